From an optimization exercise on the open Yosys and OpenROAD flow, aimed at small area, a short achievable clock period and few clock cycles per item; shortcuts taken in it are not production practice.
RTL that was checked went through simulation tests only; none was proved equivalent to the original.
The runs stand in the order in which they began. Some may have run side by side, so a run need not build on the results above it, and the first need not be the original design.
Not every run is shown, and edits may drop behaviour that the tests do not exercise.
For runs 1 and 2, only the layout was checked, not whether the RTL still works.

==> design.v <==
module sha2_krom (
    input  wire [6:0]  t,
    input  wire        is256,
    output reg  [63:0] k
);
    reg [31:0] k256;
    reg [63:0] k512;
    always @(*) begin
        case (t[5:0])
            6'd0: k256 = 32'h428a2f98;
            6'd1: k256 = 32'h71374491;
            6'd2: k256 = 32'hb5c0fbcf;
            6'd3: k256 = 32'he9b5dba5;
            6'd4: k256 = 32'h3956c25b;
            6'd5: k256 = 32'h59f111f1;
            6'd6: k256 = 32'h923f82a4;
            6'd7: k256 = 32'hab1c5ed5;
            6'd8: k256 = 32'hd807aa98;
            6'd9: k256 = 32'h12835b01;
            6'd10: k256 = 32'h243185be;
            6'd11: k256 = 32'h550c7dc3;
            6'd12: k256 = 32'h72be5d74;
            6'd13: k256 = 32'h80deb1fe;
            6'd14: k256 = 32'h9bdc06a7;
            6'd15: k256 = 32'hc19bf174;
            6'd16: k256 = 32'he49b69c1;
            6'd17: k256 = 32'hefbe4786;
            6'd18: k256 = 32'h0fc19dc6;
            6'd19: k256 = 32'h240ca1cc;
            6'd20: k256 = 32'h2de92c6f;
            6'd21: k256 = 32'h4a7484aa;
            6'd22: k256 = 32'h5cb0a9dc;
            6'd23: k256 = 32'h76f988da;
            6'd24: k256 = 32'h983e5152;
            6'd25: k256 = 32'ha831c66d;
            6'd26: k256 = 32'hb00327c8;
            6'd27: k256 = 32'hbf597fc7;
            6'd28: k256 = 32'hc6e00bf3;
            6'd29: k256 = 32'hd5a79147;
            6'd30: k256 = 32'h06ca6351;
            6'd31: k256 = 32'h14292967;
            6'd32: k256 = 32'h27b70a85;
            6'd33: k256 = 32'h2e1b2138;
            6'd34: k256 = 32'h4d2c6dfc;
            6'd35: k256 = 32'h53380d13;
            6'd36: k256 = 32'h650a7354;
            6'd37: k256 = 32'h766a0abb;
            6'd38: k256 = 32'h81c2c92e;
            6'd39: k256 = 32'h92722c85;
            6'd40: k256 = 32'ha2bfe8a1;
            6'd41: k256 = 32'ha81a664b;
            6'd42: k256 = 32'hc24b8b70;
            6'd43: k256 = 32'hc76c51a3;
            6'd44: k256 = 32'hd192e819;
            6'd45: k256 = 32'hd6990624;
            6'd46: k256 = 32'hf40e3585;
            6'd47: k256 = 32'h106aa070;
            6'd48: k256 = 32'h19a4c116;
            6'd49: k256 = 32'h1e376c08;
            6'd50: k256 = 32'h2748774c;
            6'd51: k256 = 32'h34b0bcb5;
            6'd52: k256 = 32'h391c0cb3;
            6'd53: k256 = 32'h4ed8aa4a;
            6'd54: k256 = 32'h5b9cca4f;
            6'd55: k256 = 32'h682e6ff3;
            6'd56: k256 = 32'h748f82ee;
            6'd57: k256 = 32'h78a5636f;
            6'd58: k256 = 32'h84c87814;
            6'd59: k256 = 32'h8cc70208;
            6'd60: k256 = 32'h90befffa;
            6'd61: k256 = 32'ha4506ceb;
            6'd62: k256 = 32'hbef9a3f7;
            6'd63: k256 = 32'hc67178f2;
            default: k256 = 32'h0;
        endcase
    end
    always @(*) begin
        case (t)
            7'd0: k512 = 64'h428a2f98d728ae22;
            7'd1: k512 = 64'h7137449123ef65cd;
            7'd2: k512 = 64'hb5c0fbcfec4d3b2f;
            7'd3: k512 = 64'he9b5dba58189dbbc;
            7'd4: k512 = 64'h3956c25bf348b538;
            7'd5: k512 = 64'h59f111f1b605d019;
            7'd6: k512 = 64'h923f82a4af194f9b;
            7'd7: k512 = 64'hab1c5ed5da6d8118;
            7'd8: k512 = 64'hd807aa98a3030242;
            7'd9: k512 = 64'h12835b0145706fbe;
            7'd10: k512 = 64'h243185be4ee4b28c;
            7'd11: k512 = 64'h550c7dc3d5ffb4e2;
            7'd12: k512 = 64'h72be5d74f27b896f;
            7'd13: k512 = 64'h80deb1fe3b1696b1;
            7'd14: k512 = 64'h9bdc06a725c71235;
            7'd15: k512 = 64'hc19bf174cf692694;
            7'd16: k512 = 64'he49b69c19ef14ad2;
            7'd17: k512 = 64'hefbe4786384f25e3;
            7'd18: k512 = 64'h0fc19dc68b8cd5b5;
            7'd19: k512 = 64'h240ca1cc77ac9c65;
            7'd20: k512 = 64'h2de92c6f592b0275;
            7'd21: k512 = 64'h4a7484aa6ea6e483;
            7'd22: k512 = 64'h5cb0a9dcbd41fbd4;
            7'd23: k512 = 64'h76f988da831153b5;
            7'd24: k512 = 64'h983e5152ee66dfab;
            7'd25: k512 = 64'ha831c66d2db43210;
            7'd26: k512 = 64'hb00327c898fb213f;
            7'd27: k512 = 64'hbf597fc7beef0ee4;
            7'd28: k512 = 64'hc6e00bf33da88fc2;
            7'd29: k512 = 64'hd5a79147930aa725;
            7'd30: k512 = 64'h06ca6351e003826f;
            7'd31: k512 = 64'h142929670a0e6e70;
            7'd32: k512 = 64'h27b70a8546d22ffc;
            7'd33: k512 = 64'h2e1b21385c26c926;
            7'd34: k512 = 64'h4d2c6dfc5ac42aed;
            7'd35: k512 = 64'h53380d139d95b3df;
            7'd36: k512 = 64'h650a73548baf63de;
            7'd37: k512 = 64'h766a0abb3c77b2a8;
            7'd38: k512 = 64'h81c2c92e47edaee6;
            7'd39: k512 = 64'h92722c851482353b;
            7'd40: k512 = 64'ha2bfe8a14cf10364;
            7'd41: k512 = 64'ha81a664bbc423001;
            7'd42: k512 = 64'hc24b8b70d0f89791;
            7'd43: k512 = 64'hc76c51a30654be30;
            7'd44: k512 = 64'hd192e819d6ef5218;
            7'd45: k512 = 64'hd69906245565a910;
            7'd46: k512 = 64'hf40e35855771202a;
            7'd47: k512 = 64'h106aa07032bbd1b8;
            7'd48: k512 = 64'h19a4c116b8d2d0c8;
            7'd49: k512 = 64'h1e376c085141ab53;
            7'd50: k512 = 64'h2748774cdf8eeb99;
            7'd51: k512 = 64'h34b0bcb5e19b48a8;
            7'd52: k512 = 64'h391c0cb3c5c95a63;
            7'd53: k512 = 64'h4ed8aa4ae3418acb;
            7'd54: k512 = 64'h5b9cca4f7763e373;
            7'd55: k512 = 64'h682e6ff3d6b2b8a3;
            7'd56: k512 = 64'h748f82ee5defb2fc;
            7'd57: k512 = 64'h78a5636f43172f60;
            7'd58: k512 = 64'h84c87814a1f0ab72;
            7'd59: k512 = 64'h8cc702081a6439ec;
            7'd60: k512 = 64'h90befffa23631e28;
            7'd61: k512 = 64'ha4506cebde82bde9;
            7'd62: k512 = 64'hbef9a3f7b2c67915;
            7'd63: k512 = 64'hc67178f2e372532b;
            7'd64: k512 = 64'hca273eceea26619c;
            7'd65: k512 = 64'hd186b8c721c0c207;
            7'd66: k512 = 64'heada7dd6cde0eb1e;
            7'd67: k512 = 64'hf57d4f7fee6ed178;
            7'd68: k512 = 64'h06f067aa72176fba;
            7'd69: k512 = 64'h0a637dc5a2c898a6;
            7'd70: k512 = 64'h113f9804bef90dae;
            7'd71: k512 = 64'h1b710b35131c471b;
            7'd72: k512 = 64'h28db77f523047d84;
            7'd73: k512 = 64'h32caab7b40c72493;
            7'd74: k512 = 64'h3c9ebe0a15c9bebc;
            7'd75: k512 = 64'h431d67c49c100d4c;
            7'd76: k512 = 64'h4cc5d4becb3e42b6;
            7'd77: k512 = 64'h597f299cfc657e2a;
            7'd78: k512 = 64'h5fcb6fab3ad6faec;
            7'd79: k512 = 64'h6c44198c4a475817;
            default: k512 = 64'h0;
        endcase
    end
    always @(*) begin
        if (is256) k = {32'h0, k256};
        else       k = k512;
    end
endmodule
module sha2_core (
    input  wire         clk,
    input  wire         rst,         
    input  wire         in_valid,
    output wire         in_ready,
    input  wire [63:0]  in_data,
    input  wire         in_first,    
    input  wire [1:0]   in_mode,     
    output reg          out_valid,
    output wire [511:0] digest
);
    localparam [1:0] MODE_256 = 2'd0;
    localparam [1:0] MODE_384 = 2'd1;
    localparam [1:0] ST_LOAD  = 2'd0;
    localparam [1:0] ST_ROUND = 2'd1;
    localparam [1:0] ST_FINAL = 2'd2;
    reg  [1:0]  state;
    reg  [3:0]  beat;
    reg  [6:0]  t;
    reg         is256;
    reg  [63:0] H [0:7];
    reg  [63:0] w [0:15];
    reg  [63:0] a, b, c, d, e, f, g, h;
    assign in_ready = (state == ST_LOAD);
    assign digest = {H[0], H[1], H[2], H[3], H[4], H[5], H[6], H[7]};
    wire        cur256    = (beat == 4'd0) ? (in_mode == MODE_256) : is256;
    wire        last_beat = cur256 ? (beat == 4'd7) : (beat == 4'd15);
    wire [6:0]  last_t    = is256 ? 7'd63 : 7'd79;
    wire [63:0] mask      = is256 ? 64'h0000_0000_ffff_ffff : 64'hffff_ffff_ffff_ffff;
    reg [63:0] iv [0:7];
    always @(*) begin
        if (in_mode == MODE_256) begin
            iv[0] = 64'h0000_0000_6a09_e667;
            iv[1] = 64'h0000_0000_bb67_ae85;
            iv[2] = 64'h0000_0000_3c6e_f372;
            iv[3] = 64'h0000_0000_a54f_f53a;
            iv[4] = 64'h0000_0000_510e_527f;
            iv[5] = 64'h0000_0000_9b05_688c;
            iv[6] = 64'h0000_0000_1f83_d9ab;
            iv[7] = 64'h0000_0000_5be0_cd19;
        end else if (in_mode == MODE_384) begin
            iv[0] = 64'hcbbb_9d5d_c105_9ed8;
            iv[1] = 64'h629a_292a_367c_d507;
            iv[2] = 64'h9159_015a_3070_dd17;
            iv[3] = 64'h152f_ecd8_f70e_5939;
            iv[4] = 64'h6733_2667_ffc0_0b31;
            iv[5] = 64'h8eb4_4a87_6858_1511;
            iv[6] = 64'hdb0c_2e0d_64f9_8fa7;
            iv[7] = 64'h47b5_481d_befa_4fa4;
        end else begin
            iv[0] = 64'h6a09_e667_f3bc_c908;
            iv[1] = 64'hbb67_ae85_84ca_a73b;
            iv[2] = 64'h3c6e_f372_fe94_f82b;
            iv[3] = 64'ha54f_f53a_5f1d_36f1;
            iv[4] = 64'h510e_527f_ade6_82d1;
            iv[5] = 64'h9b05_688c_2b3e_6c1f;
            iv[6] = 64'h1f83_d9ab_fb41_bd6b;
            iv[7] = 64'h5be0_cd19_137e_2179;
        end
    end
    wire [63:0] k_t;
    sha2_krom u_krom (.t(t), .is256(is256), .k(k_t));
    wire [31:0] a32 = a[31:0];
    wire [31:0] e32 = e[31:0];
    wire [63:0] bsig0_256 = {32'h0, {a32[1:0],  a32[31:2]}  ^ {a32[12:0], a32[31:13]} ^ {a32[21:0], a32[31:22]}};
    wire [63:0] bsig1_256 = {32'h0, {e32[5:0],  e32[31:6]}  ^ {e32[10:0], e32[31:11]} ^ {e32[24:0], e32[31:25]}};
    wire [63:0] bsig0_512 = {a[27:0], a[63:28]} ^ {a[33:0], a[63:34]} ^ {a[38:0], a[63:39]};
    wire [63:0] bsig1_512 = {e[13:0], e[63:14]} ^ {e[17:0], e[63:18]} ^ {e[40:0], e[63:41]};
    wire [63:0] bsig0 = is256 ? bsig0_256 : bsig0_512;
    wire [63:0] bsig1 = is256 ? bsig1_256 : bsig1_512;
    wire [63:0] ch  = (e & f) ^ (~e & g);
    wire [63:0] maj = (a & b) ^ (a & c) ^ (b & c);
    wire [63:0] t1 = h + bsig1 + ch + k_t + w[0];
    wire [63:0] t2 = bsig0 + maj;
    wire [31:0] w1_32  = w[1][31:0];
    wire [31:0] w14_32 = w[14][31:0];
    wire [63:0] ssig0_256 = {32'h0, {w1_32[6:0],   w1_32[31:7]}   ^ {w1_32[17:0],  w1_32[31:18]}  ^ (w1_32 >> 3)};
    wire [63:0] ssig1_256 = {32'h0, {w14_32[16:0], w14_32[31:17]} ^ {w14_32[18:0], w14_32[31:19]} ^ (w14_32 >> 10)};
    wire [63:0] ssig0_512 = {w[1][0:0],   w[1][63:1]}   ^ {w[1][7:0],   w[1][63:8]}   ^ (w[1] >> 7);
    wire [63:0] ssig1_512 = {w[14][18:0], w[14][63:19]} ^ {w[14][60:0], w[14][63:61]} ^ (w[14] >> 6);
    wire [63:0] ssig0 = is256 ? ssig0_256 : ssig0_512;
    wire [63:0] ssig1 = is256 ? ssig1_256 : ssig1_512;
    wire [63:0] w_next = ssig1 + w[9] + ssig0 + w[0];
    integer i;
    always @(posedge clk) begin
        out_valid <= 1'b0;
        if (rst) begin
            state <= ST_LOAD;
            beat  <= 4'd0;
            t     <= 7'd0;
        end else begin
            case (state)
                ST_LOAD: begin
                    if (in_valid) begin
                        if (beat == 4'd0) begin
                            is256 <= (in_mode == MODE_256);
                            if (in_first) begin
                                for (i = 0; i < 8; i = i + 1)
                                    H[i] <= iv[i];
                            end
                        end
                        if (cur256) begin
                            for (i = 0; i < 14; i = i + 1)
                                w[i] <= w[i+2];
                            w[14] <= {32'h0, in_data[63:32]};
                            w[15] <= {32'h0, in_data[31:0]};
                        end else begin
                            for (i = 0; i < 15; i = i + 1)
                                w[i] <= w[i+1];
                            w[15] <= in_data;
                        end
                        if (last_beat) begin
                            beat  <= 4'd0;
                            t     <= 7'd0;
                            state <= ST_ROUND;
                            a <= H[0];
                            b <= H[1];
                            c <= H[2];
                            d <= H[3];
                            e <= H[4];
                            f <= H[5];
                            g <= H[6];
                            h <= H[7];
                        end else begin
                            beat <= beat + 4'd1;
                        end
                    end
                end
                ST_ROUND: begin
                    h <= g;
                    g <= f;
                    f <= e;
                    e <= (d + t1) & mask;
                    d <= c;
                    c <= b;
                    b <= a;
                    a <= (t1 + t2) & mask;
                    for (i = 0; i < 15; i = i + 1)
                        w[i] <= w[i+1];
                    w[15] <= w_next & mask;
                    t <= t + 7'd1;
                    if (t == last_t)
                        state <= ST_FINAL;
                end
                ST_FINAL: begin
                    H[0] <= (H[0] + a) & mask;
                    H[1] <= (H[1] + b) & mask;
                    H[2] <= (H[2] + c) & mask;
                    H[3] <= (H[3] + d) & mask;
                    H[4] <= (H[4] + e) & mask;
                    H[5] <= (H[5] + f) & mask;
                    H[6] <= (H[6] + g) & mask;
                    H[7] <= (H[7] + h) & mask;
                    out_valid <= 1'b1;
                    state     <= ST_LOAD;
                end
                default: state <= ST_LOAD;
            endcase
        end
    end
endmodule
==> run.sh <==
#!/bin/bash
# synth_recipe.tcl (not shown) runs the flow's synth.tcl, then flattens the netlist and writes it again
# the make line also repeats each setting of config.mk as NAME=value (left out here)
make -C /OpenROAD-flow-scripts/flow DESIGN_CONFIG=/design/flow/config.mk WORK_HOME=/design/flow/orfs CLKGATE_MAP_FILE= SYNTH_SCRIPT=/design/flow/synth_recipe.tcl finish
==> config.mk <==
export PLATFORM = sky130hd
export DESIGN_NAME = sha2_core
export DESIGN_NICKNAME = sha2_core
export VERILOG_FILES = /design/flow/design.v
export SDC_FILE = /design/flow/constraint.sdc
export NUM_CORES = 4
export LEC_CHECK = 0
export CAP_MARGIN = 20
export CORE_MARGIN = 2
export CORE_UTILIZATION = 30
export PLACE_DENSITY = 0.45
export SLEW_MARGIN = 20
export SYNTH_MEMORY_MAX_BITS = 16384
==> constraint.sdc <==
create_clock -name core_clock -period 12.0 [get_ports {clk}]
set_input_delay 2.4000 -clock core_clock [delete_from_list [all_inputs] [get_ports {clk}]]
set_output_delay 2.4000 -clock core_clock [all_outputs]
set_load 0.01 [all_outputs]
==> results of run 1 <==
==> worst max path at each step <==
stage | end | slack, ps | startpoint
6_report | a[63] | 1550 | e[18]
4_1_cts | a[63] | 1730 | e[18]
3_3_place_gp | a[63] | 1820 | e[18]
3_5_place_dp | a[63] | 1880 | e[18]
5_1_grt | a[63] | 1150 | e[18]
2_1_floorplan | w[0][0] | -15170 | rst
==> critical path: cells and delay by family (launching register included) <==
kind	cells	cell delay (ps)
flip-flops	1	660
AND/OR/NAND/NOR	8	1520
buffers and inverters	4	250
XOR/XNOR	4	750
AO/OA/AOI/OAI	14	4130
adder cells (fa/ha/maj)	7	2790
==> metal layers <==
metal  vias to the layer above  routed length [um]
met1                     62670              316400
li1                      54930                   -
met4                        14               37250
met2                      4669              330700
met5                         -                  90
met3                       989               50210
==> layout make-up <==
cell class	instances	area, um^2
timing repair buffer	826	8009
sequential	2159	63730
inverter	681	2557
clock inverter	148	1449
tap	6732	8423
multi-input combinational	11420	83250
clock buffer	364	7707
fill	52050	333300
antenna	23	57.56
==> sequential cells by signal, indices dropped and copies added (netlist names), 4 cells and up <==
name	flops
b	64
a	64
f	64
h	64
u_krom.k512	64
beat	4
e	64
u_krom.k256	32
H	512
g	64
t	7
w	1024
c	64
d	64
==> cells in the mapped netlist, types with 21 or more instances <==
library cell     n  area share
buf_1           60      0.0015
o2111ai_1       22      0.0013
fa_1           391       0.051
and3_1          86      0.0035
a21o_1         545       0.027
o21ai_1         67      0.0022
o21a_1          79      0.0039
maj3_1          30      0.0020
a211oi_1       126      0.0062
o21ai_0       1128       0.037
nor4_1          23     0.00094
inv_1          677       0.017
ha_1           778       0.064
and2_1          65      0.0027
a21boi_0        24      0.0012
or2_2           24     0.00098
xnor2_1        840       0.048
clkbuf_1       788       0.019
xor2_1         564       0.032
a21oi_1        987       0.032
or3_1           34      0.0014
o221ai_1        25      0.0014
o211ai_1        65      0.0032
dfxtp_1        110       0.014
nand2b_1       205      0.0084
o21bai_1       133      0.0065
nor3_1         113      0.0037
a211o_1         21      0.0012
buf_2           58      0.0019
nor2_1         693       0.017
nand4_1        135      0.0055
a41oi_1         27      0.0015
o22ai_1         40      0.0016
a31oi_1        135      0.0055
mux2_2        1010       0.074
a311oi_1        23      0.0013
nand2_1       2141       0.053
mux2i_1         22      0.0014
o31ai_1         80      0.0039
a221oi_1        36      0.0021
nand3_1        198      0.0065
nor2b_1        145      0.0059
edfxtp_1      2049        0.40
a31o_2          26      0.0015
==> metrics by stage <==
| stage | util | setup WS (ps) |
|---|---|---|
| CTS | 0.3444 | 1726 |
| global placement | 0.3263 | 1817 |
| global route | 0.3445 | 1146 |
| finish | 0.3445 | 1546 |
| detailed placement | 0.3264 | 1879 |
| floorplan | - | -15170 |
==> placed cells by master, fill, tap and decap left out, types with 126 or more instances in the layout <==
| cell type | instances |
|---|---|
| mux2_2 | 1010 |
| a21oi_1 | 987 |
| buf_4 | 214 |
| a31oi_1 | 134 |
| inv_1 | 675 |
| nor2b_1 | 145 |
| clkdlybuf4s50_1 | 583 |
| xor2_1 | 564 |
| o21ai_0 | 1124 |
| edfxtp_1 | 2049 |
| xnor2_1 | 840 |
| ha_1 | 773 |
| nand3_1 | 198 |
| clkbuf_16 | 292 |
| a211oi_1 | 126 |
| nand2_1 | 2134 |
| nor2_1 | 677 |
| o21bai_1 | 133 |
| nand4_1 | 135 |
| nand2b_1 | 203 |
| fa_1 | 391 |
| a21o_1 | 545 |
==> cells by family after synthesis <==
group                    Yosys count
AO/OA/AOI/OAI                   3827
XOR/XNOR                        1404
adder cells (fa/ha/maj)         1199
buffers and inverters           1603
flip-flops                      2159
multiplexers                    1032
AND/OR/NAND/NOR                 3955
==> run summary, run 1 <==
Routing:
- The number of remaining DRC errors is 0.
- Dividing the detail-routed via count by the number of cells gives 5.515.
- The post-route antenna net violation count is 0.
- The routed length per placed instance is 32.87 um.
- The first TritonRoute pass finished after 6 iterations.
- The routed wire length is 734600 um.
- The routed via count is 123300.
- The detailed router's first-iteration violation count is 14190.

Global route:
- The number of global-route vias before repair is 119100.
- For met3 alone, demand over resource in global routing was 0.04801.
- The number of antenna violations at the first check in global routing came to 51.
- The busiest layer in global routing is met2.
- The total track usage is 0.2740.
- Entering global routing, the biggest net connects 183 pins.
- For met2 alone, demand over resource in global routing was 0.4333.
- The first global-routing pass estimated 1001000 um of wire.
- The final global-route overflow total is 0.
- The met1 demand-to-capacity share in global routing is 0.3677.

Worst setup path:
- The slowest cell on the critical path is edfxtp_1.
- The worst endpoint required time is 12670 ps.
- For the worst flop-to-flop path, the logic depth is 37.
- STA puts the critical path data arrival time at 11120 ps.
- The delay of the slowest cell on the worst path is 660 ps.
- The type of element launching the critical path is a flip-flop.
- Along the worst path, the maximum fanout reaches 9.
- The startpoint identified for the worst register-to-register timing path is e[18].
- STA classifies the critical path endpoint as a flip-flop.
- The critical path is of the reg2reg type.
- The worst register-to-register path has a setup slack of 1550 ps.
- The endpoint of the lowest-slack register-to-register path is a[63].
- Among the stages of the critical path, the cell type that occurs most often is fa_1.

Synth:
- The synthesized instance count is 15180.
- The total nets after synthesis is 16420.
- Of the total synthesized cell area, the portion taken by XOR and XNOR cells is 0.08044.
- The async set-reset flop share out of synthesis is 0.
- During synthesis, Yosys emitted a total of 5 warnings.
- The post-synthesis share of cell area spent on and, or, nand and nor gates is 0.1140.
- The number of distinct library cells after synthesis is 109.
- Yosys mapped a number of flops with a built-in enable equal to 2049.
- The synthesized area per cell is 10.07 um^2.
- The post-synthesis cell area is 0.1529 mm^2.
- Among all flip-flop cells after synthesis, the most frequent one is edfxtp_1.
- The share of synthesized area occupied by flip-flops and latches is 0.4169.
- Of the total synthesized cell area, the portion taken by full adders, half adders and majority gates is 0.1168.
- By area, the combinational part of the netlist is dominated by compound AO/OA/AOI/OAI gates.
- Measured against the total synthesized area, the mux share comes to 0.07584.
- The synthesized-area fraction occupied by ao, oa, aoi and oai cells is 0.1556.
- The number of storage elements in the synthesis netlist is 2159.

Clock network:
- The number of hold buffers added after CTS was 0.
- After clock tree synthesis, the clock-pin slew on the worst setup and hold paths is 60 ps.
- The CTS H-tree depth is 5.
- In this run the clock root is driven by a clkbuf_16.
- The clock insertion delay at the later pin of the skew report is 1020 ps.
- TritonCTS created 285 clock buffers.
- The clock net sink count is 2159.
- The clock tree from TritonCTS is built.
- The number of resized instances in the post-cts repair step is 0.
- The longest clock path from root to sink contains 4 buffers.
- The post-CTS setup buffer count is 0.

Timing:
- The total negative slack is 0 ps.
- The upper clock frequency limit is 95.66 MHz.
- The smallest clock period supported by the final layout is computed as 10450 ps.
- Of the available clock period, the critical path in the final layout requires 0.8712.
- The number of endpoints failing setup at the final stage is 0.
- The worst clock skew on the final layout is 112.4 ps.
- The worst pin sits at a relative slew slack of 0.1348.
- Setup repair after global routing left no endpoint under its margin.
- The final count of pins violating max slew is 0.
- The final hold slack is 497.8 ps.
- The final hold violation count is 0.
- For the pin with the worst max-slew slack, the measured transition is 1287 ps.

Place:
- The final estimated routing congestion in global placement is 1.021.
- Buffers placed on the I/O ports in this run total 583.
- The number of cells in the design after placement is 21820.
- Detailed placement ended at an HPWL of 575900 um.
- The placement-stage cell area is 0.1659 mm^2.

Hold path:
- The worst-case hold path end point is beat[1].
- The worst hold path class is reg2reg.
- The startpoint identified for the worst hold timing path is beat[1].
- The number of instances on the worst hold path is 2.

Die:
- The placeable core area is 0.5084 mm^2.
- From bottom edge to top edge, the die measures 717.8 um.
- The count of boundary I/O pins is 584.
- For this configuration, the core starts out at a cell density of 0.3007.
- The overall die area is 0.5153 mm^2.
- The die is 717.8 um wide.
- After floorplanning, the core was divided into 262 placement rows.

Flow run:
- The tool flagged a number of max-cap violations equal to 0.

Layout:
- The layout cell share with drive strength beyond 1 is 0.1155.
- Relative to the synthesized area, the layout overhead comes to 14.59%.
- The final instance area is 0.1752 mm^2.
- The final layout contains 16610 nets.
- For this run, the number of standard cells in the final layout without fillers is 22350.

Outcome:
- The run finished with no timing, DRC or antenna violations.
Power of run 1 is not shown: the default activity estimate is doubtful for this run.
==> run 2: changes to the inputs <==
==> design.v (replaced) <==
module sha2_krom (
    input  wire [6:0]  t,
    output reg  [63:0] k
);
    always @(*) begin
        case (t)
            7'd0: k = 64'h428a2f98d728ae22;
            7'd1: k = 64'h7137449123ef65cd;
            7'd2: k = 64'hb5c0fbcfec4d3b2f;
            7'd3: k = 64'he9b5dba58189dbbc;
            7'd4: k = 64'h3956c25bf348b538;
            7'd5: k = 64'h59f111f1b605d019;
            7'd6: k = 64'h923f82a4af194f9b;
            7'd7: k = 64'hab1c5ed5da6d8118;
            7'd8: k = 64'hd807aa98a3030242;
            7'd9: k = 64'h12835b0145706fbe;
            7'd10: k = 64'h243185be4ee4b28c;
            7'd11: k = 64'h550c7dc3d5ffb4e2;
            7'd12: k = 64'h72be5d74f27b896f;
            7'd13: k = 64'h80deb1fe3b1696b1;
            7'd14: k = 64'h9bdc06a725c71235;
            7'd15: k = 64'hc19bf174cf692694;
            7'd16: k = 64'he49b69c19ef14ad2;
            7'd17: k = 64'hefbe4786384f25e3;
            7'd18: k = 64'h0fc19dc68b8cd5b5;
            7'd19: k = 64'h240ca1cc77ac9c65;
            7'd20: k = 64'h2de92c6f592b0275;
            7'd21: k = 64'h4a7484aa6ea6e483;
            7'd22: k = 64'h5cb0a9dcbd41fbd4;
            7'd23: k = 64'h76f988da831153b5;
            7'd24: k = 64'h983e5152ee66dfab;
            7'd25: k = 64'ha831c66d2db43210;
            7'd26: k = 64'hb00327c898fb213f;
            7'd27: k = 64'hbf597fc7beef0ee4;
            7'd28: k = 64'hc6e00bf33da88fc2;
            7'd29: k = 64'hd5a79147930aa725;
            7'd30: k = 64'h06ca6351e003826f;
            7'd31: k = 64'h142929670a0e6e70;
            7'd32: k = 64'h27b70a8546d22ffc;
            7'd33: k = 64'h2e1b21385c26c926;
            7'd34: k = 64'h4d2c6dfc5ac42aed;
            7'd35: k = 64'h53380d139d95b3df;
            7'd36: k = 64'h650a73548baf63de;
            7'd37: k = 64'h766a0abb3c77b2a8;
            7'd38: k = 64'h81c2c92e47edaee6;
            7'd39: k = 64'h92722c851482353b;
            7'd40: k = 64'ha2bfe8a14cf10364;
            7'd41: k = 64'ha81a664bbc423001;
            7'd42: k = 64'hc24b8b70d0f89791;
            7'd43: k = 64'hc76c51a30654be30;
            7'd44: k = 64'hd192e819d6ef5218;
            7'd45: k = 64'hd69906245565a910;
            7'd46: k = 64'hf40e35855771202a;
            7'd47: k = 64'h106aa07032bbd1b8;
            7'd48: k = 64'h19a4c116b8d2d0c8;
            7'd49: k = 64'h1e376c085141ab53;
            7'd50: k = 64'h2748774cdf8eeb99;
            7'd51: k = 64'h34b0bcb5e19b48a8;
            7'd52: k = 64'h391c0cb3c5c95a63;
            7'd53: k = 64'h4ed8aa4ae3418acb;
            7'd54: k = 64'h5b9cca4f7763e373;
            7'd55: k = 64'h682e6ff3d6b2b8a3;
            7'd56: k = 64'h748f82ee5defb2fc;
            7'd57: k = 64'h78a5636f43172f60;
            7'd58: k = 64'h84c87814a1f0ab72;
            7'd59: k = 64'h8cc702081a6439ec;
            7'd60: k = 64'h90befffa23631e28;
            7'd61: k = 64'ha4506cebde82bde9;
            7'd62: k = 64'hbef9a3f7b2c67915;
            7'd63: k = 64'hc67178f2e372532b;
            7'd64: k = 64'hca273eceea26619c;
            7'd65: k = 64'hd186b8c721c0c207;
            7'd66: k = 64'heada7dd6cde0eb1e;
            7'd67: k = 64'hf57d4f7fee6ed178;
            7'd68: k = 64'h06f067aa72176fba;
            7'd69: k = 64'h0a637dc5a2c898a6;
            7'd70: k = 64'h113f9804bef90dae;
            7'd71: k = 64'h1b710b35131c471b;
            7'd72: k = 64'h28db77f523047d84;
            7'd73: k = 64'h32caab7b40c72493;
            7'd74: k = 64'h3c9ebe0a15c9bebc;
            7'd75: k = 64'h431d67c49c100d4c;
            7'd76: k = 64'h4cc5d4becb3e42b6;
            7'd77: k = 64'h597f299cfc657e2a;
            7'd78: k = 64'h5fcb6fab3ad6faec;
            7'd79: k = 64'h6c44198c4a475817;
            default: k = 64'h0;
        endcase
    end
endmodule
module sha2_core (
    input  wire         clk,
    input  wire         rst,         
    input  wire         in_valid,
    output wire         in_ready,
    input  wire [63:0]  in_data,
    input  wire         in_first,    
    input  wire [1:0]   in_mode,     
    output reg          out_valid,
    output wire [511:0] digest
);
    function [63:0] ivf;
        input       m256;
        input       m384;
        input [2:0] i;
        reg   [63:0] v512, v384;
        begin
            case (i)
                3'd0: begin v512 = 64'h6a09e667f3bcc908; v384 = 64'hcbbb9d5dc1059ed8; end
                3'd1: begin v512 = 64'hbb67ae8584caa73b; v384 = 64'h629a292a367cd507; end
                3'd2: begin v512 = 64'h3c6ef372fe94f82b; v384 = 64'h9159015a3070dd17; end
                3'd3: begin v512 = 64'ha54ff53a5f1d36f1; v384 = 64'h152fecd8f70e5939; end
                3'd4: begin v512 = 64'h510e527fade682d1; v384 = 64'h67332667ffc00b31; end
                3'd5: begin v512 = 64'h9b05688c2b3e6c1f; v384 = 64'h8eb44a8768581511; end
                3'd6: begin v512 = 64'h1f83d9abfb41bd6b; v384 = 64'hdb0c2e0d64f98fa7; end
                default: begin v512 = 64'h5be0cd19137e2179; v384 = 64'h47b5481dbefa4fa4; end
            endcase
            if (m384)
                ivf = v384;
            else if (m256)
                ivf = {v512[63:32], v512[63:32]};
            else
                ivf = v512;
        end
    endfunction
    reg         run;         
    reg         fin;         
    reg  [6:0]  t;           
    reg         cur256, cur384, cur_first;    
    reg         nxt256, nxt384, nxt_first;    
    reg  [4:0]  cnt;         
    reg         half;        
    reg  [63:0] a, b, c, d, e, f, g, h;
    reg  [63:0] H [0:7];
    reg  [63:0] w [0:15];
    reg  [63:0] kr;          
    assign digest = {H[0], H[1], H[2], H[3], H[4], H[5], H[6], H[7]};
    wire in_tail  = cur256 ? (t[6:4] == 3'b011) : t[6];           
    wire last     = in_tail & (t[3:0] == 4'hf);
    wire tail3    = in_tail & t[3] & t[2] & (t[1] | t[0]);        
    wire started  = (cnt != 5'd0);
    wire full     = cnt[4];
    assign in_ready = (run ? in_tail : ~full) & ~half;
    wire beat     = in_valid & in_ready;
    wire beat256  = started ? nxt256 : (in_mode == 2'd0);
    wire split    = half;                     
    wire push     = beat | split;
    wire stall    = run & started & ~half & ~in_valid;
    wire adv      = run & ~stall;
    wire shift    = run ? adv : push;
    wire go       = ~run & (full | (cnt == 5'd15 && push));
    wire ld_iv    = ~run & started & nxt_first;
    wire ld_chain = fin & ~(started & nxt_first);
    wire chain_en = fin | (adv & tail3);
    wire [31:0] a32 = a[31:0];
    wire [31:0] e32 = e[31:0];
    wire [63:0] bs0_512 = {a[27:0], a[63:28]} ^ {a[33:0], a[63:34]} ^ {a[38:0], a[63:39]};
    wire [63:0] bs1_512 = {e[13:0], e[63:14]} ^ {e[17:0], e[63:18]} ^ {e[40:0], e[63:41]};
    wire [31:0] bs0_256 = {a32[1:0], a32[31:2]} ^ {a32[12:0], a32[31:13]} ^ {a32[21:0], a32[31:22]};
    wire [31:0] bs1_256 = {e32[5:0], e32[31:6]} ^ {e32[10:0], e32[31:11]} ^ {e32[24:0], e32[31:25]};
    wire [63:0] bs0 = {bs0_512[63:32], cur256 ? bs0_256 : bs0_512[31:0]};
    wire [63:0] bs1 = {bs1_512[63:32], cur256 ? bs1_256 : bs1_512[31:0]};
    wire [63:0] ch  = (e & f) | (~e & g);
    wire [63:0] maj = (a & b) | (a & c) | (b & c);
    wire [63:0] x1s = h ^ kr ^ w[0];
    wire [63:0] x1c = {((h & kr) | (h & w[0]) | (kr & w[0])), 1'b0} ;
    wire [63:0] x2s = x1s ^ x1c ^ ch;
    wire [63:0] x2c = {((x1s & x1c) | (x1s & ch) | (x1c & ch)), 1'b0};
    wire [63:0] x3s = x2s ^ x2c ^ d;
    wire [63:0] x3c = {((x2s & x2c) | (x2s & d) | (x2c & d)), 1'b0};
    wire [63:0] x4s = x3s ^ x3c ^ bs1;
    wire [63:0] x4c = {((x3s & x3c) | (x3s & bs1) | (x3c & bs1)), 1'b0};
    wire [63:0] e_new = x4s + x4c;
    wire [63:0] y1s = bs1 ^ bs0 ^ maj;
    wire [63:0] y1c = {((bs1 & bs0) | (bs1 & maj) | (bs0 & maj)), 1'b0};
    wire [63:0] y2s = x2s ^ x2c ^ y1s;
    wire [63:0] y2c = {((x2s & x2c) | (x2s & y1s) | (x2c & y1s)), 1'b0};
    wire [63:0] y3s = y2s ^ y2c ^ y1c;
    wire [63:0] y3c = {((y2s & y2c) | (y2s & y1c) | (y2c & y1c)), 1'b0};
    wire [63:0] a_new = y3s + y3c;
    wire [63:0] w1  = w[1];
    wire [63:0] w14 = w[14];
    wire [31:0] w1_32  = w1[31:0];
    wire [31:0] w14_32 = w14[31:0];
    wire [63:0] ss0_512 = {w1[0:0], w1[63:1]} ^ {w1[7:0], w1[63:8]} ^ (w1 >> 7);
    wire [63:0] ss1_512 = {w14[18:0], w14[63:19]} ^ {w14[60:0], w14[63:61]} ^ (w14 >> 6);
    wire [31:0] ss0_256 = {w1_32[6:0], w1_32[31:7]} ^ {w1_32[17:0], w1_32[31:18]} ^ (w1_32 >> 3);
    wire [31:0] ss1_256 = {w14_32[16:0], w14_32[31:17]} ^ {w14_32[18:0], w14_32[31:19]} ^ (w14_32 >> 10);
    wire [63:0] ss0 = {ss0_512[63:32], cur256 ? ss0_256 : ss0_512[31:0]};
    wire [63:0] ss1 = {ss1_512[63:32], cur256 ? ss1_256 : ss1_512[31:0]};
    wire [63:0] z1s = ss1 ^ ss0 ^ w[9];
    wire [63:0] z1c = {((ss1 & ss0) | (ss1 & w[9]) | (ss0 & w[9])), 1'b0};
    wire [63:0] z2s = z1s ^ z1c ^ w[0];
    wire [63:0] z2c = {((z1s & z1c) | (z1s & w[0]) | (z1c & w[0])), 1'b0};
    wire [63:0] w_next = z2s + z2c;
    wire [6:0]  kaddr = run ? (t + 7'd1) : 7'd0;
    wire [63:0] krom;
    sha2_krom u_krom (.t(kaddr), .k(krom));
    wire        k256 = run ? cur256 : nxt256;
    wire [63:0] k_next = {krom[63:32], k256 ? krom[63:32] : krom[31:0]};
    wire [1:0]  cidx = 2'd0 - t[1:0];         
    wire [63:0] hop_a = cur_first ? ivf(cur256, cur384, {1'b0, cidx}) : H[3];
    wire [63:0] hop_e = cur_first ? ivf(cur256, cur384, {1'b1, cidx}) : H[7];
    wire [63:0] sum_a = hop_a + a;
    wire [63:0] sum_e = hop_e + e;
    integer i;
    always @(posedge clk) begin
        if (rst) begin
            run       <= 1'b0;
            fin       <= 1'b0;
            t         <= 7'd0;
            cnt       <= 5'd0;
            half      <= 1'b0;
            out_valid <= 1'b0;
        end else begin
            out_valid <= fin;
            fin       <= adv & last;
            if (adv)
                t <= last ? 7'd0 : t + 7'd1;
            if (go)
                run <= 1'b1;
            else if (adv & last)
                run <= 1'b0;
            if (go)
                cnt <= 5'd0;
            else if (push & (run ? adv : 1'b1))
                cnt <= cnt + 5'd1;
            if (beat & beat256)
                half <= 1'b1;
            else if (split)
                half <= 1'b0;
        end
        if (beat & ~started) begin
            nxt256    <= (in_mode == 2'd0);
            nxt384    <= (in_mode == 2'd1);
            nxt_first <= in_first;
        end
        if (go) begin
            cur256    <= nxt256;
            cur384    <= nxt384;
            cur_first <= nxt_first;
        end
        if (adv | ~run)
            kr <= k_next;
        if (adv) begin
            a <= a_new; b <= a; c <= b; d <= c;
            e <= e_new; f <= e; g <= f; h <= g;
        end else if (ld_iv) begin
            a <= ivf(nxt256, nxt384, 3'd0);
            b <= ivf(nxt256, nxt384, 3'd1);
            c <= ivf(nxt256, nxt384, 3'd2);
            d <= ivf(nxt256, nxt384, 3'd3);
            e <= ivf(nxt256, nxt384, 3'd4);
            f <= ivf(nxt256, nxt384, 3'd5);
            g <= ivf(nxt256, nxt384, 3'd6);
            h <= ivf(nxt256, nxt384, 3'd7);
        end else if (ld_chain) begin
            a <= sum_a; b <= H[0]; c <= H[1]; d <= H[2];
            e <= sum_e; f <= H[4]; g <= H[5]; h <= H[6];
        end
        if (chain_en) begin
            H[0] <= sum_a; H[1] <= H[0]; H[2] <= H[1]; H[3] <= H[2];
            H[4] <= sum_e; H[5] <= H[4]; H[6] <= H[5]; H[7] <= H[6];
        end
        if (shift) begin
            for (i = 0; i < 14; i = i + 1)
                w[i] <= w[i+1];
            w[14] <= {w[15][63:32], split ? w[15][63:32] : w[15][31:0]};
            if (~split)
                w[15] <= beat ? in_data : w_next;
        end
    end
endmodule
==> run 2 against run 1 <==
  * Cell area down 19%
  * Area after synthesis down 20%
  * Clock skew down 11 ps
  * Synthesized cell count down 31%
  * Wire length down 14%
  * Hold slack worse by 130 ps
  * Via count down 26%
  * Count of clock-buffer cells in the layout down 46
  * Core utilization up 0.95 points
  * Critical path depth down 15
  * Critical path type unchanged
  * Largest cell class is now flip-flops and latches
==> run summary, run 2 <==
Timing:
- The upper clock frequency limit is 118.0 MHz (+23%).
- The portion of the clock cycle consumed by the worst path in the final layout was 0.7063 (-0.1649).
- The total negative slack was 0 ps (unchanged).
- The final critical path time including I/O delays and setup is 8475 ps (-1979 ps).
- Setup repair after global routing left no endpoint under its margin.
- The transition time of the tightest slew-check pin is 1316 ps (+28.89 ps).
- The worst slew slack as a fraction of its limit was 0.1165 (-0.01823).
- The number of endpoints failing setup at the final stage is 0 (unchanged).
- The worst clock skew on the final layout was 101.1 ps (-11.26 ps).
- The final count of pins violating max slew is 0 (unchanged).
- The final hold violation count is 0 (unchanged).
- The final hold slack is 364.4 ps (-133.4 ps).

Clock network:
- The number of hold buffers added after cts came to 0 (unchanged).
- The CTS H-tree depth came to 5 (unchanged).
- The total clock buffers created by CTS is 263 (-7.7%).
- The root buffer cell is clkbuf_16.
- The clock insertion delay at the later pin of the skew report is 970 ps (-50 ps).
- The post-CTS setup buffer count was 0 (unchanged).
- The number of resized instances in the post-cts repair step is 0 (unchanged).
- The clock net sink count is 2134 (-1.2%).
- The maximum number of buffers from clock root to sink is 4 (unchanged).
- TritonCTS built the clock tree.
- The clock transition at the register clock pins on the worst setup and hold paths after CTS came to 60 ps (about the same).

Worst setup path:
- The register-to-register setup slack is 3520 ps (+1980 ps).
- The data arrival time of the critical path came to 9230 ps (-1890 ps).
- The endpoint of the lowest-slack register-to-register path is a[60].
- The length in cells of the worst reg-to-reg path was 22 (-41%).
- The capturing element type of the critical path is a flip-flop.
- The type of the setup path with the least slack is reg2reg.
- The largest fanout on the critical path is 9 (unchanged).
- In this run the critical register-to-register path is launched from e[20].
- The worst setup path is launched from a flip-flop.
- The worst endpoint required time is 12750 ps (+80 ps).

Routing:
- The routed length per placed instance is 38.57 um (+17%).
- The detailed-routing iteration count for the pre-antenna-repair pass is 6 (unchanged).
- The number of remaining DRC errors is 0 (unchanged).
- The post-route antenna net violation count came to 0 (unchanged).
- The detailed router's first-iteration violation count was 10820 (-24%).
- The routed via count is 90880 (-26%).
- The number of vias per cell is 5.522 (+0.13%).
- The routed wire length is 634700 um (-14%).

Outcome:
- The flow ran to the end and the layout has no timing, DRC or antenna violations.

Synth:
- The synthesized instance count is 10430 (-31%).
- The area fraction of the dominant cell type after synthesis is 0.5226 (+0.1201).
- The Yosys warning count is 4 (-1).
- The most common cell in the synthesized netlist is edfxtp_1.
- By area the synthesized netlist is led by edfxtp_1, fa_1, xnor2_1.
- The number of distinct library cells after synthesis is 90 (-17%).
- The synthesized area per cell is 11.67 um^2 (+16%).
- The most frequently used flop master after synthesis is edfxtp_1.
- Summed over all instances, the cell type with the most area after synthesis is edfxtp_1.
- The total nets after synthesis is 11420 (-30%).
- The number of enable-type register cells in the synthesized netlist is 2118 (+3.4%).
- The number of storage elements in the synthesis netlist is 2134 (-1.2%).
- The share of synthesized area occupied by flip-flops and latches is 0.5252 (+0.1083).
- By count the netlist is led by edfxtp_1, a21oi_1, nand2_1, o21ai_0, inv_1.
- The async set-reset flop share out of synthesis came to 0 (unchanged).
- The post-synthesis cell area came to 0.1217 mm^2 (-20%).

Place:
- The detailed-placement wirelength estimate is 496500 um (-14%).
- The number of buffers added on ports is 583 (unchanged).
- The final estimated routing congestion in global placement came to 0.9811 (-3.9%).

Hold path:
- The worst hold path startpoint is w[3][40].
- The worst-case hold path end point is w[2][40].
- The number of instances on the worst hold path was 0 (-2).
- The tightest min-delay check is of the reg2reg type.

Die:
- The count of boundary I/O pins came to 584 (unchanged).
- The cell row count is 233 (-11%).
- The die boundary height is 640.9 um (-11%).
- The overall die area is 0.4108 mm^2 (-20%).
- The effective utilization at floorplan is 0.3019 (+0.001180).
- The placeable core area is 0.4032 mm^2 (-21%).
- The horizontal die dimension is 640.9 um (-11%).

Global route:
- The maximum number of pins on one net before global-route repair is 198 (+8.2%).
- The number of antenna violations at the first check in global routing is 55 (+7.8%).
- The global-route wire length before repair is 834700 um (-17%).
- The total track usage is 0.3016 (+0.02763).
- The number of global-route vias before repair was 88910 (-25%).
- The final global-route overflow total is 0 (unchanged).

Layout:
- Ranked by flip-flop count, first place goes to w.
- The layout cell share with drive strength beyond 1 is 0.07259 (-0.04296).
- The area growth from synthesis to layout is 17.29%.
- The largest registers in the layout are w: 1024 flops, H: 512 flops.
- The net total in the final layout was 11820 (-29%).
- In the layout the commonest cells are edfxtp_1, a21oi_1, nand2_1, inv_1, o21ai_0.
- The most common library cell in the layout ignoring fill and taps is edfxtp_1.
- The number of flip-flops in the largest register came to 1024 (unchanged).
- The number of fill cells in the layout was 39880 (-23%).

Flow run:
- The number of max-cap violations is 0 (unchanged).
==> run 2: how the worst max path moves through the flow <==
stage               slack [ps]  cells after the start  endpoint     start
floorplan                 1170                      7   H[0][0]  in_valid
global placement          3520                     18     e[49]      t[0]
detailed placement        3870                     20     e[58]      t[0]
CTS                       3760                     22     a[60]     e[20]
global route              3330                     20     a[60]     e[31]
finish                    3520                     22     a[60]     e[20]
==> run 2: cell type report <==
cell class / instances / area, um^2 / share of cell area
Clock buffer: 318 / 6904 / 0.04837
Multi-Input combinational cell: 6866 / 52820 / 0.3700
Clock inverter: 138 / 1525 / 0.01068
Sequential cell: 2134 / 63920 / 0.4478
Inverter: 722 / 2713 / 0.01900
Antenna cell: 30 / 75.07 / 0.0005259
Timing Repair Buffer: 843 / 8028 / 0.05624
Tap cell: 5405 / 6763 / 0.04738
==> run 2: layer usage <==
layer	GRT usage	wire [um]	vias up	share of wire
met1	0.4268	282700	47950	0.45
li1	-	-	38220	-
met3	0.04430	40760	751	0.064
met2	0.4631	281700	3948	0.44
met5	0	56	-	0.000088
met4	0.1199	29500	8	0.046
==> run 2: critical path, cell delays in order, from the launching register on <==
cell	delay, ps
edfxtp_1	780
xor2_1	560
xnor2_1	190
nor2_1	60
a21oi_1	530
fa_1	570
fa_1	550
inv_1	50
fa_1	480
ha_1	160
inv_1	70
fa_1	440
nand2b_1	180
a211oi_1	530
o21ai_0	180
o21ai_0	310
a211oi_2	380
a21oi_1	650
a31oi_1	310
o21ai_1	450
a311oi_1	190
or4_1	500
nand3_1	110
==> run 2: cells by family (layout without fill, tap and decap cells) <==
| group | after synthesis | in the layout | synth area share |
|---|---|---|---|
| simple gates | 1968 | 1968 | 0.07055 |
| mux | 137 | 137 | 0.01199 |
| xor+xnor | 999 | 999 | 0.07189 |
| other cells | 0 | 30 | 0 |
| compound gates | 2842 | 2842 | 0.1463 |
| flops | 2134 | 2134 | 0.5252 |
| buf+inv | 1428 | 2021 | 0.04438 |
| fa+ha+maj | 920 | 920 | 0.1297 |
==> run 2: per-stage QoR <==
stage | util | area (um^2) | worst slack (ps) | std cells
after floorplan | - | 121700 | 1172 | 10430
after detailed placement | 0.3328 | 134200 | 3869 | 15970
after global placement | 0.3326 | 134100 | 3521 | 15970
after global routing | 0.3539 | 142700 | 3325 | 16430
final | 0.3541 | 142700 | 3525 | 16460
after CTS | 0.3537 | 142600 | 3762 | 16430
Power of run 2 is not shown: the default activity estimate is doubtful for this run.
==> run 3: changes to the inputs <==
--- a/design.v
+++ b/design.v
@@ -92,7 +92,7 @@
     input  wire         clk,
     input  wire         rst,         
     input  wire         in_valid,
-    output wire         in_ready,
+    output reg          in_ready,
     input  wire [63:0]  in_data,
     input  wire         in_first,    
     input  wire [1:0]   in_mode,     
@@ -123,6 +123,19 @@
                 ivf = v512;
         end
     endfunction
+    function [63:0] ivsel;
+        input       m256;
+        input       m384;
+        input [3:0] oh;
+        input       hi;
+        integer     j;
+        begin
+            ivsel = 64'd0;
+            for (j = 0; j < 4; j = j + 1)
+                if (oh[j])
+                    ivsel = ivsel | ivf(m256, m384, {hi, j[1:0]});
+        end
+    endfunction
     reg         run;         
     reg         fin;         
     reg  [6:0]  t;           
@@ -133,14 +146,15 @@
     reg  [63:0] a, b, c, d, e, f, g, h;
     reg  [63:0] H [0:7];
     reg  [63:0] w [0:15];
-    reg  [63:0] kr;          
+    reg  [63:0] hkw;         
+    reg  [3:0]  csel;        
+    reg  [63:0] kq;          
     assign digest = {H[0], H[1], H[2], H[3], H[4], H[5], H[6], H[7]};
     wire in_tail  = cur256 ? (t[6:4] == 3'b011) : t[6];           
     wire last     = in_tail & (t[3:0] == 4'hf);
     wire tail3    = in_tail & t[3] & t[2] & (t[1] | t[0]);        
     wire started  = (cnt != 5'd0);
     wire full     = cnt[4];
-    assign in_ready = (run ? in_tail : ~full) & ~half;
     wire beat     = in_valid & in_ready;
     wire beat256  = started ? nxt256 : (in_mode == 2'd0);
     wire split    = half;                     
@@ -148,10 +162,18 @@
     wire stall    = run & started & ~half & ~in_valid;
     wire adv      = run & ~stall;
     wire shift    = run ? adv : push;
-    wire go       = ~run & (full | (cnt == 5'd15 && push));
+    wire go       = ~run & full;
+    wire [6:0] t_n      = adv ? (last ? 7'd0 : t + 7'd1) : t;
+    wire       run_n    = go | (run & ~(adv & last));
+    wire [4:0] cnt_n    = go ? 5'd0 : cnt + {4'd0, push};
+    wire       half_n   = (beat & beat256) | (half & ~split);
+    wire       cur256_n = go ? nxt256 : cur256;
+    wire       tail_n   = cur256_n ? (t_n[6:4] == 3'b011) : t_n[6];
+    wire       rdy_n    = (run_n ? tail_n : ~cnt_n[4]) & ~half_n;
     wire ld_iv    = ~run & started & nxt_first;
     wire ld_chain = fin & ~(started & nxt_first);
     wire chain_en = fin | (adv & tail3);
+    wire [63:0] sum_a, sum_e;    
     wire [31:0] a32 = a[31:0];
     wire [31:0] e32 = e[31:0];
     wire [63:0] bs0_512 = {a[27:0], a[63:28]} ^ {a[33:0], a[63:34]} ^ {a[38:0], a[63:39]};
@@ -162,22 +184,22 @@
     wire [63:0] bs1 = {bs1_512[63:32], cur256 ? bs1_256 : bs1_512[31:0]};
     wire [63:0] ch  = (e & f) | (~e & g);
     wire [63:0] maj = (a & b) | (a & c) | (b & c);
-    wire [63:0] x1s = h ^ kr ^ w[0];
-    wire [63:0] x1c = {((h & kr) | (h & w[0]) | (kr & w[0])), 1'b0} ;
-    wire [63:0] x2s = x1s ^ x1c ^ ch;
-    wire [63:0] x2c = {((x1s & x1c) | (x1s & ch) | (x1c & ch)), 1'b0};
-    wire [63:0] x3s = x2s ^ x2c ^ d;
-    wire [63:0] x3c = {((x2s & x2c) | (x2s & d) | (x2c & d)), 1'b0};
-    wire [63:0] x4s = x3s ^ x3c ^ bs1;
-    wire [63:0] x4c = {((x3s & x3c) | (x3s & bs1) | (x3c & bs1)), 1'b0};
-    wire [63:0] e_new = x4s + x4c;
-    wire [63:0] y1s = bs1 ^ bs0 ^ maj;
-    wire [63:0] y1c = {((bs1 & bs0) | (bs1 & maj) | (bs0 & maj)), 1'b0};
-    wire [63:0] y2s = x2s ^ x2c ^ y1s;
-    wire [63:0] y2c = {((x2s & x2c) | (x2s & y1s) | (x2c & y1s)), 1'b0};
-    wire [63:0] y3s = y2s ^ y2c ^ y1c;
-    wire [63:0] y3c = {((y2s & y2c) | (y2s & y1c) | (y2c & y1c)), 1'b0};
-    wire [63:0] a_new = y3s + y3c;
+    wire [63:0] p1s = hkw ^ ch ^ d;
+    wire [63:0] p1c = {((hkw & ch) | (hkw & d) | (ch & d)), 1'b0};
+    wire [63:0] p2s = p1s ^ p1c ^ bs1;
+    wire [63:0] p2c = {((p1s & p1c) | (p1s & bs1) | (p1c & bs1)), 1'b0};
+    wire [63:0] q1s = hkw ^ ch ^ maj;
+    wire [63:0] q1c = {((hkw & ch) | (hkw & maj) | (ch & maj)), 1'b0};
+    wire [63:0] q2s = bs1 ^ bs0 ^ q1s;
+    wire [63:0] q2c = {((bs1 & bs0) | (bs1 & q1s) | (bs0 & q1s)), 1'b0};
+    wire [63:0] q3s = q2s ^ q2c ^ q1c;
+    wire [63:0] q3c = {((q2s & q2c) | (q2s & q1c) | (q2c & q1c)), 1'b0};
+    wire [63:0] e_alt = ld_iv ? ivf(nxt256, nxt384, 3'd4) : sum_e;
+    wire [63:0] e_d;         
+    sha2_add_mux u_adde (.x(p2s), .y(p2c), .sel(adv), .alt(e_alt), .o(e_d));
+    wire [63:0] a_alt = ld_iv ? ivf(nxt256, nxt384, 3'd0) : sum_a;
+    wire [63:0] a_d;         
+    sha2_add_mux u_adda (.x(q3s), .y(q3c), .sel(adv), .alt(a_alt), .o(a_d));
     wire [63:0] w1  = w[1];
     wire [63:0] w14 = w[14];
     wire [31:0] w1_32  = w1[31:0];
@@ -192,17 +214,23 @@
     wire [63:0] z1c = {((ss1 & ss0) | (ss1 & w[9]) | (ss0 & w[9])), 1'b0};
     wire [63:0] z2s = z1s ^ z1c ^ w[0];
     wire [63:0] z2c = {((z1s & z1c) | (z1s & w[0]) | (z1c & w[0])), 1'b0};
-    wire [63:0] w_next = z2s + z2c;
-    wire [6:0]  kaddr = run ? (t + 7'd1) : 7'd0;
+    wire [63:0] w_next;
+    sha2_add u_addw (.x(z2s), .y(z2c), .s(w_next));
+    wire [6:0]  kaddr = run ? (last ? 7'd0 : t + 7'd2) : (full ? 7'd1 : 7'd0);
     wire [63:0] krom;
     sha2_krom u_krom (.t(kaddr), .k(krom));
-    wire        k256 = run ? cur256 : nxt256;
+    wire        k256 = (run & ~last) ? cur256 : nxt256;
     wire [63:0] k_next = {krom[63:32], k256 ? krom[63:32] : krom[31:0]};
-    wire [1:0]  cidx = 2'd0 - t[1:0];         
-    wire [63:0] hop_a = cur_first ? ivf(cur256, cur384, {1'b0, cidx}) : H[3];
-    wire [63:0] hop_e = cur_first ? ivf(cur256, cur384, {1'b1, cidx}) : H[7];
-    wire [63:0] sum_a = hop_a + a;
-    wire [63:0] sum_e = hop_e + e;
+    wire [63:0] h_nx = run ? g : (started & nxt_first) ? ivf(nxt256, nxt384, 3'd7) : fin ? H[6] : H[7];
+    wire [63:0] w_nx = run ? w[1] : w[0];
+    wire [63:0] r1s = h_nx ^ kq ^ w_nx;
+    wire [63:0] r1c = {((h_nx & kq) | (h_nx & w_nx) | (kq & w_nx)), 1'b0};
+    wire [63:0] hkw_next;
+    sha2_add u_addk (.x(r1s), .y(r1c), .s(hkw_next));
+    wire [63:0] hop_a = (cur_first ? 64'd0 : H[3]) | ivsel(cur256, cur384, csel, 1'b0);
+    wire [63:0] hop_e = (cur_first ? 64'd0 : H[7]) | ivsel(cur256, cur384, csel, 1'b1);
+    sha2_add u_addha (.x(hop_a), .y(a), .s(sum_a));
+    sha2_add u_addhe (.x(hop_e), .y(e), .s(sum_e));
     integer i;
     always @(posedge clk) begin
         if (rst) begin
@@ -212,23 +240,17 @@
             cnt       <= 5'd0;
             half      <= 1'b0;
             out_valid <= 1'b0;
+            in_ready  <= 1'b1;
+            csel      <= 4'd0;
         end else begin
             out_valid <= fin;
             fin       <= adv & last;
-            if (adv)
-                t <= last ? 7'd0 : t + 7'd1;
-            if (go)
-                run <= 1'b1;
-            else if (adv & last)
-                run <= 1'b0;
-            if (go)
-                cnt <= 5'd0;
-            else if (push & (run ? adv : 1'b1))
-                cnt <= cnt + 5'd1;
-            if (beat & beat256)
-                half <= 1'b1;
-            else if (split)
-                half <= 1'b0;
+            t         <= t_n;
+            run       <= run_n;
+            cnt       <= cnt_n;
+            half      <= half_n;
+            in_ready  <= rdy_n;
+            csel      <= {4{go ? nxt_first : cur_first}} & (4'd1 << (2'd0 - t_n[1:0]));
         end
         if (beat & ~started) begin
             nxt256    <= (in_mode == 2'd0);
@@ -241,22 +263,26 @@
             cur_first <= nxt_first;
         end
         if (adv | ~run)
-            kr <= k_next;
+            hkw <= hkw_next;
+        if (adv | ~run)
+            kq <= k_next;
+        if (adv | ld_iv | ld_chain) begin
+            a <= a_d;
+            e <= e_d;
+        end
         if (adv) begin
-            a <= a_new; b <= a; c <= b; d <= c;
-            e <= e_new; f <= e; g <= f; h <= g;
+            b <= a; c <= b; d <= c;
+            f <= e; g <= f; h <= g;
         end else if (ld_iv) begin
-            a <= ivf(nxt256, nxt384, 3'd0);
             b <= ivf(nxt256, nxt384, 3'd1);
             c <= ivf(nxt256, nxt384, 3'd2);
             d <= ivf(nxt256, nxt384, 3'd3);
-            e <= ivf(nxt256, nxt384, 3'd4);
             f <= ivf(nxt256, nxt384, 3'd5);
             g <= ivf(nxt256, nxt384, 3'd6);
             h <= ivf(nxt256, nxt384, 3'd7);
         end else if (ld_chain) begin
-            a <= sum_a; b <= H[0]; c <= H[1]; d <= H[2];
-            e <= sum_e; f <= H[4]; g <= H[5]; h <= H[6];
+            b <= H[0]; c <= H[1]; d <= H[2];
+            f <= H[4]; g <= H[5]; h <= H[6];
         end
         if (chain_en) begin
             H[0] <= sum_a; H[1] <= H[0]; H[2] <= H[1]; H[3] <= H[2];
@@ -271,3 +297,59 @@
         end
     end
 endmodule
+module sha2_add (
+    input  wire [63:0] x,
+    input  wire [63:0] y,
+    output wire [63:0] s
+);
+    reg [63:0] g, p, gn, pn;
+    integer l, i, j;
+    always @(*) begin
+        g = x & y;
+        p = x ^ y;
+        for (l = 0; l < 6; l = l + 1) begin
+            gn = g;
+            pn = p;
+            for (i = 0; i < 64; i = i + 1)
+                if ((i >> l) & 1) begin
+                    j = ((i >> l) << l) - 1;
+                    gn[i] = g[i] | (p[i] & g[j]);
+                    pn[i] = p[i] & p[j];
+                end
+            g = gn;
+            p = pn;
+        end
+    end
+    assign s = x ^ y ^ {g[62:0], 1'b0};
+endmodule
+module sha2_add_mux (
+    input  wire [63:0] x,
+    input  wire [63:0] y,
+    input  wire        sel,
+    input  wire [63:0] alt,
+    output wire [63:0] o
+);
+    reg [63:0] g, p, gn, pn;
+    integer l, i, j;
+    always @(*) begin
+        g = x & y;
+        p = x ^ y;
+        for (l = 0; l < 6; l = l + 1) begin
+            gn = g;
+            pn = p;
+            for (i = 0; i < 64; i = i + 1)
+                if ((i >> l) & 1) begin
+                    j = ((i >> l) << l) - 1;
+                    gn[i] = g[i] | (p[i] & g[j]);
+                    pn[i] = p[i] & p[j];
+                end
+            g = gn;
+            p = pn;
+        end
+    end
+    wire [63:0] h  = x ^ y;
+    wire [63:0] c  = {g[62:0], 1'b0};
+    wire [63:0] o0 = sel ? h : alt;
+    wire [63:0] o1 = sel ? ~h : alt;
+    assign o = (c & o1) | (~c & o0);
+endmodule
==> flow/run.sh (new file) <==
#!/bin/bash
set -o pipefail
cd "$(dirname "$0")/.."
bash standard.sh SETUP_SLACK_MARGIN=8 TNS_END_PERCENT=0 finish > flow_standard.log 2>&1
==> standard.sh (new file) <==
#!/bin/bash
# synth_recipe.tcl (not shown) runs the flow's synth.tcl, then flattens the netlist and writes it again
# the make line also repeats each setting of config.mk as NAME=value (left out here)
make -C /OpenROAD-flow-scripts/flow DESIGN_CONFIG=/design/flow/config.mk WORK_HOME=/design/flow/orfs CLKGATE_MAP_FILE= SYNTH_SCRIPT=/design/flow/synth_recipe.tcl "${@:-finish}"
--- a/config.mk
+++ b/config.mk
@@ -7,7 +7,8 @@
 export LEC_CHECK = 0
 export CAP_MARGIN = 20
 export CORE_MARGIN = 2
-export CORE_UTILIZATION = 30
-export PLACE_DENSITY = 0.45
+export CORE_UTILIZATION = 45
+export PLACE_DENSITY = 0.55
 export SLEW_MARGIN = 20
 export SYNTH_MEMORY_MAX_BITS = 16384
+export TNS_END_PERCENT = 0
removed: run.sh
==> run 3 against run 2 <==
  * Setup slack better by 2600 ps
  * Wire length down 12%
  * Area after synthesis down 2.2%
  * Global-route usage up 10 points
  * Critical path type unchanged
  * Still clean
  * Sequential share of layout area up 0.21 points
==> run summary, run 3 <==
Routing:
- The number of vias per cell is 6.264 (+13%).
- The detailed router's first-iteration violation count is 12970 (+20%).
- The detailed-routing iteration count for the pre-antenna-repair pass is 6 (unchanged).
- The routed wire length is 555500 um (-12%).
- The routed via count came to 90050 (-0.91%).
- The post-route antenna net violation count is 0 (unchanged).
- The number of remaining DRC errors is 0 (unchanged).
- The routed length per placed instance came to 38.64 um (+0.19%).

Clock network:
- The total clock buffers created by CTS was 232 (-12%).
- The clock transition at the register clock pins on the worst setup and hold paths after CTS came to 60 ps (about the same).
- The clock insertion delay at the later pin of the skew report was 990 ps (+20 ps).
- TritonCTS built the clock tree.
- The root buffer cell chosen for the clock tree is clkbuf_16.
- The maximum number of buffers from clock root to sink is 4 (unchanged).
- The clock net sink count is 2139 (+0.23%).
- The CTS H-tree depth was 4 (-1).

Timing:
- The final hold violation count is 0 (unchanged).
- The final count of pins violating max slew came to 0 (unchanged).
- The upper clock frequency limit is 170.2 MHz (+44%).
- The transition time of the tightest slew-check pin is 1221 ps (-94.87 ps).
- The final critical path time including I/O delays and setup was 5874 ps (-2601 ps).
- The portion of the clock cycle consumed by the worst path in the final layout came to 0.4895 (-0.2168).
- The worst slew slack as a fraction of its limit was 0.1861 (+0.06955).
- The total negative slack is 0 ps (unchanged).
- The number of endpoints failing setup at the final stage is 0 (unchanged).
- Setup repair after global routing could not meet its margin everywhere.
- The worst clock skew on the final layout is 127.2 ps (+26.09 ps).

Worst setup path:
- The type of element launching the critical path is a flip-flop.
- The length in cells of the worst reg-to-reg path is 14 (-36%).
- The source of the critical timing path is cur256.
- The worst endpoint required time is 12630 ps (-120 ps).
- The type of the setup path with the least slack is reg2reg.
- The register-to-register setup slack is 6130 ps (+2600 ps).
- STA classifies the critical path endpoint as a flip-flop.
- The capturing element of the worst setup path is kq[11].
- The endpoint of the lowest-slack register-to-register path is kq[11].
- The worst register-to-register path begins at cur256.
- The data arrival time of the critical path was 6500 ps (-2730 ps).
- The largest fanout on the critical path was 16 (+7).

Global route:
- The maximum number of pins on one net before global-route repair is 182 (-8.1%).
- The final global-route overflow total is 0 (unchanged).
- The number of global-route vias before repair is 85600 (-3.7%).
- The number of antenna violations at the first check in global routing is 47 (-15%).
- The global-route wire length before repair is 745700 um (-11%).
- The total track usage is 0.4051 (+0.1034).

Layout:
- The number of fill cells in the layout came to 22310 (-44%).
- In the final layout, the registers with the most flip-flops are w: 1024 flops, H: 512 flops.
- Counting flops per register, the top entry is w.
- The net total in the final layout is 11650 (-1.4%).
- Relative to the synthesized area, the layout overhead comes to 19.53%.
- The number of flip-flops in the largest register came to 1024 (unchanged).
- In the layout the commonest cells are edfxtp_1, inv_1, a21oi_1, nand2_1, xnor2_1.
- The layout cell share with drive strength beyond 1 is 0.1317 (+0.05908).
- The library cell used most frequently in the layout, excluding fill and tap cells, is edfxtp_1.

Die:
- The placeable core area is 0.2627 mm^2 (-35%).
- The cell row count came to 188 (-19%).
- The horizontal die dimension came to 518.3 um (-19%).
- The overall die area is 0.2687 mm^2 (-35%).
- The die boundary height came to 518.3 um (-19%).
- The count of boundary I/O pins was 584 (unchanged).
- The effective utilization at floorplan is 0.4531 (+0.1512).

Hold path:
- The tightest min-delay check is of the reg2reg type.

Flow run:
- The number of max-cap violations came to 0 (unchanged).

Synth:
- The area fraction of the dominant cell type after synthesis is 0.5338 (+0.01119).
- The post-synthesis cell area is 0.1190 mm^2 (-2.2%).
- The share of synthesized area occupied by flip-flops and latches is 0.5377 (+0.01243).
- Of all cell types, the one taking the most synthesized area is edfxtp_1.
- Ranked by total cell area, the synthesized netlist is headed by edfxtp_1, fa_1, xnor2_1.
- The synthesized instance count is 9828 (-5.8%).
- The Yosys warning count came to 6 (+2).
- The commonest cells after synthesis are edfxtp_1, inv_1, a21oi_1, o21ai_0, nand2_1.
- The number of enable-type register cells in the synthesized netlist is 2116 (-0.094%).
- The async set-reset flop share out of synthesis is 0 (unchanged).
- The number of storage elements in the synthesis netlist is 2139 (+0.23%).
- The number of distinct library cells after synthesis is 91 (+1.1%).
- The total nets after synthesis was 10820 (-5.2%).
- For this run, the leading register cell type out of synthesis is edfxtp_1.
- The most frequent cell after synthesis is edfxtp_1.
- The synthesized area per cell is 12.11 um^2 (+3.8%).

Place:
- The detailed-placement wirelength estimate is 412900 um (-17%).
- The number of buffers added on ports is 583 (unchanged).
- The final estimated routing congestion in global placement is 1.076 (+9.6%).

Outcome:
- The flow ran to the end and the layout has no timing, DRC or antenna violations.
## run 3: cell types whose count changed after synthesis, moves of 69 or more
cell | before | now
a21oi_1 | 918 | 739
mux2i_1 | 76 | 175
nand2_1 | 802 | 643
nor2_1 | 612 | 498
nor3_1 | 69 | 138
o21ai_0 | 721 | 646
## run 3: what timing repair did
| item | CTS | global route |
|---|---|---|
| setup endpoints to repair | 3272 | 3262 |
| setup buffers | 381 | 29 |
| hold buffers | 0 | 0 |
| gates cloned | 8 | 0 |
| resized for setup | 384 | 58 |
| pin swaps | 80 | 31 |
## run 3: through the flow
stage | setup WS [ps] | hold WS (ps) | std cells | area (um^2) | util
floorplan | 1967 | 400.3 | 9828 | 119100 | -
global placement | 3206 | 400.1 | 13520 | 129000 | 0.4911
detailed placement | 3901 | 404.5 | 13520 | 129100 | 0.4912
CTS | 6378 | 337.6 | 14330 | 141700 | 0.5393
global route | 6094 | 355.3 | 14360 | 142300 | 0.5414
finish | 6126 | 346.1 | 14380 | 142300 | 0.5415
## run 3: routing by layer
layer  routed length, um  GRT usage
met5                  82          0
met1              213200     0.5335
met4               47810     0.2795
met2              241800     0.6050
met3               52580    0.07956
## run 3: how the worst min path moves through the flow
stage,from,end,slack [ps],cells past startpoint
final,w[5][30],w[4][30],350,0
after global routing,w[3][34],w[2][34],360,0
after CTS,w[5][30],w[4][30],340,0
after detailed placement,w[11][36],w[10][36],400,0
after global placement,w[8][26],w[7][26],400,0
after floorplan,w[11][0],w[10][0],400,0
## run 3: layout make-up
class / instances / area (um^2) / share of cell area
Antenna cell: 16 / 40.04 / 0.0002814
Clock buffer: 272 / 5986 / 0.04207
Clock inverter: 147 / 1464 / 0.01029
Inverter: 764 / 2874 / 0.02020
Multi-Input combinational cell: 6307 / 52050 / 0.3658
Sequential cell: 2139 / 64020 / 0.4500
Tap cell: 3515 / 4398 / 0.03091
Timing Repair Buffer: 1216 / 11450 / 0.08046
## run 3: kinds of logic after synthesis
kind of cell	share of synthesized area
AOI/OAI and AO/OA	0.1331
DFF	0.5377
and+or+nand+nor	0.06056
buffers and inverters	0.04381
xor gates and xnor gates	0.07409
adders and majority gates	0.1304
muxes	0.02030
## run 3: critical path: stages (launching register included)
cell and delay, ps:
dfxtp_4 360, buf_6 140, and4b_1 240, o2111ai_1 500
and2_1 480, a21oi_4 190, ha_2 720, buf_4 390
nor2_1 220, buf_4 240, a311oi_1 740, a211oi_2 230
a21oi_1 530, o21ai_0 320, a2bb2oi_2 250
Testbench counts for the RTL of run 3, summed over its fixed seeds: cycles 107,884, items 1,420.
Power of run 3 is not shown: the default activity estimate is doubtful for this run.
==> run 4: changes to the inputs <==
==> flow/run.sh (replaced) <==
#!/bin/bash
# Layout flow: the standard ORFS flow (standard.sh) with
#  - the port buffers that ORFS inserts made the smallest buffer, buf_1
#    (every input and output port still gets its own buffer).
# The SDC, clock period and all else are the standard flow's.
# The make output (every tool's log in turn) goes to flow_standard.log here;
# ORFS keeps each step's own log under orfs/logs/.
set -o pipefail
cd "$(dirname "$0")/.."
bash standard.sh SETUP_SLACK_MARGIN=8 TNS_END_PERCENT=0 \
    "BUFFER_PORTS_ARGS=-buffer_cell sky130_fd_sc_hd__buf_1" finish > flow_standard.log 2>&1
--- a/config.mk
+++ b/config.mk
@@ -8,6 +8,8 @@
 export CAP_MARGIN = 20
 export CORE_MARGIN = 2
 export CORE_UTILIZATION = 45
+export CTS_CLUSTER_DIAMETER = 120
+export CTS_CLUSTER_SIZE = 20
 export PLACE_DENSITY = 0.55
 export SLEW_MARGIN = 20
 export SYNTH_MEMORY_MAX_BITS = 16384
==> run 4 against run 3 <==
  * Global-route usage decreased by 0.38 points
  * Critical endpoint is now kq[4]
  * Largest cell class unchanged
  * Critical path type unchanged
  * Cell area fell by 5.2%
  * Die area did not move
  * First-iteration DRC count is 3.8% higher
==> run summary, run 4 <==
Global route:
- The global-route wire length before repair is 738700 um (-0.93%).
- The number of global-route vias before repair came to 84050 (-1.8%).
- The total track usage is 0.4012 (-0.003841).
- The final global-route overflow total is 0 (unchanged).
- The number of antenna violations at the first check in global routing is 34 (-28%).
- The met1 demand-to-capacity share in global routing is 0.5320 (-0.001460).
- The maximum number of pins on one net before global-route repair is 176 (-3.3%).
- The met2 capacity usage during global routing is 0.6039 (-0.001030).
- The global-route met3 utilization is 0.07626 (-0.003304).
- The busiest layer in global routing is met2.

Synth:
- The number of enable-type register cells in the synthesized netlist was 2116 (unchanged).
- The number of distinct library cells after synthesis is 91 (unchanged).
- The synthesized instance count was 9828 (unchanged).
- The synthesized area per cell came to 12.11 um^2 (unchanged).
- The post-synthesis cell area is 0.1190 mm^2 (unchanged).
- After synthesis, the most frequently instantiated cells are edfxtp_1, inv_1, a21oi_1, o21ai_0, nand2_1.
- In the synthesized netlist the dominant register cell turns out to be edfxtp_1.
- The area fraction of the dominant cell type after synthesis is 0.5338 (unchanged).
- edfxtp_1 takes more of the synthesized area than any other cell.
- The total nets after synthesis is 10820 (unchanged).
- The most frequent cell after synthesis is edfxtp_1.
- The number of storage elements in the synthesis netlist is 2139 (unchanged).
- The share of synthesized area occupied by flip-flops and latches is 0.5377 (unchanged).
- In the post-synthesis netlist, the biggest area contributors are edfxtp_1, fa_1, xnor2_1.
- The async set-reset flop share out of synthesis is 0 (unchanged).
- The Yosys warning count is 6 (unchanged).

Layout:
- The net total in the final layout was 11560 (-0.79%).
- The number of flip-flops in the largest register came to 1024 (unchanged).
- The largest registers in the layout are w: 1024 flops, H: 512 flops.
- Leaving out fill and tap cells, the most frequent cell in the layout is edfxtp_1.
- The register ranked first by flip-flop count is w.
- The top cell types in the final layout, fill and taps aside, are edfxtp_1, inv_1, a21oi_1, nand2_1, buf_1.
- The layout cell share with drive strength beyond 1 came to 0.1180 (-0.01369).
- The signed area change from the synthesized netlist to the final layout is 13.32%.

Die:
- The effective utilization at floorplan is 0.4531 (unchanged).
- The overall die area is 0.2687 mm^2 (unchanged).
- The placeable core area came to 0.2627 mm^2 (unchanged).
- The horizontal die dimension is 518.3 um (unchanged).
- The cell row count came to 188 (unchanged).
- The die boundary height is 518.3 um (unchanged).
- The count of boundary I/O pins is 584 (unchanged).

Clock network:
- The number of hold buffers added after cts was 0 (unchanged).
- The CTS H-tree depth is 3 (-1).
- The clock net sink count came to 2139 (unchanged).
- TritonCTS built the clock tree.
- The clock transition at the register clock pins on the worst setup and hold paths after CTS was 100 ps (+40 ps).
- The maximum number of buffers from clock root to sink is 4 (unchanged).
- CTS placed an instance of clkbuf_16 at the clock tree root.
- The clock insertion delay at the later pin of the skew report is 940 ps (-50 ps).
- The total clock buffers created by CTS is 125 (-46%).

Timing:
- The worst slew slack as a fraction of its limit was 0.09171 (-0.09435).
- The total negative slack is 0 ps (unchanged).
- Setup repair after global routing could not meet its margin everywhere.
- The final critical path time including I/O delays and setup was 5834 ps (-40.04 ps).
- The number of endpoints failing setup at the final stage is 0 (unchanged).
- The portion of the clock cycle consumed by the worst path in the final layout is 0.4861 (-0.003337).
- The transition time of the tightest slew-check pin is 1353 ps (+131.8 ps).
- The final hold slack came to 391.2 ps (+45.16 ps).
- The worst clock skew on the final layout is 68.02 ps (-59.17 ps).
- The final hold violation count came to 0 (unchanged).
- The final count of pins violating max slew was 0 (unchanged).
- The upper clock frequency limit is 171.4 MHz (+0.69%).

Routing:
- The routed via count is 89140 (-1.0%).
- The detailed-routing iteration count for the pre-antenna-repair pass is 9 (+3).
- The detailed router's first-iteration violation count is 13470 (+3.8%).
- The post-route antenna net violation count came to 0 (unchanged).
- The routed wire length is 551800 um (-0.66%).
- The routed length per placed instance is 39.00 um (+0.94%).
- The number of vias per cell is 6.301 (+0.59%).
- The number of remaining DRC errors is 0 (unchanged).

Place:
- The final estimated routing congestion in global placement is 1.034 (-3.9%).
- The number of buffers added on ports was 583 (unchanged).
- The detailed-placement wirelength estimate is 413300 um (about the same).

Worst setup path:
- The largest fanout on the critical path is 30 (+14).
- The data arrival time of the critical path is 6460 ps (-40 ps).
- STA classifies the critical path endpoint as a flip-flop.
- The type of the setup path with the least slack is reg2reg.
- The type of element launching the critical path is a flip-flop.
- The worst endpoint required time came to 12630 ps (about the same).

Outcome:
- The run finished with no timing, DRC or antenna violations.

Flow run:
- The number of max-cap violations is 0 (unchanged).

Hold path:
- The worst hold path class is reg2reg.
## run 4: cell types whose count changed in the layout (fill, tap and decap cells not counted), sizes merged, moves of 3 or more
cell,change
clkbuf,-104
bufbuf,-3
clkinv,-88
clkinvlp,-19
bufinv,-19
diode,-3
buf,+601
inv,-8
clkdlybuf4s50,-583
## run 4: final timing paths
check,from,to,slack [ps],depth (start not counted)
setup / recovery,run,kq[4],6170,13
hold / removal,w[4][21],w[3][21],390,0
setup reg to reg,run,kq[4],6170,13
hold reg to reg,w[4][21],w[3][21],390,0
## run 4: critical path, cell delays in order, from the launching register on
cell     delay (ps)
dfxtp_4         770
buf_6           430
and2_1          500
a21oi_4         120
buf_6           220
ha_2            370
buf_4           430
and3_1          430
o21ai_0         360
nand3_1         220
a21oi_1         100
a31oi_1         540
o32ai_1         450
o21a_1          430
## run 4: cells by family after synthesis
logic type	synth area share
fa+ha+maj	0.1304
compound gates	0.1331
simple gates	0.06056
mux	0.02030
xor+xnor	0.07409
flops	0.5377
buf+inv	0.04381
## run 4: stage by stage
| step | instance area, um^2 | setup WS [ps] | instances | utilization |
|---|---|---|---|---|
| 2_1_floorplan | 119100 | 1967 | 9828 | - |
| 4_1_cts | 133900 | 6437 | 14090 | 0.5096 |
| 3_3_place_gp | 125300 | 4543 | 13500 | 0.4769 |
| 5_1_grt | 134900 | 6195 | 14140 | 0.5133 |
| 3_5_place_dp | 125400 | 4634 | 13510 | 0.4772 |
| 6_report | 134900 | 6166 | 14150 | 0.5134 |
## run 4: area by class of cell
| cell class | count | area (um^2) |
|---|---|---|
| Antenna cell | 13 | 32.53 |
| Clock buffer | 166 | 3303 |
| Clock inverter | 13 | 165.2 |
| Fill cell | 23160 | 127900 |
| Inverter | 764 | 2874 |
| Multi-Input combinational cell | 6305 | 52100 |
| Sequential cell | 2139 | 64030 |
| Tap cell | 3515 | 4398 |
| Timing Repair Buffer | 1233 | 7996 |
## run 4: what timing repair did
action / CTS / global route
gates resized for setup: 365 / 108
pin swaps: 60 / 43
cloned: 5 / 2
setup buffers: 403 / 39
endpoints found under the setup margin: 2772 / 2690
## run 4: layer usage
| metal | vias to the layer above | wire [um] |
|---|---|---|
| li1 | 36620 | - |
| met1 | 45510 | 213500 |
| met2 | 5753 | 241800 |
| met3 | 1228 | 51890 |
| met4 | 26 | 44440 |
| met5 | - | 176 |
Power of run 4 is not shown: the default activity estimate is doubtful for this run.
==> run 5: changes to the inputs <==
--- a/design.v
+++ b/design.v
@@ -330,7 +330,7 @@
     output wire [63:0] o
 );
     reg [63:0] g, p, gn, pn;
-    integer l, i, j;
+    integer l, i;
     always @(*) begin
         g = x & y;
         p = x ^ y;
@@ -338,10 +338,9 @@
             gn = g;
             pn = p;
             for (i = 0; i < 64; i = i + 1)
-                if ((i >> l) & 1) begin
-                    j = ((i >> l) << l) - 1;
-                    gn[i] = g[i] | (p[i] & g[j]);
-                    pn[i] = p[i] & p[j];
+                if (i >= (1 << l)) begin
+                    gn[i] = g[i] | (p[i] & g[i - (1 << l)]);
+                    pn[i] = p[i] & p[i - (1 << l)];
                 end
             g = gn;
             p = pn;
==> run 5 against run 4 <==
  * Non-clock buffer count rose by 38
  * Core utilization rose by 0.71 points
  * Hold slack got worse by 23 ps
  * Cell count rose by 2.1%
  * First-iteration DRC count rose by 13%
  * Cell area rose by 2.4%
  * Wire length rose by 6.3%
  * Count of clock-buffer cells in the layout fell by 19
  * Register-to-register slack improved by 150 ps
  * Clock skew rose by 21 ps
  * Area after synthesis rose by 0.98%
  * Global-route usage rose by 2.3 points
==> run summary, run 5 <==
Layout:
- The layout cell share with drive strength beyond 1 is 0.1313 (+0.01335).
- The register cell area after layout is 0.06403 mm^2 (about the same).
- The net total in the final layout is 11850 (+2.5%).
- The final instance area is 0.1381 mm^2 (+2.4%).
- The most common library cell in the layout ignoring fill and taps is edfxtp_1.
- The register ranked first by flip-flop count is w.
- The number of flip-flops in the largest register is 1024 (unchanged).
- The signed area change from the synthesized netlist to the final layout is 14.89%.
- The area of the multi-input gates came to 0.05408 mm^2 (+3.8%).
- The number of fill cells in the layout came to 23230 (+0.31%).
- The largest registers in the layout are w: 1024 flops, H: 512 flops.
- The library cells used most frequently in the layout, excluding fill and tap cells, are edfxtp_1, inv_1, a21oi_1, nand2_1, o21ai_0.

Place:
- The detailed-placement wirelength estimate came to 445000 um (+7.7%).
- The number of buffers added on ports is 583 (unchanged).
- The final estimated routing congestion in global placement is 1.068 (+3.3%).
- The placement-stage cell area is 0.1269 mm^2 (+1.2%).

Routing:
- The number of vias per cell is 6.465 (+2.6%).
- The detailed-routing iteration count for the pre-antenna-repair pass is 6 (-3).
- The detailed router's first-iteration violation count was 15150 (+13%).
- The routed via count is 93340 (+4.7%).
- The number of remaining DRC errors is 0 (unchanged).
- The routed wire length is 586600 um (+6.3%).
- The routed length per placed instance came to 40.63 um (+4.2%).
- The post-route antenna net violation count is 0 (unchanged).

Outcome:
- The run finished with no timing, DRC or antenna violations.

Global route:
- After global routing, the most crowded layer is met2.
- The global-route met3 utilization is 0.1069 (+0.03060).
- The met2 capacity usage during global routing is 0.5954 (-0.008530).
- The number of antenna violations at the first check in global routing is 44 (+29%).
- The global-route wire length before repair is 774700 um (+4.9%).
- The maximum number of pins on one net before global-route repair is 191 (+8.5%).
- The number of global-route vias before repair is 86720 (+3.2%).
- The total track usage is 0.4240 (+0.02274).
- The met1 demand-to-capacity share in global routing came to 0.5860 (+0.05395).
- The final global-route overflow total is 0 (unchanged).

Clock network:
- The clock net sink count was 2139 (unchanged).
- The maximum number of buffers from clock root to sink is 4 (unchanged).
- The CTS H-tree depth is 4 (+1).
- The clock tree from TritonCTS is built.
- The clock transition at the register clock pins on the worst setup and hold paths after CTS is 100 ps (about the same).
- The clock insertion delay at the later pin of the skew report is 910 ps (-30 ps).
- The cell sitting at the root of the clock tree is a clkbuf_16.
- The total clock buffers created by CTS is 134 (+7.2%).

Die:
- The placeable core area is 0.2653 mm^2 (+0.98%).
- The die boundary height is 520.8 um (+0.48%).
- The count of boundary I/O pins is 584 (unchanged).
- The effective utilization at floorplan was 0.4530 (about the same).
- The cell row count is 189 (+0.53%).
- The overall die area is 0.2713 mm^2 (+0.97%).
- The horizontal die dimension is 520.8 um (+0.48%).

Synth:
- The synthesized area per cell is 11.93 um^2 (-1.5%).
- The synthesized-area fraction occupied by ao, oa, aoi and oai cells is 0.1353 (+0.002197).
- The number of storage elements in the synthesis netlist came to 2139 (unchanged).
- The number of distinct library cells after synthesis was 91 (unchanged).
- The most frequent cell after synthesis is edfxtp_1.
- The post-synthesis cell area was 0.1202 mm^2 (+0.98%).
- The mux share of post-synthesis cell area is 0.01987 (-0.0004257).
- The library cell occupying the most area in the post-synthesis netlist is edfxtp_1.
- The area fraction of the dominant cell type after synthesis is 0.5286 (-0.005173).
- After synthesis, the largest family of logic cells by area is compound AO/OA/AOI/OAI gates.
- The post-synthesis share of cell area spent on and, or, nand and nor gates was 0.06455 (+0.003983).
- After synthesis, the most frequently instantiated cells are edfxtp_1, inv_1, a21oi_1, nand2_1, o21ai_0.
- The number of enable-type register cells in the synthesized netlist came to 2116 (unchanged).
- The post-synthesis adder-cell area fraction is 0.1292 (-0.001264).
- By area the synthesized netlist is led by edfxtp_1, fa_1, xnor2_1.
- The Yosys warning count was 6 (unchanged).
- The most frequently used flop master after synthesis is edfxtp_1.
- The xor/xnor share of the synthesized area came to 0.07381 (-0.0002808).
- The total nets after synthesis was 11070 (+2.3%).
- The synthesized instance count is 10080 (+2.5%).
- The async set-reset flop share out of synthesis is 0 (unchanged).
- The share of synthesized area occupied by flip-flops and latches is 0.5324 (-0.005210).

Worst setup path:
- The worst setup path is captured at a flip-flop.
- The type of element launching the critical path is a flip-flop.
- The data arrival time of the critical path was 6240 ps (-220 ps).
- The largest fanout on the critical path is 78 (+160%).
- The type of the setup path with the least slack is reg2reg.
- The worst endpoint required time is 12550 ps (-80 ps).

Flow run:
- The number of max-cap violations was 0 (unchanged).

Timing:
- The worst clock skew on the final layout is 89.50 ps (+21.48 ps).
- The portion of the clock cycle consumed by the worst path in the final layout came to 0.4738 (-0.01232).
- The total negative slack came to 0 ps (unchanged).
- The final critical path time including I/O delays and setup came to 5686 ps (-147.9 ps).
- Setup repair after global routing could not meet its margin everywhere.
- The worst slew slack as a fraction of its limit came to 0.1218 (+0.03008).
- The number of endpoints failing setup at the final stage came to 0 (unchanged).
- The final hold violation count is 0 (unchanged).
- The final hold slack was 367.7 ps (-23.48 ps).
- The final count of pins violating max slew came to 0 (unchanged).
- The upper clock frequency limit is 175.9 MHz (+2.6%).
- The transition time of the tightest slew-check pin is 1281 ps (-72.03 ps).

Hold path:
- The worst hold path belongs to the class reg2reg.
run 5: cell types whose count changed in the layout (fill, tap and decap cells not counted), moves of 32 or more:
cell     delta
o21ai_0    +43
nand2_1    +84
mux2i_1    -36
a21oi_1    +48
ha_1       -32
inv_1      +37
run 5: logic make-up after synthesis:
kind of cell | after synthesis
AOI/OAI and AO/OA | 2576
xor gates and xnor gates | 1013
adders and majority gates | 925
buffers and inverters | 1432
DFF | 2139
muxes | 230
and+or+nand+nor | 1760
run 5: per-layer routing:
metal | vias to the layer above | wire length, um
li1 | 37520 | -
met1 | 47560 | 229400
met2 | 6887 | 240600
met3 | 1356 | 69210
met4 | 18 | 47280
met5 | - | 125
run 5: critical path, stage by stage, from the launching register on:
cell and delay, ps:
dfxtp_4 410, buf_12 150, buf_4 160, nand2b_1 280
a21o_1 280, nand3_2 530, inv_6 490, buf_12 360
nand2_1 750, nand2_1 450, a21oi_1 190, a221oi_1 260
o211ai_1 260, nor2_1 420, a31oi_1 90
run 5: area by class of cell:
| class | count | area share |
|---|---|---|
| clock inverter | 24 | 0.002301 |
| multi-input combinational | 6504 | 0.3916 |
| tap | 3533 | 0.03201 |
| antenna | 18 | 0.0003262 |
| sequential | 2139 | 0.4636 |
| clock buffer | 147 | 0.02482 |
| timing repair buffer | 1271 | 0.06335 |
| inverter | 803 | 0.02197 |
run 5: what timing repair did:
action	in CTS	in global routing
setup buffers	418	30
hold buffers	0	0
setup endpoints to repair	2188	2239
pin swaps	92	42
gates resized for setup	588	66
cloned	8	2
run 5: worst paths after layout:
check,start,endpoint,slack [ps],cells past startpoint
setup / recovery,cur256,kq[8],6310,14
hold / removal,w[3][28],w[2][28],370,0
setup reg to reg,cur256,kq[8],6310,14
hold reg to reg,w[3][28],w[2][28],370,0
run 5: metrics by stage:
| stage | worst slack, ps | instances | utilization |
|---|---|---|---|
| global route | 6387 | 14420 | 0.5203 |
| finish | 6314 | 14440 | 0.5205 |
| global placement | 5247 | 13790 | 0.4777 |
| detailed placement | 5225 | 13790 | 0.4781 |
| floorplan | 1967 | 10080 | - |
| CTS | 6623 | 14390 | 0.5176 |
Testbench counts for the RTL of run 5, summed over its fixed seeds: cycles 107,884, items 1,420.
Power of run 5 is not shown: the default activity estimate is doubtful for this run.
==> run 6: changes to the inputs <==
--- a/design.v
+++ b/design.v
@@ -330,7 +330,7 @@
     output wire [63:0] o
 );
     reg [63:0] g, p, gn, pn;
-    integer l, i;
+    integer l, i, j;
     always @(*) begin
         g = x & y;
         p = x ^ y;
@@ -338,9 +338,10 @@
             gn = g;
             pn = p;
             for (i = 0; i < 64; i = i + 1)
-                if (i >= (1 << l)) begin
-                    gn[i] = g[i] | (p[i] & g[i - (1 << l)]);
-                    pn[i] = p[i] & p[i - (1 << l)];
+                if ((i >> l) & 1) begin
+                    j = ((i >> l) << l) - 1;
+                    gn[i] = g[i] | (p[i] & g[j]);
+                    pn[i] = p[i] & p[j];
                 end
             g = gn;
             p = pn;
--- a/config.mk
+++ b/config.mk
@@ -8,9 +8,9 @@
 export CAP_MARGIN = 20
 export CORE_MARGIN = 2
 export CORE_UTILIZATION = 45
-export CTS_CLUSTER_DIAMETER = 120
+export CTS_CLUSTER_DIAMETER = 100
 export CTS_CLUSTER_SIZE = 20
-export PLACE_DENSITY = 0.55
+export PLACE_DENSITY = 0.65
 export SLEW_MARGIN = 20
 export SYNTH_MEMORY_MAX_BITS = 16384
 export TNS_END_PERCENT = 0
==> run 6 against run 5 <==
  * Still clean on timing, DRC and antenna
  * Cell area is 1.8% lower
  * Via count is 4.5% lower
  * Synthesized cell count is 2.5% lower
  * First-iteration DRC count is 11% lower
  * Cell count is 1.9% lower
  * Die area is 0.96% lower
  * Critical endpoint is now a[63]
  * Largest cell class unchanged
  * Highest routed layer unchanged
==> run summary, run 6 <==
Worst setup path:
- STA classifies the critical path startpoint as a flip-flop.
- The reg-to-reg critical path startpoint is cur384.
- The delay of the slowest cell on the worst path came to 680 ps (-70 ps).
- The data arrival time of the critical path is 6370 ps (+130 ps).
- The type of the setup path with the least slack is reg2reg.
- The signal on the critical path passes through buf_12, nor2b_1, buf_4, o21ai_1, o21ai_0, ha_1, a21oi_1, o21ai_0, a211oi_1, o21ai_0, buf_4, o211ai_1, a21oi_1, or2_2, a21o_1, a21oi_1, xnor2_1, o211a_1.
- The slowest cell on the critical path is o21ai_1.
- The largest fanout on the critical path is 50 (-36%).
- The worst endpoint required time is 12590 ps (+40 ps).
- The most critical setup path has its startpoint at cur384.
- STA classifies the critical path endpoint as a flip-flop.
- The register-to-register setup slack is 6230 ps (-90 ps).

Layout:
- The signed area change from the synthesized netlist to the final layout is 13.96%.
- The layout cell share with drive strength beyond 1 was 0.1210 (-0.01029).
- The number of fill cells in the layout is 22780 (-2.0%).
- The most common library cell in the layout ignoring fill and taps is edfxtp_1.
- The largest registers in the layout are w: 1024 flops, H: 512 flops.
- The library cells used most frequently in the layout, excluding fill and tap cells, are edfxtp_1, inv_1, a21oi_1, nand2_1, xnor2_1.
- The net total in the final layout is 11570 (-2.4%).
- The utilization after layout is 0.5163 (-0.004194).
- The number of flip-flops in the largest register was 1024 (unchanged).
- The final cell count without fillers came to 14170 (-1.9%).
- The register ranked first by flip-flop count is w.

Synth:
- The synthesized area per cell is 12.11 um^2 (+1.5%).
- The total nets after synthesis is 10820 (-2.2%).
- The number of storage elements in the synthesis netlist is 2139 (unchanged).
- The number of enable-type register cells in the synthesized netlist came to 2116 (unchanged).
- Among all cell types in the netlist, the one instantiated most often is edfxtp_1.
- The share of synthesized area occupied by flip-flops and latches is 0.5377 (+0.005210).
- The number of distinct library cells after synthesis was 91 (unchanged).
- The Yosys warning count came to 6 (unchanged).
- The area fraction of the dominant cell type after synthesis is 0.5338 (+0.005173).
- By area the synthesized netlist is led by edfxtp_1, fa_1, xnor2_1.
- The synthesized instance count was 9828 (-2.5%).
- The post-synthesis cell area was 0.1190 mm^2 (-0.97%).
- Summed over all instances, the cell type with the most area after synthesis is edfxtp_1.
- The commonest cells after synthesis are edfxtp_1, inv_1, a21oi_1, o21ai_0, nand2_1.
- The most frequently used flop master after synthesis is edfxtp_1.
- The async set-reset flop share out of synthesis is 0 (unchanged).

Timing:
- The least setup slack across all paths after layout was 6226 ps (-88.53 ps).
- The final hold violation count is 0 (unchanged).
- The transition time of the tightest slew-check pin is 1331 ps (+50.40 ps).
- The worst slew slack as a fraction of its limit came to 0.1062 (-0.01556).
- The portion of the clock cycle consumed by the worst path in the final layout was 0.4812 (+0.007377).
- The upper clock frequency limit came to 173.2 MHz (-1.5%).
- The final critical path time including I/O delays and setup is 5774 ps (+88.53 ps).
- The total negative slack was 0 ps (unchanged).
- The worst clock skew on the final layout is 79.65 ps (-9.848 ps).
- The final count of pins violating max slew is 0 (unchanged).
- Setup repair after global routing could not meet its margin everywhere.
- The number of endpoints failing setup at the final stage is 0 (unchanged).

Routing:
- The detailed-routing iteration count for the pre-antenna-repair pass is 9 (+3).
- The routed via count is 89120 (-4.5%).
- The number of vias per cell is 6.290 (-2.7%).
- The post-route antenna net violation count is 0 (unchanged).
- The number of remaining DRC errors is 0 (unchanged).
- The routed wire length is 533500 um (-9.1%).
- The routed length per placed instance is 37.65 um (-7.3%).
- The detailed router's first-iteration violation count came to 13550 (-11%).

Hold path:
- The min-delay analysis places its worst path in the category reg2reg.
- In this run the most critical hold path is launched from w[6][44].

Global route:
- The number of antenna violations at the first check in global routing was 38 (-14%).
- The number of global-route vias before repair is 83760 (-3.4%).
- The met1 demand-to-capacity share in global routing is 0.5031 (-0.08287).
- The total track usage is 0.3874 (-0.03662).
- The busiest layer in global routing is met2.
- The met2 capacity usage during global routing is 0.5902 (-0.005254).
- The final global-route overflow total is 0 (unchanged).
- The global-route met3 utilization came to 0.07271 (-0.03414).
- The global-route wire length before repair is 716900 um (-7.5%).
- The maximum number of pins on one net before global-route repair came to 198 (+3.7%).

Clock network:
- The root buffer cell is clkbuf_16.
- The clock tree from TritonCTS is built.
- The CTS H-tree depth came to 4 (unchanged).
- The number of hold buffers added after cts came to 0 (unchanged).
- The clock insertion delay at the later pin of the skew report is 880 ps (-30 ps).
- The total clock buffers created by CTS is 144 (+7.5%).
- The clock transition at the register clock pins on the worst setup and hold paths after CTS is 90 ps (about the same).
- The maximum number of buffers from clock root to sink is 4 (unchanged).
- The clock net sink count came to 2139 (unchanged).

Die:
- The die boundary height came to 518.3 um (-0.48%).
- The placeable core area is 0.2627 mm^2 (-0.97%).
- The cell row count came to 188 (-0.53%).
- The count of boundary I/O pins was 584 (unchanged).
- The overall die area came to 0.2687 mm^2 (-0.96%).
- The effective utilization at floorplan is 0.4531 (about the same).
- The horizontal die dimension is 518.3 um (-0.48%).

Flow run:
- The number of max-cap violations came to 0 (unchanged).

Place:
- The detailed-placement wirelength estimate was 395800 um (-11%).
- The number of cells in the design after placement is 13490 (-2.2%).
- The number of buffers added on ports is 583 (unchanged).
- The pre-CTS setup slack is 4660 ps (-564.7 ps).
- The final estimated routing congestion in global placement is 1.039 (-2.7%).

Outcome:
- The run finished with no timing, DRC or antenna violations.
-- run 6: final cells by class --
class / count / area (um^2) / share of cell area
flip-flops and latches: 2139 / 64020 / 0.4719
multi-input cells: 6309 / 52120 / 0.3842
repair buffers: 1215 / 7959 / 0.05867
well taps: 3515 / 4398 / 0.03242
clock buffers: 164 / 3731 / 0.02750
inverters: 764 / 2888 / 0.02129
clock inverters: 33 / 460.4 / 0.003394
diodes: 30 / 75.07 / 0.0005534
-- run 6: per-stage QoR --
step                      area, um^2  hold slack [ps]
final                         135700            381.5
after global routing          135600            392.0
after CTS                     134700            390.9
after detailed placement      125100            404.5
after global placement        125100            400.5
after floorplan               119100            400.3
-- run 6: timing repair --
action	CTS	global route
hold endpoints to repair	0	0
endpoints found under the setup margin	2732	2785
pin swaps	64	57
setup buffers	400	42
resized for setup	399	106
cloned	10	1
-- run 6: path summary, 6_finish.rpt --
path | endpoint | cells after the start
hold / removal | w[5][44] | 0
setup / recovery | a[63] | 18
hold reg to reg | w[5][44] | 0
setup reg to reg | a[63] | 18
-- run 6: kinds of logic after synthesis --
family	count (synthesis)	synth area share
compound gates	2492	0.1331
flops	2139	0.5377
simple gates	1647	0.06056
buf+inv	1384	0.04381
xor+xnor	1007	0.07409
fa+ha+maj	925	0.1304
mux	234	0.02030
-- run 6: per-layer routing --
layer	up-vias	wire length, um
met2	6090	235100
li1	36660	-
met3	1389	49920
met4	16	46350
met5	-	104
met1	44970	202000
-- run 6: worst max-delay path: cells and delay by family, from the launching register on --
family | cells | cell delay (ps)
flip-flops | 1 | 400
adder cells (fa/ha/maj) | 1 | 310
AND/OR/NAND/NOR | 2 | 540
buffers and inverters | 3 | 810
XOR/XNOR | 1 | 130
AO/OA/AOI/OAI | 11 | 3140
Testbench counts for the RTL of run 6, summed over its fixed seeds: cycles 107,884, items 1,420.
Power of run 6 is not shown: the default activity estimate is doubtful for this run.
==> run 7: changes to the inputs <==
--- a/design.v
+++ b/design.v
@@ -330,7 +330,7 @@
     output wire [63:0] o
 );
     reg [63:0] g, p, gn, pn;
-    integer l, i, j;
+    integer l, i;
     always @(*) begin
         g = x & y;
         p = x ^ y;
@@ -338,10 +338,9 @@
             gn = g;
             pn = p;
             for (i = 0; i < 64; i = i + 1)
-                if ((i >> l) & 1) begin
-                    j = ((i >> l) << l) - 1;
-                    gn[i] = g[i] | (p[i] & g[j]);
-                    pn[i] = p[i] & p[j];
+                if (i >= (1 << l)) begin
+                    gn[i] = g[i] | (p[i] & g[i - (1 << l)]);
+                    pn[i] = p[i] & p[i - (1 << l)];
                 end
             g = gn;
             p = pn;
--- a/config.mk
+++ b/config.mk
@@ -8,7 +8,7 @@
 export CAP_MARGIN = 20
 export CORE_MARGIN = 2
 export CORE_UTILIZATION = 45
-export CTS_CLUSTER_DIAMETER = 100
+export CTS_CLUSTER_DIAMETER = 110
 export CTS_CLUSTER_SIZE = 20
 export PLACE_DENSITY = 0.65
 export SLEW_MARGIN = 20
==> run 7 against run 6 <==
  * Synthesized cell count up 2.5%
  * Sequential share of layout area fell by 0.75 points
  * Sequential cell count is the same
  * Cell count is 1.9% higher
  * Wire length grew 7.8%
  * Still clean
  * Non-clock buffer count is 51 higher
  * Count of clock-buffer cells in the layout down 16
  * Cell area rose by 1.6%
  * Largest cell class unchanged
  * Maximum frequency up 1.3%
  * Critical path depth is 5 lower
  * Critical path type unchanged
==> run summary, run 7 <==
Outcome:
- The run finished with no timing, DRC or antenna violations.

Worst setup path:
- The worst endpoint required time is 12540 ps (-50 ps).
- Walking the worst path, the cells encountered are xor2_1, xnor2_1, o21ai_2, fa_1, fa_1, ha_1, a21o_1, a21oi_1, o211ai_1, and2_1, fa_1, xnor2_1, o21ai_0.
- The largest fanout on the critical path is 6 (-88%).
- The capturing element of the worst setup path is w[15][17].
- The startpoint identified for the worst register-to-register timing path is w[14][20].
- The delay of the slowest cell on the worst path is 800 ps (+120 ps).
- The cell repeated most along the worst path is fa_1.
- The source of the critical timing path is w[14][20].
- The register-to-register setup slack was 6300 ps (+80 ps).
- The type of element launching the critical path is a flip-flop.
- The length in cells of the worst reg-to-reg path was 13 (-5).
- The slowest cell on the critical path is edfxtp_1.
- The type of the setup path with the least slack is reg2reg.
- STA classifies the critical path endpoint as a flip-flop.
- The endpoint of the lowest-slack register-to-register path is w[15][17].
- The data arrival time of the critical path is 6230 ps (-140 ps).

Synth:
- The synthesized area per cell is 11.93 um^2 (-1.5%).
- The number of distinct library cells after synthesis was 91 (unchanged).
- The area fraction of the dominant cell type after synthesis is 0.5286 (-0.005173).
- The number of storage elements in the synthesis netlist came to 2139 (unchanged).
- The total nets after synthesis was 11070 (+2.3%).
- The number of enable-type register cells in the synthesized netlist is 2116 (unchanged).
- The dominant combinational cell family by area after synthesis is compound AO/OA/AOI/OAI gates.
- The most frequent cell after synthesis is edfxtp_1.
- The async set-reset flop share out of synthesis came to 0 (unchanged).
- The synthesized-area fraction occupied by ao, oa, aoi and oai cells came to 0.1353 (+0.002197).
- In the synthesized netlist the dominant register cell turns out to be edfxtp_1.
- The post-synthesis share of cell area spent on and, or, nand and nor gates is 0.06455 (+0.003983).
- The share of synthesized area occupied by flip-flops and latches is 0.5324 (-0.005210).
- The mux share of post-synthesis cell area came to 0.01987 (-0.0004257).
- The library cell occupying the most area in the post-synthesis netlist is edfxtp_1.
- Sorting the synthesized cells by how often they occur yields edfxtp_1, inv_1, a21oi_1, nand2_1, o21ai_0.
- By area the synthesized netlist is led by edfxtp_1, fa_1, xnor2_1.
- The post-synthesis cell area was 0.1202 mm^2 (+0.98%).
- The Yosys warning count is 6 (unchanged).
- The synthesized instance count was 10080 (+2.5%).
- The post-synthesis adder-cell area fraction is 0.1292 (-0.001264).
- The xor/xnor share of the synthesized area is 0.07381 (-0.0002808).

Clock network:
- The root buffer cell is clkbuf_16.
- TritonCTS built the clock tree.
- The maximum number of buffers from clock root to sink is 4 (unchanged).
- The total clock buffers created by CTS is 140 (-2.8%).
- The clock insertion delay at the later pin of the skew report is 880 ps (about the same).
- The clock net sink count is 2139 (unchanged).
- The CTS H-tree depth is 4 (unchanged).
- The clock transition at the register clock pins on the worst setup and hold paths after CTS is 90 ps (about the same).

Layout:
- The number of fill cells in the layout is 23130 (+1.5%).
- The layout cell share with drive strength beyond 1 was 0.1297 (+0.008673).
- The number of flip-flops in the largest register is 1024 (unchanged).
- The utilization after layout is 0.5196 (+0.003293).
- The library cells used most frequently in the layout, excluding fill and tap cells, are edfxtp_1, inv_1, a21oi_1, nand2_1, xnor2_1.
- Counting flops per register, the top entry is w.
- Leaving out fill and tap cells, the most frequent cell in the layout is edfxtp_1.
- The largest registers in the layout are w: 1024 flops, H: 512 flops.
- The net total in the final layout was 11850 (+2.4%).
- Relative to the synthesized area, the layout overhead comes to 14.69%.

Routing:
- The routed wire length was 575300 um (+7.8%).
- The routed length per placed instance is 39.86 um (+5.9%).
- The routed via count is 93040 (+4.4%).
- The post-route antenna net violation count is 0 (unchanged).
- The detailed router's first-iteration violation count was 15470 (+14%).
- The number of remaining DRC errors is 0 (unchanged).
- The number of vias per cell is 6.446 (+2.5%).
- The detailed-routing iteration count for the pre-antenna-repair pass was 6 (-3).

Global route:
- The total track usage is 0.4165 (+0.02914).
- The global-route wire length before repair is 765500 um (+6.8%).
- The final global-route overflow total came to 0 (unchanged).
- The number of global-route vias before repair is 87390 (+4.3%).
- The number of antenna violations at the first check in global routing is 63 (+66%).
- The maximum number of pins on one net before global-route repair is 204 (+3.0%).

Timing:
- The portion of the clock cycle consumed by the worst path in the final layout is 0.4749 (-0.006343).
- The transition time of the tightest slew-check pin was 1399 ps (+67.67 ps).
- The final count of pins violating max slew is 0 (unchanged).
- The upper clock frequency limit came to 175.5 MHz (+1.3%).
- The worst clock skew on the final layout is 57.91 ps (-21.74 ps).
- The final critical path time including I/O delays and setup was 5698 ps (-76.12 ps).
- The final hold violation count is 0 (unchanged).
- Setup repair after global routing could not meet its margin everywhere.
- The number of endpoints failing setup at the final stage is 0 (unchanged).
- The worst slew slack as a fraction of its limit is 0.06750 (-0.03874).
- The total negative slack is 0 ps (unchanged).

Hold path:
- In this run the worst hold path is classified as reg2reg.

Die:
- The count of boundary I/O pins was 584 (unchanged).
- The overall die area is 0.2713 mm^2 (+0.97%).
- The placeable core area was 0.2653 mm^2 (+0.98%).
- The cell row count is 189 (+0.53%).
- The die boundary height is 520.8 um (+0.48%).
- The horizontal die dimension was 520.8 um (+0.48%).
- The effective utilization at floorplan is 0.4530 (about the same).

Place:
- The number of buffers added on ports is 583 (unchanged).
- The detailed-placement wirelength estimate was 432100 um (+9.2%).
- The final estimated routing congestion in global placement is 1.086 (+4.5%).

Flow run:
- The number of max-cap violations was 0 (unchanged).
run 7: cell types whose count changed in the layout (fill, tap and decap cells not counted), moves of 22 or more:
cell,before,now
nand2_1,630,714
buf_4,534,575
a21oi_1,680,719
inv_1,755,790
o21ai_2,33,62
o21ai_0,555,582
a221o_1,43,69
a21o_1,199,223
o21ai_1,73,49
nor2_1,476,453
buf_12,53,75
run 7: how the worst min path moves through the flow:
stage | cells past startpoint | end | startpoint
2_1_floorplan | 0 | w[10][0] | w[11][0]
3_3_place_gp | 0 | w[3][42] | w[4][42]
3_5_place_dp | 0 | w[10][17] | w[11][17]
4_1_cts | 0 | w[12][34] | w[13][34]
5_1_grt | 0 | w[12][34] | w[13][34]
6_report | 0 | w[12][34] | w[13][34]
run 7: what timing repair did:
action	in CTS	in global routing
endpoints found under the setup margin	2857	2870
setup buffers	441	26
gates cloned	8	0
pin swaps	92	18
endpoints found under the hold margin	0	0
hold buffers	0	0
gates resized for setup	618	28
run 7: critical path, delay by kind of cell, from the launching register on:
| kind | cells | cell delay (ps) |
|---|---|---|
| adder cells (fa/ha/maj) | 4 | 1920 |
| AO/OA/AOI/OAI | 5 | 1360 |
| XOR/XNOR | 3 | 1020 |
| flip-flops | 1 | 800 |
| AND/OR/NAND/NOR | 1 | 280 |
run 7: cell families (layout without fill, tap and decap cells):
logic type / after synthesis / after routing
multiplexers: 230 / 230
XOR/XNOR: 1013 / 1013
other: 0 / 17
buffers and inverters: 1432 / 2242
AO/OA/AOI/OAI: 2576 / 2576
flip-flops: 2139 / 2139
AND/OR/NAND/NOR: 1760 / 1760
adder cells (fa/ha/maj): 925 / 925
run 7: stage by stage:
step	instance area, um^2	instances	hold slack [ps]	setup WS, ps
after CTS	137400	14390	394.8	6597
final	137900	14440	401.8	6302
after global routing	137800	14420	405.9	6359
after global placement	126600	13770	400.1	4357
after floorplan	120300	10080	400.3	1967
after detailed placement	126600	13770	404.5	4449
run 7: per-layer routing:
metal	up-vias	track usage	wire [um]
li1	37520	-	-
met1	47010	0.5597	217900
met2	6991	0.5963	239400
met3	1489	0.1038	67680
met4	32	0.2806	50110
met5	-	0	213
run 7: cell type report:
cell class,instances,area (um^2),share of cell area
Sequential cell,2139,64030,0.4644
Multi-Input combinational cell,6504,53900,0.3910
Timing Repair Buffer,1266,8603,0.06241
Tap cell,3533,4420,0.03206
Clock buffer,148,3555,0.02578
Inverter,803,3038,0.02204
Clock inverter,25,275.3,0.001997
Antenna cell,17,42.54,0.0003086
Testbench counts for the RTL of run 7, summed over its fixed seeds: cycles 107,884, items 1,420.
Power of run 7 is not shown: the default activity estimate is doubtful for this run.
==> run 8: changes to the inputs <==
--- a/config.mk
+++ b/config.mk
@@ -7,8 +7,8 @@
 export LEC_CHECK = 0
 export CAP_MARGIN = 20
 export CORE_MARGIN = 2
-export CORE_UTILIZATION = 45
-export CTS_CLUSTER_DIAMETER = 110
+export CORE_UTILIZATION = 50
+export CTS_CLUSTER_DIAMETER = 100
 export CTS_CLUSTER_SIZE = 20
 export PLACE_DENSITY = 0.65
 export SLEW_MARGIN = 20
==> run 8 against run 7 <==
  * Still clean on timing, DRC and antenna
  * Maximum frequency down 0.70%
  * Global-route usage increased by 4.5 points
  * Sequential share of layout area decreased by 0.15 points
  * Via count increased by 3.0%
  * Cell count shrank 2.3%
  * Highest routed layer unchanged
==> run summary, run 8 <==
Routing:
- The routed via count is 95830 (+3.0%).
- The detailed router's first-iteration violation count is 17340 (+12%).
- The routed wire length is 577700 um (+0.42%).
- The number of remaining DRC errors is 0 (unchanged).
- The routed length per placed instance is 40.95 um (+2.7%).
- The number of vias per cell came to 6.793 (+5.4%).
- The post-route antenna net violation count is 0 (unchanged).
- The detailed-routing iteration count for the pre-antenna-repair pass was 9 (+3).

Worst setup path:
- The largest fanout on the critical path is 24 (+18).
- The worst register-to-register path ends at kq[28].
- The type of element launching the critical path is a flip-flop.
- The worst endpoint required time was 12610 ps (+70 ps).
- The length in cells of the worst reg-to-reg path is 17 (+4).
- The capturing element of the worst setup path is kq[28].
- The capturing element type of the critical path is a flip-flop.
- The source of the critical timing path is cur256.
- The reg-to-reg critical path startpoint is cur256.
- The data arrival time of the critical path is 6350 ps (+120 ps).
- The critical path is of the reg2reg type.
- The register-to-register setup slack came to 6260 ps (-40 ps).

Synth:
- The number of enable-type register cells in the synthesized netlist came to 2116 (unchanged).
- The post-synthesis share of cell area spent on and, or, nand and nor gates came to 0.06455 (unchanged).
- The area fraction of the dominant cell type after synthesis is 0.5286 (unchanged).
- The commonest cells after synthesis are edfxtp_1, inv_1, a21oi_1, nand2_1, o21ai_0.
- Ranked by total cell area, the synthesized netlist is headed by edfxtp_1, fa_1, xnor2_1.
- The number of distinct library cells after synthesis is 91 (unchanged).
- The dominant combinational cell family by area after synthesis is compound AO/OA/AOI/OAI gates.
- The synthesized area per cell is 11.93 um^2 (unchanged).
- The number of storage elements in the synthesis netlist is 2139 (unchanged).
- The share of synthesized area occupied by flip-flops and latches is 0.5324 (unchanged).
- The post-synthesis adder-cell area fraction is 0.1292 (unchanged).
- The synthesized-area fraction occupied by ao, oa, aoi and oai cells is 0.1353 (unchanged).
- The post-synthesis cell area is 0.1202 mm^2 (unchanged).
- The synthesized instance count is 10080 (unchanged).
- The mux share of post-synthesis cell area is 0.01987 (unchanged).
- The async set-reset flop share out of synthesis was 0 (unchanged).
- The total nets after synthesis is 11070 (unchanged).
- The most frequently used flop master after synthesis is edfxtp_1.
- In the post-synthesis netlist, the cell with the most instances is edfxtp_1.
- The Yosys warning count is 6 (unchanged).
- The largest total area in the synthesized netlist belongs to edfxtp_1.
- The xor/xnor share of the synthesized area is 0.07381 (unchanged).

Die:
- The die boundary height is 494.3 um (-5.1%).
- The effective utilization at floorplan is 0.5039 (+0.05091).
- The horizontal die dimension is 494.3 um (-5.1%).
- The cell row count is 179 (-5.3%).
- The overall die area came to 0.2443 mm^2 (-9.9%).
- The placeable core area is 0.2385 mm^2 (-10%).
- The count of boundary I/O pins was 584 (unchanged).

Clock network:
- The clock net sink count is 2139 (unchanged).
- The number of hold buffers added after cts was 0 (unchanged).
- The CTS H-tree depth is 4 (unchanged).
- TritonCTS built the clock tree.
- The cell sitting at the root of the clock tree is a clkbuf_16.
- The total clock buffers created by CTS is 135 (-3.6%).
- The maximum number of buffers from clock root to sink is 3 (-1).
- The clock transition at the register clock pins on the worst setup and hold paths after CTS is 90 ps (about the same).
- The clock insertion delay at the later pin of the skew report was 890 ps (about the same).

Timing:
- The number of endpoints failing setup at the final stage is 0 (unchanged).
- The upper clock frequency limit was 174.3 MHz (-0.70%).
- The worst clock skew on the final layout is 75.69 ps (+17.78 ps).
- The final hold violation count came to 0 (unchanged).
- The final critical path time including I/O delays and setup is 5738 ps (+40.10 ps).
- The transition time of the tightest slew-check pin came to 1278 ps (-120.6 ps).
- The final count of pins violating max slew was 0 (unchanged).
- The total negative slack is 0 ps (unchanged).
- Setup repair after global routing could not meet its margin everywhere.
- The portion of the clock cycle consumed by the worst path in the final layout is 0.4782 (+0.003342).
- The worst slew slack as a fraction of its limit is 0.1418 (+0.07425).

Global route:
- The number of global-route vias before repair is 87700 (+0.35%).
- After global routing, the most crowded layer is met1.
- The final global-route overflow total was 0 (unchanged).
- The global-route met3 utilization is 0.1812 (+0.07736).
- The total track usage is 0.4619 (+0.04535).
- The met1 demand-to-capacity share in global routing is 0.6322 (+0.07245).
- The maximum number of pins on one net before global-route repair came to 208 (+2.0%).
- The global-route wire length before repair is 762300 um (-0.42%).
- The met2 capacity usage during global routing was 0.6169 (+0.02052).
- The number of antenna violations at the first check in global routing is 72 (+14%).

Outcome:
- The flow ran to the end and the layout has no timing, DRC or antenna violations.

Layout:
- The number of flip-flops in the largest register was 1024 (unchanged).
- The top cell types in the final layout, fill and taps aside, are edfxtp_1, inv_1, nand2_1, a21oi_1, buf_4.
- The largest registers in the layout are w: 1024 flops, H: 512 flops.
- The layout cell share with drive strength beyond 1 is 0.1398 (+0.01013).
- The net total in the final layout is 11860 (+0.13%).
- The signed area change from the synthesized netlist to the final layout is 15.07%.
- The final instance area was 0.1383 mm^2 (+0.33%).
- The register ranked first by flip-flop count is w.
- The final cell count without fillers is 14110 (-2.3%).
- Leaving out fill and tap cells, the most frequent cell in the layout is edfxtp_1.

Hold path:
- The worst hold path class is reg2reg.
- The number of instances on the worst hold path was 0 (unchanged).

Place:
- The number of cells in the design after placement was 13410 (-2.6%).
- The final estimated routing congestion in global placement is 1.133 (+4.4%).
- The detailed-placement wirelength estimate is 429500 um (-0.60%).
- The placement-stage cell area is 0.1262 mm^2 (-0.32%).
- The number of buffers added on ports was 583 (unchanged).

Flow run:
- The number of max-cap violations is 0 (unchanged).
[run 8: timing repair]
action | 4_1_cts | 5_1_grt
pin swaps | 80 | 77
hold endpoints to repair | 0 | 0
setup buffers | 404 | 82
endpoints found under the setup margin | 1822 | 1867
resized for setup | 544 | 181
gates cloned | 5 | 2
[run 8: metrics by stage]
step,hold slack [ps],utilization,setup slack (ps)
2_1_floorplan,400.3,-,1967
3_3_place_gp,400.6,0.5285,4725
3_5_place_dp,404.5,0.5291,4942
4_1_cts,364.5,0.5723,6496
5_1_grt,375.2,0.5797,6258
6_report,361.2,0.5799,6262
[run 8: worst max-delay path: stages, from the launching register on]
cell and delay (ps):
dfxtp_4 520, buf_4 210, nand4b_1 140, a21oi_1 420
nor2_2 90, nand2_1 80, buf_4 350, inv_1 270
buf_4 300, ha_2 200, buf_4 280, a21oi_1 680
buf_4 290, nand2_1 290, a221oi_1 530, a221o_1 300
nor2_1 90, a21oi_2 410
[run 8: routing by layer]
layer / wire, um / share of wire
met2: 227100 / 0.39
met5: 762 / 0.0013
met4: 44410 / 0.077
met3: 90200 / 0.16
met1: 215200 / 0.37
[run 8: layout make-up]
type                       count  area (um^2)
clock buffer                 142         3426
fill                       19590       100200
clock inverter                38        683.2
multi-input combinational   6504        54390
sequential                  2139        64030
antenna                       29        72.57
timing repair buffer        1286         8717
tap                         3167         3963
inverter                     803         3040
[run 8: how the worst min path moves through the flow]
stage | startpoint | to | slack, ps
after CTS | w[11][38] | w[10][38] | 360
after global routing | w[3][63] | w[2][63] | 380
after detailed placement | w[11][25] | w[10][25] | 400
after floorplan | w[11][0] | w[10][0] | 400
after global placement | w[11][4] | w[10][4] | 400
final | w[11][38] | w[10][38] | 360
[run 8: cells by family after synthesis]
group / Yosys count
and+or+nand+nor: 1760
buffers and inverters: 1432
muxes: 230
DFF: 2139
AOI/OAI and AO/OA: 2576
adders and majority gates: 925
xor gates and xnor gates: 1013
Power of run 8 is not shown: the default activity estimate is doubtful for this run.

## afterwards: timing with drivers on the ports
No port has a modelled driver above. Below, the same layouts with a new extraction and two added sets of constraints.
Step 1, drivers: a clkbuf_16 drives clk and a buf_2 each remaining input, both assumed.
Step 2, shift: input delay + t, output delay - t, t = (earliest + latest rising clock arrival at the registers) / 2. This alone moves slack from input paths to output paths.
a / b / c = ideal / step 1 / step 2; a / b = the first two.
| run | t, ns | setup slack, ns | hold WS [ns] |
|---|---|---|---|
| run 1 | 1.079 | 1.546 / 1.546 / 1.546 | 0.498 / 0.498 / 0.498 |
| run 2 | 1.024 | 3.525 / 3.525 / 3.525 | 0.364 / 0.364 / 0.364 |
| run 3 | 1.029 | 6.126 / 6.126 / 5.224 | 0.346 / 0.346 / 0.346 |
| run 4 | 1.009 | 6.166 / 6.166 / 5.397 | 0.391 / 0.391 / 0.391 |
| run 5 | 0.980 | 6.314 / 6.314 / 5.490 | 0.368 / 0.368 / 0.368 |
| run 6 | 0.943 | 6.226 / 6.226 / 5.459 | 0.382 / 0.382 / 0.382 |
| run 7 | 0.964 | 6.302 / 6.302 / 5.601 | 0.402 / 0.402 / 0.402 |
| run 8 | 0.961 | 6.262 / 6.262 / 5.532 | 0.361 / 0.361 / 0.361 |
After both steps setup and hold are still met in every run listed. For run 3, which loses most, drivers alone change the setup slack by 0.000 ns; drivers and shift together by -0.902 ns.
